This design comes from an exercise in tuning for small area, a short achievable clock period and few clock cycles per item on the open sky130 flow, not from production work.
At most, simulation tests tie the RTL to the original design; equivalence was not proved.
The runs stand in the order in which they began. Some may have run side by side, so a run need not build on the results above it, and the first need not be the original design.
Some runs may be left out. An edit can pass the tests and still lose a function that they never use.
For runs 5 to 8, only the layout was checked, not whether the RTL still works.
No activity file was given, so power comes from the tool's default toggle rates.

## flow/run.sh

```bash
#!/bin/bash
# synth_recipe.tcl (not shown) runs the flow's synth.tcl, then flattens the netlist and writes it again
# the make line also repeats each setting of config.mk as NAME=value (left out here)
make -C /OpenROAD-flow-scripts/flow DESIGN_CONFIG=/design/flow/config.mk WORK_HOME=/design/flow/orfs CLKGATE_MAP_FILE= SYNTH_SCRIPT=/design/flow/synth_recipe.tcl finish
```

## flow/constraint.sdc

```tcl
create_clock -name core_clock -period 30.0 [get_ports {clk}]
set_input_delay 6.0000 -clock core_clock [delete_from_list [all_inputs] [get_ports {clk}]]
set_output_delay 6.0000 -clock core_clock [all_outputs]
set_load 0.01 [all_outputs]
```

## flow/config.mk

```make
export PLATFORM = sky130hd
export DESIGN_NAME = dedup_sort
export DESIGN_NICKNAME = dedup_sort
export VERILOG_FILES = /design/flow/design.v
export SDC_FILE = /design/flow/constraint.sdc
export NUM_CORES = 4
export LEC_CHECK = 0
export CAP_MARGIN = 20
export CORE_MARGIN = 2
export CORE_UTILIZATION = 40
export SETUP_SLACK_MARGIN = 1.0
export SLEW_MARGIN = 20
```

## flow/design.v

```verilog
module dedup_sort (
    input  wire        clk,
    input  wire        rst,           
    input  wire        in_valid,
    output wire        in_ready,
    input  wire [39:0] in_id,
    input  wire        in_skip,
    input  wire        in_last,
    output wire        out_valid,
    input  wire        out_ready,
    output wire        out_type,      
    output wire [39:0] out_id,
    output wire [4:0]  out_count,
    output wire [3:0]  out_inv,
    output wire        out_skip,
    output wire        out_last
);
    localparam integer N = 16;
    localparam [1:0] S_IN   = 2'd0;
    localparam [1:0] S_UNIQ = 2'd1;
    localparam [1:0] S_INV  = 2'd2;
    reg [1:0]  state;
    reg [4:0]  n;           
    reg [3:0]  rank;        
    reg [3:0]  k;           
    reg [39:0] ids   [0:N-1];
    reg        skips [0:N-1];
    reg        done  [0:N-1];    
    reg [3:0]  invs  [0:N-1];
    reg        found;
    reg [39:0] best;
    reg [4:0]  best_count;
    reg        match [0:N-1];
    integer    i;
    reg        l0_ok [0:15];
    reg [39:0] l0_id [0:15];
    reg        l1_ok [0:7];
    reg [39:0] l1_id [0:7];
    reg        l2_ok [0:3];
    reg [39:0] l2_id [0:3];
    reg        l3_ok [0:1];
    reg [39:0] l3_id [0:1];
    always @(*) begin
        for (i = 0; i < 16; i = i + 1) begin
            l0_ok[i] = (i < n) && !done[i];
            l0_id[i] = ids[i];
        end
        for (i = 0; i < 8; i = i + 1) begin
            l1_ok[i] = l0_ok[2*i] || l0_ok[2*i+1];
            l1_id[i] = (l0_ok[2*i] && (!l0_ok[2*i+1] || l0_id[2*i] <= l0_id[2*i+1]))
                       ? l0_id[2*i] : l0_id[2*i+1];
        end
        for (i = 0; i < 4; i = i + 1) begin
            l2_ok[i] = l1_ok[2*i] || l1_ok[2*i+1];
            l2_id[i] = (l1_ok[2*i] && (!l1_ok[2*i+1] || l1_id[2*i] <= l1_id[2*i+1]))
                       ? l1_id[2*i] : l1_id[2*i+1];
        end
        for (i = 0; i < 2; i = i + 1) begin
            l3_ok[i] = l2_ok[2*i] || l2_ok[2*i+1];
            l3_id[i] = (l2_ok[2*i] && (!l2_ok[2*i+1] || l2_id[2*i] <= l2_id[2*i+1]))
                       ? l2_id[2*i] : l2_id[2*i+1];
        end
        found = l3_ok[0] || l3_ok[1];
        best  = (l3_ok[0] && (!l3_ok[1] || l3_id[0] <= l3_id[1])) ? l3_id[0] : l3_id[1];
        best_count = 5'd0;
        for (i = 0; i < N; i = i + 1) begin
            match[i] = (i < n) && !done[i] && (ids[i] == best);
            if (match[i])
                best_count = best_count + 5'd1;
        end
    end
    assign in_ready  = (state == S_IN);
    assign out_valid = (state == S_UNIQ && found) || (state == S_INV);
    assign out_type  = (state == S_INV);
    assign out_id    = best;
    assign out_count = best_count;
    assign out_inv   = invs[k];
    assign out_skip  = skips[k];
    assign out_last  = (state == S_INV) && ({1'b0, k} == n - 5'd1);
    always @(posedge clk) begin
        if (rst) begin
            state <= S_IN;
            n     <= 5'd0;
            rank  <= 4'd0;
            k     <= 4'd0;
        end else begin
            case (state)
                S_IN: begin
                    if (in_valid) begin
                        ids[n[3:0]]   <= in_id;
                        skips[n[3:0]] <= in_skip;
                        done[n[3:0]]  <= in_skip;
                        invs[n[3:0]]  <= 4'd0;
                        n <= n + 5'd1;
                        if (in_last || n == 5'd15) begin
                            rank  <= 4'd0;
                            state <= S_UNIQ;
                        end
                    end
                end
                S_UNIQ: begin
                    if (!found) begin
                        k     <= 4'd0;
                        state <= S_INV;
                    end else if (out_ready) begin
                        for (i = 0; i < N; i = i + 1) begin
                            if (match[i]) begin
                                done[i] <= 1'b1;
                                invs[i] <= rank;
                            end
                        end
                        rank <= rank + 4'd1;
                    end
                end
                S_INV: begin
                    if (out_ready) begin
                        k <= k + 4'd1;
                        if (out_last) begin
                            n     <= 5'd0;
                            state <= S_IN;
                        end
                    end
                end
                default: state <= S_IN;
            endcase
        end
    end
endmodule
```

==> results.ini, run 1 <==
[routing]
vias=62230
dr.pass1.iters=8
drtIter0Drc=10220
routed_wl_um=396800
remaining_drc_errors=0
avgViaCountPerCell=6.679
postRouteAntennaNets=0
wl_per_cell_um=42.59

[die]
io_pins=100
floorplan.die.width_um=394.2
die_h_um=394.2
die_area_sq_um=155400
initial_core_util_pct=40.18
rows=143
core_sq_um=151500

[worst_setup_path]
r2r-start=ids[8][33]
path_common_cell=ha_1
ff2ff_path_depth=56
cp-end-kind=output pin
crit_start=ids[8][33]
regToRegSetupSlack_ns=14.11
critPathKind=reg -> out
worst_setup_path_start_kind=register
slowest_delay_ns=0.64
arrival_ns=22.24
r2r-end=invs[13][2]
cp_max_fo=28
critPathSlowestCell=nor3_1
cp.required_ns=24.00

[status]
status=complete, no violations

[logic_synthesis]
synth-seq-cells=755
synthesis.area_sq_um=60890
synth_most_common_cell=edfxtp_1
syn_avg_cell_area_sq_um=9.704
syn_nets=6942
yosysTopAreaCell=edfxtp_1
yosysSeqAreaShare_pct=36.66
synth_common_cells=edfxtp_1, ha_1, inv_1
ys_top_cells_by_area=edfxtp_1, ha_1, xnor2_1
synthFlopType=edfxtp_1
synth-edff-count=720
syn_inst=6275
ys_types=122
synth-warning-count=10
async_flop_share_pct=0
synth.top_cell.area_share_pct=35.51

[pwr]
p_sw_uw=2280
p_int_uw=2730
ir_drop_uv=57.12
p_leak_uw=0.03073
clkPwrFrac_pct=24.0
p_comb_share_pct=52.4
swShare_pct=45.51
powerDensity_nw_per_um2=66.52
power.share.sequential_pct=23.6
p_total_uw=5010

[clock_network]
cts_tree=built
clock_latency_ns=0.76
root_buffer=clkbuf_16
cts.path.max_buffers=3
numCtsBuffers=91
cts.htree.levels=3
path_clk_slew_ns=0.06
cts_sinks=755

[timing]
whs_ns=0.4768
tns_ns=0
relSlewSlack_pct=13.71
fin_crit_sh_pct=94.13
finalHoldViolations=0
fmax_mhz=35.41
maxSlewViolCount=0
finalSetupViolations=0
worstMarginPinSlew_ns=1.294
fin_crit_ns=28.24
skew_ns=0.04741
rsz0062_at_grt=no

[global_routing]
grt_use_total_pct=49.37
grt_pass1_wl_um=515700
antenna_found_initial=41
grt_pass1_vias=57650
overflow=0
grt_max_degree=65

[hold_path]
whs_path_depth=2
hp-start=done[5]
hold_end=done[5]
min_path_type=reg -> reg

[placement]
port_buffers=99
gp_congestion=1.144
place_area_sq_um=70950
place_hpwl_um=310800

[layout]
nets=7847
seqCellArea_sq_um=22330
fillers=14070
stdcell_area_sq_um=75320
drive_gt1_share_pct=20.50
area_delta_synth_final_pct=23.69
multi_input_area_sq_um=36350

[job]
maxCapViolations=0

==> logic make-up after synthesis <==
family / after synthesis / share of synthesized area [%]
adder cells (fa/ha/maj): 621 / 12.76
XOR/XNOR: 569 / 8.406
buffers and inverters: 811 / 5.449
multiplexers: 372 / 6.721
AO/OA/AOI/OAI: 1371 / 15.21
flip-flops: 755 / 36.66
AND/OR/NAND/NOR: 1776 / 14.80
==> stage by stage <==
stage                     worst slack (ns)  cells  utilization, %
after global placement              0.3753   9048           46.81
after global routing                0.9412   9288           49.65
final                                1.760   9317           49.70
after detailed placement            0.5892   9048           46.82
after floorplan                      4.822   6275               -
after CTS                            1.038   9234           49.06
==> power by group through the flow <==
stage	combinational, uW	clock [uW]	sequential, uW
floorplan	943	0	1190
global placement	2450	0	1200
detailed placement	2430	0	1200
CTS	2440	1200	1180
global route	2570	1240	1180
finish	2620	1200	1180
==> repair_timing <==
item / 4_1_cts / 5_1_grt
gates resized for setup: 18 / 92
setup buffers: 13 / 52
cloned: 2 / 2
hold buffers: 0 / 0
setup endpoints to repair: 4 / 4
pin swaps: 6 / 14
==> cell type report <==
| type | instances | area share [%] |
|---|---|---|
| repair buffers | 1084 | 11.75 |
| clock buffers | 113 | 3.254 |
| diodes | 29 | 0.09635 |
| multi-input cells | 4713 | 48.26 |
| clock inverters | 58 | 0.9370 |
| inverters | 535 | 2.691 |
| well taps | 2030 | 3.372 |
| flip-flops and latches | 755 | 29.64 |
==> placed cells by master (no fill, tap or decap), types with 22 or more instances in the layout <==
cell type and n:
clkdlybuf4s50_1 66, mux4_2 25, a31oi_1 34, xnor2_1 503, edfxtp_1 720, nor4_1 112
nor3_1 200, and2_1 38, diode_2 29, or3_1 28, nor2b_1 25, nand3_1 115
mux2i_1 294, nor2_1 269, o22ai_1 167, nor2_2 28, nand2_1 496, a21o_1 54
a211oi_1 107, o211ai_1 37, buf_4 931, a21oi_1 324, a2111oi_0 34, buf_2 32
xor2_1 54, a221oi_1 27, o22a_1 32, dfxtp_1 32, mux2_2 22, clkbuf_16 92
nand4_1 229, o21a_1 29, and3_1 47, o21ai_0 223, buf_12 48, inv_1 525
mux2i_2 27, ha_1 621
==> sequential cells by signal, indices dropped and copies added, names as in the netlist, named ones only <==
register  flops
state         2
n             5
k             4
skips        16
ids         640
done         16
rank          4
invs         64
==> worst max path at each step <==
| stage | slack, ns | to | depth (start not counted) |
|---|---|---|---|
| 6_report | 1.76 | out_count[4] | 92 |
| 5_1_grt | 0.94 | out_count[4] | 98 |
| 4_1_cts | 1.04 | out_count[4] | 99 |
| 3_5_place_dp | 0.59 | out_count[4] | 97 |
| 3_3_place_gp | 0.38 | out_count[4] | 97 |
| 2_1_floorplan | 4.82 | out_count[4] | 98 |
==> worst max-delay path, delay by kind of cell (launching register included) <==
kind | cells | cell delay (ns)
AOI/OAI and AO/OA | 26 | 6.03
xor gates and xnor gates | 7 | 1.65
adders and majority gates | 13 | 3.74
buffers and inverters | 15 | 3.04
DFF | 1 | 0.48
muxes | 2 | 0.34
and+or+nand+nor | 29 | 6.14
==> routing by layer <==
layer	global-route usage, %	vias up	share of wire (%)
li1	-	25460	-
met1	62.28	30390	37
met2	68.81	5084	40
met3	15.02	1286	13
met4	41.26	12	10
met5	0	-	0.029
Testbench counts, summed over its fixed seeds: cycles 16,649, items 6,688.
==> run 2: changes to the inputs <==
==> flow/design.v (replaced) <==
module dedup_sort (
    input  wire        clk,
    input  wire        rst,           
    input  wire        in_valid,
    output wire        in_ready,
    input  wire [39:0] in_id,
    input  wire        in_skip,
    input  wire        in_last,
    output wire        out_valid,
    input  wire        out_ready,
    output wire        out_type,      
    output wire [39:0] out_id,
    output wire [4:0]  out_count,
    output wire [3:0]  out_inv,
    output wire        out_skip,
    output wire        out_last
);
    localparam integer N = 16;
    integer i;
    reg [39:0] ids  [0:N-1];
    reg        sk   [0:N-1];    
    reg        fo   [0:N-1];    
    reg        ev   [0:N-1];    
    reg [3:0]  rk   [0:N-1];    
    reg        rdy;
    reg        s1_v;
    reg [39:0] s1_id;
    reg        s1_skip;
    reg        s1_last;
    reg [3:0]  s1_idx;
    reg [4:0]  acnt;        
    reg        lock;        
    reg [4:0]  ucnt;        
    wire fire  = in_valid && rdy;
    wire alast = in_last || (acnt == 5'd15);
    reg        lt   [0:N-1];
    reg        eq   [0:N-1];
    reg        dup;
    reg [4:0]  pos;
    reg        uniq;
    reg        evm  [0:N-1];    
    wire       s2_first = (s1_idx == 4'd0);
    always @(*) begin
        dup = 1'b0;
        pos = 5'd0;
        for (i = 0; i < N; i = i + 1) begin
            evm[i] = ev[i] && !s2_first;
            lt[i] = ids[i] < s1_id;
            eq[i] = ids[i] == s1_id;
            if (evm[i] && fo[i] && eq[i]) dup = 1'b1;
            if (evm[i] && fo[i] && lt[i]) pos = pos + 5'd1;
        end
        uniq = !s1_skip && !dup;
    end
    wire       s2_done  = s1_v && s1_last;         
    wire [4:0] s2_ucnt  = (s2_first ? 5'd0 : ucnt) + {4'd0, uniq};
    always @(posedge clk) begin
        if (s1_v) begin
            for (i = 0; i < N; i = i + 1) begin
                if (i == s1_idx) begin
                    ids[i] <= s1_id;
                    sk[i]  <= s1_skip;
                    fo[i]  <= uniq;
                    ev[i]  <= 1'b1;
                    rk[i]  <= pos[3:0];
                end else begin
                    if (s2_first) ev[i] <= 1'b0;
                    if (uniq && evm[i] && !lt[i]) rk[i] <= rk[i] + 4'd1;
                end
            end
        end
    end
    always @(posedge clk) begin
        s1_id   <= in_id;
        s1_skip <= in_skip;
        s1_last <= alast;
        s1_idx  <= acnt[3:0];
        if (s1_v) ucnt <= s2_ucnt;
    end
    localparam [1:0] O_NONE = 2'd0;
    localparam [1:0] O_UNIQ = 2'd1;
    localparam [1:0] O_INV  = 2'd2;
    reg [1:0]  ost;
    reg [3:0]  rr;          
    reg [4:0]  kf;          
    reg [4:0]  on;          
    reg        bpend;       
    reg [4:0]  bn;          
    reg [4:0]  bu;          
    reg        ov;
    reg        o_type;
    reg [39:0] o_id;
    reg [4:0]  o_count;
    reg [3:0]  o_inv;
    reg        o_skip;
    reg        o_last;
    assign in_ready  = rdy;
    assign out_valid = ov;
    assign out_type  = o_type;
    assign out_id    = o_id;
    assign out_count = o_count;
    assign out_inv   = o_inv;
    assign out_skip  = o_skip;
    assign out_last  = o_last;
    wire can = !ov || out_ready;
    reg [39:0] u_id;
    reg [4:0]  u_cnt;
    always @(*) begin
        u_id  = 40'd0;
        u_cnt = 5'd0;
        for (i = 0; i < N; i = i + 1) begin
            if (ev[i] && rk[i] == rr) begin
                if (fo[i]) u_id = u_id | ids[i];
                if (!sk[i]) u_cnt = u_cnt + 5'd1;
            end
        end
    end
    wire       fetch_u  = can && (ost == O_UNIQ);
    wire       fetch_i  = can && (ost == O_INV);
    wire       u_end    = fetch_u && ({1'b0, rr} == bu - 5'd1);
    wire       i_end    = fetch_i && (kf == on - 5'd1);
    wire       o_free   = (ost == O_NONE) || i_end;
    wire       nb_ok    = bpend || s2_done;
    wire [4:0] nb_n     = bpend ? bn : {1'b0, s1_idx} + 5'd1;
    wire [4:0] nb_u     = bpend ? bu : s2_ucnt;
    wire       start    = o_free && nb_ok;
    reg [1:0]  ost_n;
    reg [4:0]  kf_n;
    reg        lock_n;
    reg [4:0]  acnt_n;
    always @(*) begin
        ost_n  = ost;
        kf_n   = kf;
        lock_n = lock;
        acnt_n = acnt;
        if (fire) begin
            acnt_n = acnt + 5'd1;
            if (alast) lock_n = 1'b1;
        end
        if (fetch_i) kf_n = kf + 5'd1;
        if (u_end) begin
            ost_n  = O_INV;
            kf_n   = 5'd0;
            lock_n = 1'b0;
            acnt_n = 5'd0;
        end else if (start) begin
            if (nb_u != 5'd0) begin
                ost_n = O_UNIQ;
            end else begin
                ost_n  = O_INV;
                kf_n   = 5'd0;
                lock_n = 1'b0;
                acnt_n = 5'd0;
            end
        end else if (i_end) begin
            ost_n = O_NONE;
        end
    end
    always @(posedge clk) begin
        if (rst) begin
            rdy   <= 1'b1;
            s1_v  <= 1'b0;
            acnt  <= 5'd0;
            lock  <= 1'b0;
            ost   <= O_NONE;
            kf    <= 5'd0;
            bpend <= 1'b0;
            ov    <= 1'b0;
        end else begin
            s1_v  <= fire;
            acnt  <= acnt_n;
            lock  <= lock_n;
            ost   <= ost_n;
            kf    <= kf_n;
            rdy   <= !lock_n && (ost_n != O_INV || acnt_n < kf_n);
            if (start)        bpend <= 1'b0;
            else if (s2_done) bpend <= 1'b1;
            if (fetch_u || fetch_i) ov <= 1'b1;
            else if (out_ready)     ov <= 1'b0;
        end
    end
    always @(posedge clk) begin
        if (s2_done) begin
            bn <= {1'b0, s1_idx} + 5'd1;
            bu <= s2_ucnt;
        end
        if (start) begin
            on <= nb_n;
            rr <= 4'd0;
        end else if (fetch_u) begin
            rr <= rr + 4'd1;
        end
        if (fetch_u) begin
            o_type  <= 1'b0;
            o_id    <= u_id;
            o_count <= u_cnt;
            o_last  <= 1'b0;
        end else if (fetch_i) begin
            o_type  <= 1'b1;
            o_inv   <= rk[kf[3:0]];
            o_skip  <= sk[kf[3:0]];
            o_last  <= i_end;
        end
    end
endmodule
==> run 2 against run 1 <==
  * First-iteration DRC count fell by 42%
  * Setup slack better by 13 ns
  * Sequential power increased by 19%
  * Critical path type is now reg -> reg
  * Critical endpoint is now rk[6][1]
  * Largest cell class is now registers
==> results.ini, run 2 <==
[logic_synthesis]
yosysSeqAreaShare_pct=50.08
ys_top_cells_by_area=edfxtp_1, ha_1, dfxtp_1
synthesis.area_sq_um=51990
synth-seq-cells=890
synth.top_cell.area_share_pct=47.42
synth_common_cells=edfxtp_1, ha_1, nand2_1
synth-edff-count=821
syn_inst=4304
synth-warning-count=9
yosysTopAreaCell=edfxtp_1
syn_avg_cell_area_sq_um=12.08
synthFlopType=edfxtp_1
syn_nets=5054
ys_types=104
async_flop_share_pct=0
synth_most_common_cell=edfxtp_1

[layout]
fillers=11650
drive_gt1_share_pct=8.232
multi_input_area_sq_um=24930
nets=5202
area_delta_synth_final_pct=12.86
final_common_cell=edfxtp_1
final_cell_mix=edfxtp_1, ha_1, nand2_1
largest_reg_flops=640
seqCellArea_sq_um=26040

[global_routing]
grt_max_degree=43
antenna_found_initial=4
grt_pass1_wl_um=279400
grt_use_total_pct=29.42
overflow=0
grt_pass1_vias=37930

[timing]
skew_ns=0.05369
maxSlewViolCount=0
fmax_mhz=66.30
finalWorstSetupSlack_ns=14.92
finalSetupViolations=0
relSlewSlack_pct=8.956
worstMarginPinSlew_ns=1.355
tns_ns=0
rsz0062_at_grt=no
fin_crit_sh_pct=50.27
fin_crit_ns=15.08
finalHoldViolations=0

[die]
rows=132
core_sq_um=129300
die_h_um=364.5
floorplan.die.width_um=364.5
die_area_sq_um=132900
initial_core_util_pct=40.20
io_pins=100

[placement]
dp_slack_ns=15.14
port_buffers=99
place_hpwl_um=137400
gp_congestion=0.9584

[clock_network]
cts.path.max_buffers=3
cts_setup_buffers=0
clock_latency_ns=0.76
cts_resized=0
numCtsBuffers=98
path_clk_slew_ns=0.06
cts.htree.levels=3
ctsHoldBuffers=0
root_buffer=clkbuf_16
cts_sinks=890
cts_tree=built

[worst_setup_path]
path_common_cell=ha_1
cp_max_fo=17
cp-end-kind=register
ff2ff_path_depth=61
cp.required_ns=30.41
critPathKind=reg -> reg
worst_setup_path_start_kind=register
slowest_delay_ns=0.85
critPathSlowestCell=mux2i_2
arrival_ns=15.49

[hold_path]
whs_path_depth=0
min_path_type=reg -> reg

[status]
status=complete, no violations

[routing]
dr.pass1.iters=9
wl_per_cell_um=31.78
remaining_drc_errors=0
drtIter0Drc=5949
routed_wl_um=199400
avgViaCountPerCell=6.398
postRouteAntennaNets=0
vias=40140

[pwr]
p_leak_uw=0.02250
swShare_pct=27.04
powerDensity_nw_per_um2=53.22
p_sw_uw=844.5
p_comb_share_pct=13.8
ir_drop_uv=41.20
p_int_uw=2278
p_total_uw=3123
clkPwrFrac_pct=40.9
power.share.sequential_pct=45.3

[job]
maxCapViolations=0

-- run 2: changes by cell type in the layout (fill, tap and decap cells not counted), sizes merged, moves of 99 or more --
cell and change:
a21oi -99, xnor2 -411, buf -944, nand2 -169, nor2 -172, mux2i -302
edfxtp +101, inv -368, nor3 -154, o22ai -162, nor4 -109
-- run 2: power by group through the flow --
stage                     logic, uW  clock network, uW  registers (uW)
after CTS                       422               1290            1410
after floorplan                 269                  0            1430
after global routing            465               1330            1420
after detailed placement        420                  0            1440
after global placement          415                  0            1440
final                           431               1280            1410
-- run 2: routing by layer --
layer  share of wire (%)  up-vias  global-route usage, %
li1                    -    17420                      -
met1                  40    19730                  39.31
met2                  44     2450                  45.73
met3                 9.9      537                  5.648
met4                 5.7        4                  14.52
met5               0.013        -                      0
-- run 2: cell type report --
type                    instances  area share, %
clock inverters                54          1.092
flip-flops and latches        890          44.37
clock buffers                 125          4.698
repair buffers                172          2.623
diodes                          1       0.004265
well taps                    1742          3.715
multi-input cells            3132          42.48
inverters                     158          1.019
-- run 2: through the flow --
| step | cells | utilization [%] | hold slack (ns) | instance area, sq um |
|---|---|---|---|---|
| final | 6274 | 45.37 | 0.3897 | 58680 |
| after CTS | 6273 | 45.36 | 0.3955 | 58660 |
| after global placement | 6094 | 42.74 | 0.3863 | 55270 |
| after global routing | 6273 | 45.37 | 0.3989 | 58670 |
| after floorplan | 4304 | - | 0.3581 | 51990 |
| after detailed placement | 6094 | 42.74 | 0.3870 | 55270 |
-- run 2: critical path, delay by kind of cell (launching register included) --
family                   cells  cell delay (ns)
AO/OA/AOI/OAI               23             4.97
adder cells (fa/ha/maj)     15             4.60
AND/OR/NAND/NOR             16             2.42
multiplexers                 3             1.44
buffers and inverters        4             0.69
flip-flops                   1             0.63
-- run 2: path summary, 6_finish.rpt --
kind | end | start | slack [ns]
min reg2reg | s1_idx[3] | acnt[3] | 0.39
max | rk[6][1] | s1_id[1] | 14.92
min | s1_idx[3] | acnt[3] | 0.39
max reg2reg | rk[6][1] | s1_id[1] | 14.92
-- run 2: kinds of logic (layout without fill, tap and decap cells) --
logic type | after synthesis | in the layout | synth area share, %
AND/OR/NAND/NOR | 1136 | 1136 | 11.39
AO/OA/AOI/OAI | 1064 | 1064 | 14.61
flip-flops | 890 | 890 | 50.08
adder cells (fa/ha/maj) | 704 | 704 | 16.94
buffers and inverters | 282 | 509 | 2.255
XOR/XNOR | 188 | 188 | 3.892
multiplexers | 40 | 40 | 0.8327
other | 0 | 1 | 0
Testbench counts for the RTL of run 2, summed over its fixed seeds: cycles 11,197, items 6,688.
==> run 3: changes to the inputs <==
==> flow/design.v (replaced) <==
module dedup_sort (
    input  wire        clk,
    input  wire        rst,           
    input  wire        in_valid,
    output wire        in_ready,
    input  wire [39:0] in_id,
    input  wire        in_skip,
    input  wire        in_last,
    output wire        out_valid,
    input  wire        out_ready,
    output wire        out_type,      
    output wire [39:0] out_id,
    output wire [4:0]  out_count,
    output wire [3:0]  out_inv,
    output wire        out_skip,
    output wire        out_last
);
    localparam integer N = 16;
    integer i;
    reg [39:0] ids  [0:N-1];
    reg        sk   [0:N-1];    
    reg        fo   [0:N-1];    
    reg        ev   [0:N-1];    
    reg [3:0]  rk   [0:N-1];    
    reg        rdy;
    reg        s1_v;
    reg [39:0] s1_id;
    reg        s1_skip;
    reg        s1_last;
    reg [3:0]  s1_idx;
    reg [4:0]  acnt;        
    reg        lock;        
    reg [4:0]  ucnt;        
    wire fire  = in_valid && rdy;
    wire alast = in_last || (acnt == 5'd15);
    function [1:0] cmp40;
        input [39:0] a;
        input [39:0] b;
        reg   [63:0] g, e;
        integer k, w;
        begin
            for (k = 0; k < 64; k = k + 1) begin
                if (k < 40) begin
                    g[k] = !a[k] && b[k];
                    e[k] = a[k] == b[k];
                end else begin
                    g[k] = 1'b0;
                    e[k] = 1'b1;
                end
            end
            for (w = 32; w >= 1; w = w / 2)
                for (k = 0; k < w; k = k + 1) begin
                    g[k] = g[2*k+1] || (e[2*k+1] && g[2*k]);
                    e[k] = e[2*k+1] && e[2*k];
                end
            cmp40 = {g[0], e[0]};
        end
    endfunction
    function [4:0] pc16;
        input [15:0] v;
        reg   [1:0] s2 [0:7];
        reg   [2:0] s4 [0:3];
        reg   [3:0] s8 [0:1];
        integer k;
        begin
            for (k = 0; k < 8; k = k + 1) s2[k] = {1'b0, v[2*k]} + {1'b0, v[2*k+1]};
            for (k = 0; k < 4; k = k + 1) s4[k] = {1'b0, s2[2*k]} + {1'b0, s2[2*k+1]};
            for (k = 0; k < 2; k = k + 1) s8[k] = {1'b0, s4[2*k]} + {1'b0, s4[2*k+1]};
            pc16 = {1'b0, s8[0]} + {1'b0, s8[1]};
        end
    endfunction
    reg [15:0] lt, eq, evm, ltc;
    reg        dup;
    reg [4:0]  pos;
    reg        uniq;
    wire       s2_first = (s1_idx == 4'd0);
    always @(*) begin
        for (i = 0; i < N; i = i + 1) begin
            evm[i] = ev[i] && !s2_first;       
            {lt[i], eq[i]} = cmp40(ids[i], s1_id);
            ltc[i] = evm[i] && fo[i] && lt[i];
        end
        dup = 1'b0;
        for (i = 0; i < N; i = i + 1)
            if (evm[i] && fo[i] && eq[i]) dup = 1'b1;
        pos  = pc16(ltc);
        uniq = !s1_skip && !dup;
    end
    wire       s2_done  = s1_v && s1_last;         
    wire [4:0] s2_ucnt  = (s2_first ? 5'd0 : ucnt) + {4'd0, uniq};
    always @(posedge clk) begin
        if (s1_v) begin
            for (i = 0; i < N; i = i + 1) begin
                if (i == s1_idx) begin
                    ids[i] <= s1_id;
                    sk[i]  <= s1_skip;
                    fo[i]  <= uniq;
                    ev[i]  <= 1'b1;
                    rk[i]  <= pos[3:0];
                end else begin
                    if (s2_first) ev[i] <= 1'b0;
                    if (uniq && evm[i] && !lt[i]) rk[i] <= rk[i] + 4'd1;
                end
            end
        end
    end
    always @(posedge clk) begin
        s1_id   <= in_id;
        s1_skip <= in_skip;
        s1_last <= alast;
        s1_idx  <= acnt[3:0];
        if (s1_v) ucnt <= s2_ucnt;
    end
    localparam [1:0] O_NONE = 2'd0;
    localparam [1:0] O_UNIQ = 2'd1;
    localparam [1:0] O_INV  = 2'd2;
    reg [1:0]  ost;
    reg [3:0]  rr;          
    reg [4:0]  kf;          
    reg [4:0]  on;          
    reg        bpend;       
    reg [4:0]  bn;          
    reg [4:0]  bu;          
    reg        ov;
    reg        o_type;
    reg [39:0] o_id;
    reg [4:0]  o_count;
    reg [3:0]  o_inv;
    reg        o_skip;
    reg        o_last;
    assign in_ready  = rdy;
    assign out_valid = ov;
    assign out_type  = o_type;
    assign out_id    = o_id;
    assign out_count = o_count;
    assign out_inv   = o_inv;
    assign out_skip  = o_skip;
    assign out_last  = o_last;
    wire can = !ov || out_ready;
    reg [39:0] u_id;
    reg [15:0] u_hit;
    always @(*) begin
        u_id  = 40'd0;
        for (i = 0; i < N; i = i + 1) begin
            u_hit[i] = ev[i] && rk[i] == rr && !sk[i];
            if (ev[i] && rk[i] == rr && fo[i]) u_id = u_id | ids[i];
        end
    end
    wire [4:0] u_cnt = pc16(u_hit);
    wire       bypass   = (ost == O_NONE);
    wire       p_zero   = !(|ltc);                             
    wire       b_low    = uniq && p_zero;                      
    wire       b_same   = !s1_skip && !uniq && p_zero;         
    wire [39:0] f_id    = (bypass && b_low) ? s1_id : u_id;
    wire [4:0] f_cnt    = (bypass && b_low) ? 5'd1 :
                          (bypass && b_same) ? u_cnt + 5'd1 : u_cnt;
    wire       s2_any   = !s1_skip || (!s2_first && ucnt != 5'd0);
    wire       klast    = (kf == on - 5'd1);
    wire       ulast    = bypass ? (s2_ucnt == 5'd1) : ({1'b0, rr} == bu - 5'd1);
    wire       nb_ok    = bpend || s2_done;
    wire [4:0] nb_n     = bpend ? bn : {1'b0, s1_idx} + 5'd1;
    wire       nb_any   = bpend ? (bu != 5'd0) : s2_any;
    reg        sv_live;
    reg [3:0]  sv_rk;
    reg        sv_sk;
    localparam integer NS = 21;
    wire [NS-1:0] nsv [0:3];
    genvar g;
    generate
        for (g = 0; g < 4; g = g + 1) begin : g_ns
            localparam F = (g >= 2);
            localparam C = (g % 2 == 1);
            reg       fu, fi, ue, ie, st;
            reg [1:0] o;
            reg [4:0] k, a;
            reg       l, bp, sl, v, rd;
            reg [3:0] r;
            always @(*) begin
                fu = C && ((ost == O_UNIQ) || (bypass && s2_done && s2_any));
                fi = C && (ost == O_INV);
                ue = fu && ulast;
                ie = fi && klast;
                st = ((ost == O_NONE) || ie) && nb_ok;
                o = ost;
                k = fi ? kf + 5'd1 : kf;
                l = lock;
                a = acnt;
                if (F) begin
                    a = acnt + 5'd1;
                    if (alast) l = 1'b1;
                end
                if (ue) begin
                    o = O_INV;
                    k = 5'd0;
                    l = 1'b0;
                    a = 5'd0;
                end else if (st) begin
                    if (nb_any) begin
                        o = O_UNIQ;
                    end else begin
                        o = O_INV;
                        k = 5'd0;
                        l = 1'b0;
                        a = 5'd0;
                    end
                end else if (ie) begin
                    o = O_NONE;
                end
                r  = ue ? 4'd0 : fu ? rr + 4'd1 : rr;
                bp = st ? 1'b0 : (s2_done ? 1'b1 : bpend);
                sl = (s1_v && (ost == O_INV) && (s1_idx == kf[3:0]) && !fi) ? 1'b1 :
                     (fi ? 1'b0 : sv_live);
                v  = fu || fi || (ov && !C);
                rd = !l && (o != O_INV || a <= k);
            end
            assign nsv[g] = {rd, a, l, o, k, r, bp, sl, v};
        end
    endgenerate
    wire [NS-1:0] ns00 = nsv[0];
    wire [NS-1:0] ns01 = nsv[1];
    wire [NS-1:0] ns10 = nsv[2];
    wire [NS-1:0] ns11 = nsv[3];
    wire [NS-1:0] ns_f = out_ready ? ns11 : ns10;    
    wire [NS-1:0] ns_n = out_ready ? ns01 : ns00;
    wire [NS-1:0] ns_c = ov ? ns_f : ns11;
    wire [NS-1:0] ns_d = ov ? ns_n : ns01;
    wire [NS-1:0] ns   = (in_valid && rdy) ? ns_c : ns_d;
    wire       fetch_u  = can && ((ost == O_UNIQ) || (bypass && s2_done && s2_any));
    wire       fetch_i  = can && (ost == O_INV);
    wire       i_end    = fetch_i && klast;
    wire       start    = ((ost == O_NONE) || i_end) && nb_ok;
    always @(posedge clk) begin
        if (rst) begin
            rdy     <= 1'b1;
            s1_v    <= 1'b0;
            acnt    <= 5'd0;
            lock    <= 1'b0;
            ost     <= O_NONE;
            kf      <= 5'd0;
            rr      <= 4'd0;
            bpend   <= 1'b0;
            sv_live <= 1'b0;
            ov      <= 1'b0;
        end else begin
            s1_v  <= fire;
            {rdy, acnt, lock, ost, kf, rr, bpend, sv_live, ov} <= ns;
        end
    end
    always @(posedge clk) begin
        if (s1_v) begin
            sv_rk <= rk[s1_idx];
            sv_sk <= sk[s1_idx];
        end
        if (s2_done) begin
            bn <= {1'b0, s1_idx} + 5'd1;
            bu <= s2_ucnt;
        end
        if (start) on <= nb_n;
        if (fetch_u) begin
            o_type  <= 1'b0;
            o_id    <= f_id;
            o_count <= f_cnt;
            o_last  <= 1'b0;
        end else if (fetch_i) begin
            o_type  <= 1'b1;
            o_inv   <= sv_live ? sv_rk : rk[kf[3:0]];
            o_skip  <= sv_live ? sv_sk : sk[kf[3:0]];
            o_last  <= i_end;
        end
    end
endmodule
==> run 3 against run 2 <==
  * Area after synthesis increased by 2.2%
  * Clock skew is 0.021 ns lower
  * Synthesized cell count rose by 10%
  * Sequential share of layout area fell by 0.88 points
  * Core utilization grew 0.41 points
==> results.ini, run 3 <==
[logic_synthesis]
yosysSeqAreaShare_pct=49.30
syn_nets=5516
ys_types=79
synth_most_common_cell=edfxtp_1
synthFlopType=edfxtp_1
synthesis.area_sq_um=53150
synth-warning-count=12
syn_inst=4747
async_flop_share_pct=0
synth-seq-cells=896
yosysTopAreaCell=edfxtp_1
syn_avg_cell_area_sq_um=11.20
ys_top_cells_by_area=edfxtp_1, ha_1, inv_1
synth_common_cells=edfxtp_1, inv_1, ha_1
synth-edff-count=826
synth.top_cell.area_share_pct=46.66

[timing]
tns_ns=0
relSlewSlack_pct=14.95
fmax_mhz=126.5
finalHoldViolations=0
worstMarginPinSlew_ns=1.262
skew_ns=0.03251
finalSetupViolations=0
fin_crit_sh_pct=26.34
rsz0062_at_grt=no
maxSlewViolCount=0
fin_crit_ns=7.903

[routing]
drtIter0Drc=4956
remaining_drc_errors=0
wl_per_cell_um=28.08
avgViaCountPerCell=5.931
postRouteAntennaNets=0
dr.pass1.iters=8
routed_wl_um=190300
dr_wl_met3_um=16710
dr.max_layer_used=met5
vias=40200
m1WireLength_um=79660
wl_met2_um=85070

[worst_setup_path]
ff2ff_path_depth=20
critPathKind=reg -> reg
r2r-start=s1_id[33]
cp_max_fo=33
cp-endpoint=rk[7][1]
crit_start=s1_id[33]
cp.required_ns=30.44
regToRegSetupSlack_ns=22.10
worst_setup_path_start_kind=register
cp-end-kind=register
arrival_ns=8.34
r2r-end=rk[7][1]

[hold_path]
min_path_type=reg -> reg

[layout]
largest_reg_flops=640
area_delta_synth_final_pct=13.37
final_common_cell=edfxtp_1
nets=5703
drive_gt1_share_pct=7.567
final_cell_mix=edfxtp_1, inv_1, ha_1
layout.cells.non_filler=6778

[die]
initial_core_util_pct=40.38
io_pins=100
die_area_sq_um=135800
die_h_um=368.5
rows=133
floorplan.die.width_um=368.5
core_sq_um=131600

[clock_network]
cts_setup_buffers=0
root_buffer=clkbuf_16
ctsHoldBuffers=0
cts_resized=0
path_clk_slew_ns=0.07
cts_tree=built
cts.htree.levels=3
numCtsBuffers=105
clock_latency_ns=0.75
cts_sinks=896
cts.path.max_buffers=3

[placement]
place_hpwl_um=132200
gp_congestion=0.9830
dp_cells=6582
port_buffers=99

[pwr]
ir_drop_uv=45.09
p_leak_uw=0.02541
powerDensity_nw_per_um2=55.18

[global_routing]
grt_pass1_vias=38860
grt_pass1_wl_um=272600
overflow=0
antenna_found_initial=5
grt_max_degree=51
grt_use_total_pct=27.56

[job]
maxCapViolations=0

[status]
status=complete, no violations

run 3: worst max-delay path: stages (launching register included):
cell	delay [ns]
dfxtp_1	0.31
buf_4	0.39
ha_1	0.33
a21o_1	0.16
a21o_1	0.17
a21oi_1	0.34
o21ai_0	0.24
a2111oi_1	0.96
and3_1	0.29
o21ai_0	0.22
o211a_1	0.31
nand4_1	0.23
fa_1	0.48
fa_1	0.53
fa_1	0.52
fa_1	0.47
inv_1	0.07
ha_1	0.15
inv_1	0.05
fa_1	1.15
o21ai_0	0.22
run 3: per-stage QoR:
stage	hold slack, ns	utilization, %	power (uW)	instance area [sq um]	setup slack [ns]
finish	0.4077	45.78	3325	60260	22.10
detailed placement	0.4117	43.10	2008	56730	21.56
floorplan	0.3439	-	1797	53150	21.98
global route	0.4090	45.78	3435	60260	21.89
CTS	0.4099	45.77	3335	60250	21.95
global placement	0.4103	43.10	2001	56730	21.53
run 3: metal layers:
layer,up-vias,track usage (%)
met5,-,0
met1,19740,37.76
met3,340,4.360
li1,18100,-
met2,2016,42.95
met4,4,12.37
run 3: worst min path at each step:
stage	from	endpoint	cells past startpoint
floorplan	acnt[3]	s1_idx[3]	0
CTS	acnt[3]	s1_idx[3]	0
detailed placement	acnt[3]	s1_idx[3]	0
global route	acnt[3]	s1_idx[3]	0
global placement	acnt[3]	s1_idx[3]	0
finish	acnt[3]	s1_idx[3]	0
run 3: layout make-up:
type                       instances  area (sq um)
inverter                         749          2813
fill                           12170         71370
clock buffer                     131          2796
multi-input combinational       2981         23770
clock inverter                    64         716.9
sequential                       896         26210
antenna                            1         2.502
tap                             1755          2196
timing repair buffer             201          1757
run 3: power breakdown:
part | switching [uW] | leakage, uW | internal, uW
registers | 32.1 | 0.00805 | 1430
logic | 333 | 0.0156 | 197
clock network | 558 | 0.00173 | 780
run 3: cell families (layout without fill, tap and decap cells):
kind of cell / count (synthesis) / in the layout / synth area share (%)
AO/OA/AOI/OAI: 1109 / 1109 / 14.40
AND/OR/NAND/NOR: 958 / 958 / 9.008
flip-flops: 896 / 896 / 49.30
buffers and inverters: 870 / 1145 / 6.254
adder cells (fa/ha/maj): 723 / 723 / 17.30
XOR/XNOR: 132 / 132 / 2.175
multiplexers: 59 / 59 / 1.558
other: 0 / 1 / 0
Testbench counts for the RTL of run 3, summed over its fixed seeds: cycles 10,442, items 6,688.
==> run 4: changes to the inputs <==
--- a/flow/config.mk
+++ b/flow/config.mk
@@ -9,3 +9,4 @@
 export CORE_MARGIN = 2
-export CORE_UTILIZATION = 40
+export CORE_UTILIZATION = 60
+export CTS_BUF_LIST = sky130_fd_sc_hd__clkbuf_4 sky130_fd_sc_hd__clkbuf_8
 export SETUP_SLACK_MARGIN = 1.0
==> run 4 against run 3 <==
  * Non-clock buffer count rose by 5
  * Critical path depth grew 1
  * First-iteration DRC count up 15%
  * Largest power group unchanged
  * Highest routed layer unchanged
  * Clock power fell by 14%
==> results.ini, run 4 <==
[job]
maxCapViolations=0

[timing]
worstMarginPinSlew_ns=1.262
relSlewSlack_pct=15.01
fin_crit_sh_pct=26.44
tns_ns=0
finalSetupViolations=0
rsz0062_at_grt=no
fmax_mhz=126.1
finalHoldViolations=0
fin_crit_ns=7.931
finalWorstSetupSlack_ns=22.07
skew_ns=0.03074
maxSlewViolCount=0

[die]
core_sq_um=88100
initial_core_util_pct=60.33
die_h_um=301.6
rows=109
floorplan.die.width_um=301.6
io_pins=100
die_area_sq_um=90990

[logic_synthesis]
synth-edff-count=826
synth-seq-cells=896
yosysSeqAreaShare_pct=49.30
synthFlopType=edfxtp_1
syn_avg_cell_area_sq_um=11.20
synthesis.area_sq_um=53150
ys_types=79
syn_inst=4747
syn_nets=5516
synth-warning-count=12
async_flop_share_pct=0
ys_top_cells_by_area=edfxtp_1, ha_1, inv_1
synth.top_cell.area_share_pct=46.66
synth_most_common_cell=edfxtp_1
yosysTopAreaCell=edfxtp_1
synth_common_cells=edfxtp_1, inv_1, ha_1

[global_routing]
grt_pass1_vias=39250
antenna_found_initial=4
grt_pass1_wl_um=261800
grt_max_degree=45
grt_use_total_pct=39.91
overflow=0

[worst_setup_path]
crit_start=s1_id[37]
cp-end-kind=register
regToRegSetupSlack_ns=22.07
arrival_ns=8.48
worst_setup_path_start_kind=register
cp_max_fo=33
critPathKind=reg -> reg
cp.required_ns=30.55
r2r-end=rk[12][2]
ff2ff_path_depth=21
r2r-start=s1_id[37]

[hold_path]
whs_path_depth=0
hp-start=acnt[3]
min_path_type=reg -> reg
hold_end=s1_idx[3]

[routing]
vias=41090
avgViaCountPerCell=6.552
drtIter0Drc=5687
routed_wl_um=181200
remaining_drc_errors=0
dr.pass1.iters=6
wl_per_cell_um=28.89
postRouteAntennaNets=0

[pwr]
power.share.sequential_pct=46.4
clkPwrFrac_pct=36.8
p_total_uw=3140
p_sw_uw=886.4
p_int_uw=2253
ir_drop_uv=51.13
powerDensity_nw_per_um2=53.06
swShare_pct=28.23
p_leak_uw=0.02537
p_comb_share_pct=16.8

[layout]
area_delta_synth_final_pct=11.31
drive_gt1_share_pct=9.479
largest_reg_flops=640
final_common_cell=edfxtp_1
seqCellArea_sq_um=26210
final_cell_mix=edfxtp_1, inv_1, ha_1
multi_input_area_sq_um=23760
fillers=6948
nets=5758

[clock_network]
cts_tree=built
cts_resized=0
clock_latency_ns=0.87
cts_setup_buffers=0
cts.path.max_buffers=3
numCtsBuffers=155
cts_sinks=896
cts.htree.levels=4
root_buffer=clkbuf_8
ctsHoldBuffers=0
path_clk_slew_ns=0.06

[placement]
gp_congestion=0.9548
place_hpwl_um=124400
dp_slack_ns=21.32
port_buffers=99

[status]
status=complete, no violations

-- run 4: changes by cell type in the layout (fill, tap and decap cells not counted), sizes merged --
cell and change:
clkbuf +103, clkinv -14, bufinv -12, buf +5, clkinvlp +2
-- run 4: layout make-up --
type,count,area share [%]
flip-flops and latches,896,44.29
multi-input cells,2981,40.16
clock buffers,234,4.883
inverters,749,4.752
repair buffers,206,3.028
well taps,1165,2.464
clock inverters,40,0.4145
diodes,1,0.004229
-- run 4: metal layers --
layer	track usage [%]	part of all wire (%)	vias to the layer above	wire, um
met5	0	0.013	-	24
met4	20.56	5.7	4	10310
met3	8.033	11	466	19310
met2	59.91	44	2433	79320
met1	55.06	40	19970	72250
li1	-	-	18220	-
-- run 4: metrics by stage --
| stage | cells | cell area [sq um] | utilization, % | hold slack (ns) |
|---|---|---|---|---|
| floorplan | 4747 | 53150 | - | 0.3439 |
| global placement | 5996 | 56010 | 63.58 | 0.3929 |
| detailed placement | 5997 | 56030 | 63.60 | 0.3917 |
| CTS | 6271 | 59160 | 67.15 | 0.4089 |
| global route | 6272 | 59170 | 67.16 | 0.4064 |
| finish | 6272 | 59170 | 67.16 | 0.4267 |
-- run 4: logic make-up after synthesis --
kind of cell | count (synthesis) | share of synthesized area [%]
AO/OA/AOI/OAI | 1109 | 14.40
AND/OR/NAND/NOR | 958 | 9.008
flip-flops | 896 | 49.30
buffers and inverters | 870 | 6.254
adder cells (fa/ha/maj) | 723 | 17.30
XOR/XNOR | 132 | 2.175
multiplexers | 59 | 1.558
-- run 4: worst max path at each step --
stage | to | slack, ns | cells past startpoint
CTS | out_type | 22.07 | 1
global placement | rr[3] | 21.37 | 8
finish | rk[12][2] | 22.07 | 21
floorplan | rr[3] | 21.98 | 7
detailed placement | rr[3] | 21.32 | 8
global route | rk[2][2] | 21.88 | 21
-- run 4: worst max-delay path, stage by stage, from the launching register on --
cell and delay, ns:
dfxtp_1 0.31, buf_4 0.36, ha_1 0.32, a21o_1 0.16, a21o_1 0.17, a21oi_1 0.32, o21ai_0 0.31, a2111oi_0 1.01
and3_1 0.28, o21ai_0 0.18, o211a_1 0.28, nand4_1 0.20, fa_1 0.47, fa_1 0.51, fa_1 0.53, fa_1 0.50
inv_1 0.08, ha_1 0.17, inv_1 0.06, fa_1 0.40, xor2_2 0.76, o21ai_0 0.24
-- run 4: power by group through the flow --
stage	Clock [uW]	Combinational (uW)	Sequential [uW]
after floorplan	0	302	1490
after global placement	0	508	1480
after detailed placement	0	515	1480
after CTS	1160	518	1460
after global routing	1210	568	1460
final	1150	527	1460
==> run 5: changes to the inputs <==
--- a/flow/design.v
+++ b/flow/design.v
@@ -22,3 +22,2 @@
     reg        fo   [0:N-1];    
-    reg        ev   [0:N-1];    
     reg [3:0]  rk   [0:N-1];    
@@ -78,3 +77,3 @@
         for (i = 0; i < N; i = i + 1) begin
-            evm[i] = ev[i] && !s2_first;       
+            evm[i] = (i < s1_idx);             
             {lt[i], eq[i]} = cmp40(ids[i], s1_id);
@@ -90,2 +89,10 @@
     wire [4:0] s2_ucnt  = (s2_first ? 5'd0 : ucnt) + {4'd0, uniq};
+    reg        pw;
+    reg [3:0]  pj;
+    reg [3:0]  pq;
+    reg [3:0]  rke [0:N-1];
+    reg        rinc;
+    always @(*)
+        for (i = 0; i < N; i = i + 1)
+            rke[i] = (pw && pj == i) ? pq : rk[i];
     always @(posedge clk) begin
@@ -97,7 +104,2 @@
                     fo[i]  <= uniq;
-                    ev[i]  <= 1'b1;
-                    rk[i]  <= pos[3:0];
-                end else begin
-                    if (s2_first) ev[i] <= 1'b0;
-                    if (uniq && evm[i] && !lt[i]) rk[i] <= rk[i] + 4'd1;
                 end
@@ -105,2 +107,12 @@
         end
+        for (i = 0; i < N; i = i + 1) begin
+            rinc = s1_v && uniq && evm[i] && !lt[i];
+            if ((pw && pj == i) || rinc) rk[i] <= rke[i] + {3'd0, rinc};
+        end
+        pj <= s1_idx;
+        pq <= pos[3:0];
+    end
+    always @(posedge clk) begin
+        if (rst) pw <= 1'b0;
+        else     pw <= s1_v;
     end
@@ -141,7 +153,10 @@
     reg [15:0] u_hit;
+    reg [15:0] evr;             
     always @(*) begin
+        for (i = 0; i < N; i = i + 1)
+            evr[i] = (ost == O_NONE) ? (i < s1_idx) : (i < on);
         u_id  = 40'd0;
         for (i = 0; i < N; i = i + 1) begin
-            u_hit[i] = ev[i] && rk[i] == rr && !sk[i];
-            if (ev[i] && rk[i] == rr && fo[i]) u_id = u_id | ids[i];
+            u_hit[i] = evr[i] && rke[i] == rr && !sk[i];
+            if (evr[i] && rke[i] == rr && fo[i]) u_id = u_id | ids[i];
         end
==> flow/flow/run.sh (new file) <==
#!/bin/bash
# Standard layout, with timing repair asked to aim for a shorter period than
# the clock's (the SDC is unchanged): repair_timing keeps working until each
# path has SETUP_SLACK_MARGIN ns of slack at the design's period.
set -euo pipefail
bash standard.sh SETUP_SLACK_MARGIN=22.5 finish > run_standard.log 2>&1
==> flow/standard.sh (new file) <==
#!/bin/bash
# synth_recipe.tcl (not shown) runs the flow's synth.tcl, then flattens the netlist and writes it again
# the make line also repeats each setting of config.mk as NAME=value (left out here)
make -C /OpenROAD-flow-scripts/flow DESIGN_CONFIG=/design/flow/config.mk WORK_HOME=/design/flow/orfs CLKGATE_MAP_FILE= SYNTH_SCRIPT=/design/flow/synth_recipe.tcl "${@:-finish}"
--- a/flow/config.mk
+++ b/flow/config.mk
@@ -9,4 +9,3 @@
 export CORE_MARGIN = 2
-export CORE_UTILIZATION = 60
-export CTS_BUF_LIST = sky130_fd_sc_hd__clkbuf_4 sky130_fd_sc_hd__clkbuf_8
+export CORE_UTILIZATION = 40
 export SETUP_SLACK_MARGIN = 1.0
removed: flow/run.sh
==> run 5 against run 4 <==
  * Still clean
  * Hold slack better by 0.048 ns
  * Clock-buffer cell count is 92 lower
  * Die area grew 51%
  * Fmax increased by 6.5%
  * Critical path depth down 20
  * Non-clock buffer count increased by 45
  * Largest cell class unchanged
  * Highest routed layer unchanged
==> results.ini, run 5 <==
[layout]
drive_gt1_share_pct=8.917
final_cell_mix=edfxtp_1, ha_1, inv_1
stdcell_area_sq_um=61240
area_delta_synth_final_pct=13.56
fillers=12330
final_common_cell=edfxtp_1
fin_util_pct=45.83
largest_reg_flops=640
nets=5863

[worst_setup_path]
critPathSlowestCell=edfxtp_1
cp_max_fo=1
r2r-start=pj[3]
worst_setup_path_start_kind=register
crit_family=flip-flops
path_buf_inv=1
arrival_ns=1.45
cp.required_ns=24.00
critPathKind=reg -> out
cp-end-kind=output pin
slowest_delay_ns=0.45
regToRegSetupSlack_ns=22.78
crit_chain=clkdlybuf4s15_1
crit_start=o_id[35]

[timing]
fin_crit_sh_pct=24.83
fmax_mhz=134.2
skew_ns=0.06387
finalWorstSetupSlack_ns=22.55
rsz0062_at_grt=no
tns_ns=0
worstMarginPinSlew_ns=1.200
relSlewSlack_pct=19.97
finalHoldViolations=0
fin_crit_ns=7.449
maxSlewViolCount=0
finalSetupViolations=0

[placement]
port_buffers=99
dp_slack_ns=21.59
place_hpwl_um=147400
place_area_sq_um=57540
gp_congestion=0.9886

[logic_synthesis]
syn_inst=4932
async_flop_share_pct=0
ys_types=100
synth_common_cells=edfxtp_1, ha_1, inv_1
synthFlopType=edfxtp_1
synthAdderAreaFrac_pct=16.40
syn_avg_cell_area_sq_um=10.93
synthMuxAreaShare_pct=1.629
synth-seq-cells=890
synth_most_common_cell=edfxtp_1
synth.top_cell.area_share_pct=45.16
synth-xor-area-share_pct=1.399
yosysTopAreaCell=edfxtp_1
yosysSeqAreaShare_pct=48.10
synth-edff-count=811
syn_nets=5673
ys_top_cells_by_area=edfxtp_1, ha_1, inv_1
synth-warning-count=12
synthesis.area_sq_um=53920
synthSimpleGateAreaFrac_pct=12.29
synth_comb_area_leader=adder cells
synth-compound-area-share_pct=13.90

[pwr]
swShare_pct=27.87
p_total_uw=3246
p_leak_uw=0.02522
p_int_uw=2342
p_sw_uw=904.9
power.share.sequential_pct=43.8
powerDensity_nw_per_um2=53.02
clkPwrFrac_pct=41.6
p_comb_share_pct=14.6
ir_drop_uv=57.28

[die]
die_area_sq_um=137800
core_sq_um=133600
io_pins=100
die_h_um=371.2
floorplan.die.width_um=371.2
rows=134
initial_core_util_pct=40.35

[clock_network]
cts_sinks=890
cts_tree=built
cts.path.max_buffers=3
path_clk_slew_ns=0.06
numCtsBuffers=106
cts.htree.levels=3
clock_latency_ns=0.77
root_buffer=clkbuf_16

[job]
maxCapViolations=0

[global_routing]
overflow=0
grt_use_total_pct=30.03
grt_pass1_wl_um=296600
grt_pass1_vias=41260
antenna_found_initial=9
grt_max_degree=46

[hold_path]
hp-start=o_type
min_path_type=reg -> reg

[routing]
wl_per_cell_um=30.04
vias=43300
routed_wl_um=209800
avgViaCountPerCell=6.200
drtIter0Drc=5942
postRouteAntennaNets=0
dr.pass1.iters=8
remaining_drc_errors=0

[status]
status=complete, no violations

## run 5: per-stage QoR
step | hold WS, ns | cells
floorplan | 0.3290 | 4932
global placement | 0.4792 | 6767
detailed placement | 0.4746 | 6771
CTS | 0.4840 | 6972
global route | 0.5015 | 6983
finish | 0.4745 | 6984
## run 5: logic make-up (layout without fill, tap and decap cells)
| logic type | count (synthesis) | in the layout |
|---|---|---|
| muxes | 78 | 78 |
| buffers and inverters | 835 | 1118 |
| other | 0 | 1 |
| xor gates and xnor gates | 84 | 84 |
| AOI/OAI and AO/OA | 1119 | 1119 |
| and+or+nand+nor | 1231 | 1231 |
| adders and majority gates | 695 | 695 |
| DFF | 890 | 890 |
## run 5: layout make-up
type	instances	area (sq um)	share of cell area, %
Clock buffer	142	2939	4.800
Sequential cell	890	25940	42.36
Clock inverter	59	684.4	1.118
Inverter	666	2504	4.089
Multi-Input combinational cell	3207	24850	40.58
Timing Repair Buffer	251	2105	3.437
Antenna cell	1	2.502	0.004087
Tap cell	1768	2212	3.613
## run 5: final timing paths
check             depth (start not counted)    endpoint
hold / removal                            2      o_type
hold reg to reg                           2      o_type
setup reg to reg                         17  o_count[4]
setup / recovery                          1  out_id[35]
## run 5: layer usage
metal / wire, um / up-vias / GRT usage (%)
met1: 83070 / 21170 / 40.04
met3: 23050 / 562 / 6.904
met5: 123 / - / 0
met4: 12040 / 14 / 14.57
met2: 91530 / 2565 / 45.99
li1: - / 18980 / -
## run 5: power groups by stage
stage               clock (uW)  sequential, uW  combinational, uW
global route              1410            1430                508
detailed placement           0            1450                464
finish                    1350            1420                473
floorplan                    0            1460                251
CTS                       1360            1420                460
global placement             0            1450                456
## run 5: what timing repair did
action,in CTS,in global routing
pin swaps,0,3
cloned,0,0
hold buffers,0,0
resized for setup,60,11
endpoints found under the setup margin,57,8
setup buffers,0,10
==> run 6: changes to the inputs <==
==> flow/run.sh (new file) <==
#!/bin/bash
# synth_recipe.tcl (not shown) runs the flow's synth.tcl, then flattens the netlist and writes it again
# the make line also repeats each setting of config.mk as NAME=value (left out here)
make -C /OpenROAD-flow-scripts/flow DESIGN_CONFIG=/design/flow/config.mk WORK_HOME=/design/flow/orfs CLKGATE_MAP_FILE= SYNTH_SCRIPT=/design/flow/synth_recipe.tcl finish
removed: flow/flow/run.sh
removed: flow/standard.sh
==> run 6 against run 5 <==
  * Still clean
  * First-iteration DRC count down 0.89%
  * Synthesized cell count unchanged
  * Routed wire length up 0.16%
  * Total power about the same
  * Area after synthesis unchanged
  * Global-route usage about the same
  * Fmax down 5.7%
  * Largest cell class unchanged
==> results.ini, run 6 <==
[pwr]
p_leak_uw=0.02506
p_sw_uw=905.8
clkPwrFrac_pct=41.6
powerDensity_nw_per_um2=53.12
power.share.sequential_pct=43.8
swShare_pct=27.89
ir_drop_uv=70.64
p_comb_share_pct=14.6
p_int_uw=2341

[clock_network]
cts.htree.levels=3
ctsHoldBuffers=0
path_clk_slew_ns=0.06
cts.path.max_buffers=3
clock_latency_ns=0.79
cts_setup_buffers=0
numCtsBuffers=103
cts_resized=0
cts_sinks=890
cts_tree=built
root_buffer=clkbuf_16

[logic_synthesis]
yosysTopAreaCell=edfxtp_1
async_flop_share_pct=0
synth-seq-cells=890
yosysSeqAreaShare_pct=48.10
ys_types=100
synth_common_cells=edfxtp_1, ha_1, inv_1
syn_nets=5673
synth-edff-count=811
synthesis.area_sq_um=53920
synth.top_cell.area_share_pct=45.16
syn_avg_cell_area_sq_um=10.93
synthFlopType=edfxtp_1
ys_top_cells_by_area=edfxtp_1, ha_1, inv_1
synth_most_common_cell=edfxtp_1
syn_inst=4932
synth-warning-count=12

[die]
die_area_sq_um=137800
io_pins=100
die_h_um=371.2
initial_core_util_pct=40.35
floorplan.die.width_um=371.2
core_sq_um=133600
rows=134

[routing]
remaining_drc_errors=0
wl_per_cell_um=30.17
postRouteAntennaNets=0
dr.pass1.iters=9
drtIter0Drc=5889
avgViaCountPerCell=6.197
routed_wl_um=210200
vias=43170

[worst_setup_path]
worst_setup_path_start_kind=register
cp-end-kind=output pin
crit_start=o_id[6]
crit_cells=1
r2r-start=s1_idx[1]
r2r-end=rdy
critPathKind=reg -> out
critPathSlowestCell=clkdlybuf4s50_1
cp-endpoint=out_id[6]
crit_chain=clkdlybuf4s50_1
path_buf_inv=1
regToRegSetupSlack_ns=22.55
cp.required_ns=24.00
crit_family=buffers and inverters
ff2ff_path_depth=29
cp_max_fo=1
arrival_ns=1.90
slowest_delay_ns=0.61

[layout]
final_common_cell=edfxtp_1
area_delta_synth_final_pct=13.36
largest_reg_flops=640
nets=5848
final_cell_mix=edfxtp_1, ha_1, inv_1
fillers=12360
drive_gt1_share_pct=8.370

[timing]
finalSetupViolations=0
whs_ns=0.4808
tns_ns=0
rsz0062_at_grt=no
fin_crit_sh_pct=26.32
fmax_mhz=126.6
fin_crit_ns=7.896
skew_ns=0.08843
worstMarginPinSlew_ns=1.310
maxSlewViolCount=0
finalHoldViolations=0
relSlewSlack_pct=12.44

[hold_path]
min_path_type=reg -> reg

[global_routing]
grt_pass1_vias=41250
overflow=0
grt_use_total_pct=30.00
grt_max_degree=52
antenna_found_initial=16
grt_pass1_wl_um=296700

[placement]
gp_congestion=1.023
place_hpwl_um=147000
port_buffers=99

[status]
status=complete, no violations

[job]
maxCapViolations=0

==> run 6: cell counts after synthesis <==
Identical to the previous run, type by type.
==> run 6: how the worst min path moves through the flow <==
stage | endpoint | slack, ns | start | cells after the start
floorplan | pj[2] | 0.33 | s1_idx[2] | 0
global placement | acnt[4] | 0.48 | acnt[4] | 2
detailed placement | o_type | 0.48 | o_type | 2
CTS | o_type | 0.49 | o_type | 2
global route | s1_idx[2] | 0.50 | acnt[2] | 0
finish | o_type | 0.48 | o_type | 2
==> run 6: layout make-up <==
class | count | area [sq um] | area share, %
clock inverter | 58 | 759.5 | 1.243
timing repair buffer | 239 | 2057 | 3.365
clock buffer | 137 | 2835 | 4.638
antenna | 1 | 2.502 | 0.004094
multi-input combinational | 3207 | 24820 | 40.61
tap | 1768 | 2212 | 3.619
sequential | 890 | 25940 | 42.43
inverter | 666 | 2500 | 4.090
==> run 6: metrics by stage <==
stage | setup slack [ns] | instances | utilization (%) | total power (uW) | cell area, sq um
finish | 22.10 | 6966 | 45.74 | 3247 | 61120
global route | 22.01 | 6966 | 45.74 | 3338 | 61120
CTS | 22.05 | 6963 | 45.71 | 3250 | 61080
detailed placement | 21.78 | 6768 | 43.02 | 1911 | 57480
global placement | 21.75 | 6767 | 43.01 | 1907 | 57480
floorplan | 21.02 | 4932 | - | 1712 | 53920
==> run 6: metal layers <==
metal	global-route usage [%]	wire [um]	share of wire, %
met1	39.93	83770	40
met2	46.08	92210	44
met3	7.216	22820	11
met4	13.86	11250	5.4
met5	0	103	0.049
==> run 6: power groups by stage <==
stage / combinational (uW) / clock (uW) / sequential (uW)
floorplan: 251 / 0 / 1460
global placement: 457 / 0 / 1450
detailed placement: 462 / 0 / 1450
CTS: 465 / 1360 / 1420
global route: 509 / 1400 / 1430
finish: 474 / 1350 / 1420
==> run 6: logic make-up after synthesis <==
| logic type | after synthesis | share of synthesized area (%) |
|---|---|---|
| buffers and inverters | 835 | 6.281 |
| AND/OR/NAND/NOR | 1231 | 12.29 |
| XOR/XNOR | 84 | 1.399 |
| adder cells (fa/ha/maj) | 695 | 16.40 |
| multiplexers | 78 | 1.629 |
| AO/OA/AOI/OAI | 1119 | 13.90 |
| flip-flops | 890 | 48.10 |
==> run 6: tightest hold or removal path: cells and delay by family (launching register included) <==
kind | cells | cell delay, ns
DFF | 1 | 0.33
and+or+nand+nor | 2 | 0.12
==> run 7: changes to the inputs <==
--- a/flow/design.v
+++ b/flow/design.v
@@ -19,3 +19,3 @@
     integer i;
-    reg [39:0] ids  [0:N-1];
+    reg [39:0] nids [0:N-1];    
     reg        sk   [0:N-1];    
@@ -35,14 +35,16 @@
     function [1:0] cmp40;
-        input [39:0] a;
+        input [39:0] na;
         input [39:0] b;
-        reg   [63:0] g, e;
+        reg   [63:0] g, p;
+        reg          anyg;
         integer k, w;
         begin
+            anyg = |(na & b);
             for (k = 0; k < 64; k = k + 1) begin
                 if (k < 40) begin
-                    g[k] = !a[k] && b[k];
-                    e[k] = a[k] == b[k];
+                    g[k] = na[k] && b[k];
+                    p[k] = na[k] || b[k];
                 end else begin
                     g[k] = 1'b0;
-                    e[k] = 1'b1;
+                    p[k] = 1'b1;
                 end
@@ -51,6 +53,6 @@
                 for (k = 0; k < w; k = k + 1) begin
-                    g[k] = g[2*k+1] || (e[2*k+1] && g[2*k]);
-                    e[k] = e[2*k+1] && e[2*k];
-                end
-            cmp40 = {g[0], e[0]};
+                    g[k] = g[2*k+1] || (p[2*k+1] && g[2*k]);
+                    p[k] = p[2*k+1] && p[2*k];
+                end
+            cmp40 = {g[0], p[0] && !anyg};
         end
@@ -78,3 +80,3 @@
             evm[i] = (i < s1_idx);             
-            {lt[i], eq[i]} = cmp40(ids[i], s1_id);
+            {lt[i], eq[i]} = cmp40(nids[i], s1_id);
             ltc[i] = evm[i] && fo[i] && lt[i];
@@ -101,3 +103,3 @@
                 if (i == s1_idx) begin
-                    ids[i] <= s1_id;
+                    nids[i] <= ~s1_id;
                     sk[i]  <= s1_skip;
@@ -151,3 +153,3 @@
     wire can = !ov || out_ready;
-    reg [39:0] u_id;
+    reg [39:0] u_nid;
     reg [15:0] u_hit;
@@ -157,9 +159,10 @@
             evr[i] = (ost == O_NONE) ? (i < s1_idx) : (i < on);
-        u_id  = 40'd0;
+        u_nid = 40'd0;
         for (i = 0; i < N; i = i + 1) begin
             u_hit[i] = evr[i] && rke[i] == rr && !sk[i];
-            if (evr[i] && rke[i] == rr && fo[i]) u_id = u_id | ids[i];
-        end
-    end
-    wire [4:0] u_cnt = pc16(u_hit);
+            if (evr[i] && rke[i] == rr && fo[i]) u_nid = u_nid | nids[i];
+        end
+    end
+    wire [4:0]  u_cnt = pc16(u_hit);
+    wire [39:0] u_id  = ~u_nid;
     wire       bypass   = (ost == O_NONE);
==> flow/flow/run.sh (new file) <==
#!/bin/bash
# Standard layout, with timing repair asked to aim for a shorter period than
# the clock's (the SDC is unchanged): repair_timing keeps working until each
# path has SETUP_SLACK_MARGIN ns of slack at the design's period. Ports are
# buffered with buf_2 instead of the delay cell buffer_ports picks by default.
set -euo pipefail
bash standard.sh SETUP_SLACK_MARGIN=23 \
  "BUFFER_PORTS_ARGS=-buffer_cell sky130_fd_sc_hd__buf_2" \
  finish > run_standard.log 2>&1
==> flow/standard.sh (new file) <==
#!/bin/bash
# synth_recipe.tcl (not shown) runs the flow's synth.tcl, then flattens the netlist and writes it again
# the make line also repeats each setting of config.mk as NAME=value (left out here)
make -C /OpenROAD-flow-scripts/flow DESIGN_CONFIG=/design/flow/config.mk WORK_HOME=/design/flow/orfs CLKGATE_MAP_FILE= SYNTH_SCRIPT=/design/flow/synth_recipe.tcl "${@:-finish}"
removed: flow/run.sh
==> run 7 against run 6 <==
  * Flip-flop and latch count stayed put
  * Combinational power shrank 23%
  * Die area fell by 9.2%
  * Clock-buffer cell count fell by 1
  * Core utilization shrank 0.32 points
  * Highest routed layer unchanged
==> results.ini, run 7 <==
[status]
status=complete, no violations

[clock_network]
path_clk_slew_ns=0.06
clock_latency_ns=0.78
cts.htree.levels=3
cts.path.max_buffers=3
root_buffer=clkbuf_16
numCtsBuffers=99
ctsHoldBuffers=0
cts_tree=built
cts_sinks=890

[logic_synthesis]
synth_common_cells=edfxtp_1, nor2_1, a22oi_1
synthesis.area_sq_um=48900
synth_most_common_cell=edfxtp_1
synth-seq-cells=890
synth.top_cell.area_share_pct=49.81
synthFlopType=edfxtp_1
yosysTopAreaCell=edfxtp_1
syn_avg_cell_area_sq_um=11.11
async_flop_share_pct=0
synth-edff-count=811
ys_types=98
syn_nets=4541
synth-warning-count=12
ys_top_cells_by_area=edfxtp_1, a221oi_1, a22o_1
syn_inst=4401
yosysSeqAreaShare_pct=53.04

[timing]
maxSlewViolCount=0
fin_crit_ns=7.338
whs_ns=0.4761
fmax_mhz=136.3
tns_ns=0
skew_ns=0.05084
worstMarginPinSlew_ns=1.299
relSlewSlack_pct=13.23
fin_crit_sh_pct=24.46
rsz0062_at_grt=yes
finalHoldViolations=0
finalSetupViolations=0

[pwr]
ir_drop_uv=75.67
power.share.sequential_pct=45.9
p_total_uw=3083
p_comb_share_pct=11.9
p_int_uw=2232
powerDensity_nw_per_um2=55.83
clkPwrFrac_pct=42.2
p_sw_uw=851.0
p_leak_uw=0.01813
swShare_pct=27.61

[global_routing]
grt_use_total_pct=45.64
overflow=0
antenna_found_initial=35
grt_max_degree=56
grt_pass1_vias=41560
grt_pass1_wl_um=386300

[layout]
area_delta_synth_final_pct=12.91
final_cell_mix=edfxtp_1, nor2_1, a21oi_1
drive_gt1_share_pct=13.62
final_common_cell=edfxtp_1
nets=4576
largest_reg_flops=640

[worst_setup_path]
critPathSlowestCell=edfxtp_1
slowest_delay_ns=0.41
cp-end-kind=output pin
arrival_ns=1.34
cp_max_fo=1
crit_family=flip-flops
crit_cells=1
worst_setup_path_start_kind=register
cp.required_ns=24.00
critPathKind=reg -> out
crit_chain=buf_2
ff2ff_path_depth=27
path_buf_inv=1

[placement]
gp_congestion=1.127
port_buffers=99
place_hpwl_um=218000

[die]
die_h_um=353.6
initial_core_util_pct=40.23
die_area_sq_um=125100
rows=128
core_sq_um=121600
io_pins=100
floorplan.die.width_um=353.6

[routing]
routed_wl_um=293800
vias=46670
postRouteAntennaNets=0
remaining_drc_errors=0
wl_per_cell_um=47.66
drtIter0Drc=9409
avgViaCountPerCell=7.571
dr.pass1.iters=10

[hold_path]
whs_path_depth=0
min_path_type=reg -> reg

[job]
maxCapViolations=0

-- run 7: cell count changes after synthesis, moves of 88 or more --
cell	before	now
a221oi_1	74	193
inv_1	665	101
nand2_1	331	163
o22ai_1	10	179
a22o_1	38	187
ha_1	675	74
nor2_1	139	419
a21o_1	99	11
-- run 7: worst reg2reg max path: cells and delay by family (launching register included) --
kind / cells / cell delay, ns
and+or+nand+nor: 10 / 2.57
AOI/OAI and AO/OA: 11 / 2.31
adders and majority gates: 3 / 0.85
buffers and inverters: 3 / 1.07
DFF: 1 / 0.39
-- run 7: metrics by stage --
| stage | worst slack, ns | area [sq um] | util [%] | instances |
|---|---|---|---|---|
| after floorplan | 22.51 | 48920 | - | 4401 |
| after global placement | 21.50 | 51140 | 42.07 | 5942 |
| after detailed placement | 21.66 | 51250 | 42.16 | 5947 |
| after CTS | 22.63 | 54800 | 45.08 | 6138 |
| after global routing | 22.60 | 55170 | 45.39 | 6149 |
| final | 22.66 | 55210 | 45.42 | 6164 |
-- run 7: layer usage --
layer | global-route usage [%] | wire length [um] | up-vias
li1 | - | - | 17860
met1 | 58.10 | 107300 | 23120
met5 | 0 | 186 | -
met2 | 65.91 | 121400 | 4573
met3 | 13.57 | 37830 | 1083
met4 | 33.16 | 27160 | 28
-- run 7: final cells by class --
| cell class | count | area, sq um |
|---|---|---|
| fillers | 11180 | 66350 |
| flip-flops and latches | 890 | 25970 |
| multi-input cells | 3087 | 21540 |
| clock buffers | 136 | 2759 |
| well taps | 1625 | 2033 |
| repair buffers | 251 | 1815 |
| clock inverters | 52 | 650.6 |
| inverters | 107 | 401.6 |
| diodes | 16 | 40.04 |
-- run 7: timing repair --
action,in CTS,in global routing
setup buffers,3,10
endpoints found under the setup margin,99,61
endpoints found under the hold margin,0,0
gates resized for setup,28,65
pin swaps,2,13
-- run 7: worst paths after layout --
kind	startpoint	end	slack [ns]
worst max-delay path	o_skip	out_skip	22.66
worst max register to register	s1_id[18]	rdy	22.74
worst min register to register	s1_idx[0]	pj[0]	0.48
worst min-delay path	s1_idx[0]	pj[0]	0.48
-- run 7: kinds of logic (layout without fill, tap and decap cells) --
family | after synthesis | in the layout | share of synthesized area, %
adders and majority gates | 128 | 128 | 3.419
muxes | 130 | 130 | 2.866
xor gates and xnor gates | 132 | 132 | 2.364
and+or+nand+nor | 1173 | 1173 | 11.71
DFF | 890 | 890 | 53.04
buffers and inverters | 424 | 546 | 4.046
AOI/OAI and AO/OA | 1524 | 1524 | 22.55
other | 0 | 16 | 0
-- run 7: power groups by stage --
stage                     clock network, uW  registers [uW]  logic, uW
after detailed placement                  0            1440        342
after global routing                   1340            1410        376
after global placement                    0            1440        342
final                                  1300            1420        367
after floorplan                           0            1420        198
after CTS                              1300            1410        346
==> run 8: changes to the inputs <==
--- a/flow/flow/run.sh
+++ b/flow/flow/run.sh
@@ -4,3 +4,4 @@
 # path has SETUP_SLACK_MARGIN ns of slack at the design's period. Ports are
-# buffered with buf_2 instead of the delay cell buffer_ports picks by default.
+# buffered with buf_2 instead of the delay cell buffer_ports picks by default,
+# and the clock tree uses larger sink clusters and no dummy loads.
 set -euo pipefail
@@ -8,2 +9,3 @@
   "BUFFER_PORTS_ARGS=-buffer_cell sky130_fd_sc_hd__buf_2" \
+  "CTS_ARGS=-sink_clustering_enable -repair_clock_nets -sink_clustering_size 30 -sink_clustering_max_diameter 100 -dont_use_dummy_load" \
   finish > run_standard.log 2>&1
==> run 8 against run 7 <==
  * Still clean on timing, DRC and antenna
  * Critical path depth is the same
  * Final cell count decreased by 2.3%
  * Global-route usage shrank 0.43 points
  * Hold slack got worse by 0.033 ns
  * First-iteration DRC count down 2.5%
  * Sequential power about the same
  * Critical path type unchanged
  * Critical endpoint is now out_id[24]
  * Largest cell class unchanged
  * Highest routed layer unchanged
==> results.ini, run 8 <==
[hold_path]
min_path_type=reg -> reg
hp-start=s1_idx[0]

[worst_setup_path]
critPathSlowestCell=edfxtp_1
cp-end-kind=output pin
critPathKind=reg -> out
crit_chain=buf_6
cp.required_ns=24.00
cp_max_fo=1
r2r-start=s1_id[21]
slowest_delay_ns=0.45
crit_start=o_id[24]
crit_family=flip-flops
arrival_ns=1.31
path_buf_inv=1
worst_setup_path_start_kind=register

[logic_synthesis]
async_flop_share_pct=0
synth-seq-cells=890
synth.top_cell.area_share_pct=49.81
synth_common_cells=edfxtp_1, nor2_1, a22oi_1
synth-warning-count=12
synth_most_common_cell=edfxtp_1
synthesis.area_sq_um=48900
synthFlopType=edfxtp_1
ys_types=98
yosysSeqAreaShare_pct=53.04
ys_top_cells_by_area=edfxtp_1, a221oi_1, a22o_1
syn_inst=4401
syn_nets=4541
yosysTopAreaCell=edfxtp_1
syn_avg_cell_area_sq_um=11.11
synth-edff-count=811

[job]
maxCapViolations=0

[timing]
tns_ns=0
finalWorstSetupSlack_ns=22.69
fin_crit_sh_pct=24.36
worstMarginPinSlew_ns=1.279
fmax_mhz=136.8
finalSetupViolations=0
relSlewSlack_pct=14.53
maxSlewViolCount=0
skew_ns=0.08879
rsz0062_at_grt=yes
finalHoldViolations=0
fin_crit_ns=7.308

[routing]
drtIter0Drc=9177
vias=45980
wl_per_cell_um=48.45
routed_wl_um=291700
avgViaCountPerCell=7.636
dr.pass1.iters=9
remaining_drc_errors=0
postRouteAntennaNets=0

[clock_network]
cts_tree=built
path_clk_slew_ns=0.12
numCtsBuffers=43
cts.path.max_buffers=3
ctsHoldBuffers=0
clock_latency_ns=0.72
cts_sinks=890
cts.htree.levels=2
root_buffer=clkbuf_16

[placement]
place_hpwl_um=218000
gp_congestion=1.127
place_area_sq_um=51250
dp_slack_ns=21.66
dp_cells=5947
port_buffers=99

[die]
rows=128
io_pins=100
initial_core_util_pct=40.23
core_sq_um=121600
floorplan.die.width_um=353.6
die_h_um=353.6
die_area_sq_um=125100

[layout]
final_common_cell=edfxtp_1
multi_input_area_sq_um=21600
nets=4520
area_delta_synth_final_pct=8.311
stdcell_area_sq_um=52960
largest_reg_flops=640
drive_gt1_share_pct=11.63
layout.cells.non_filler=6021
fillers=11330
final_cell_mix=edfxtp_1, nor2_1, a21oi_1
seqCellArea_sq_um=25970

[pwr]
powerDensity_nw_per_um2=46.28
p_leak_uw=0.01702
ir_drop_uv=49.18

[global_routing]
grt_pass1_wl_um=382800
antenna_found_initial=36
grt_max_degree=56
grt_use_total_pct=45.21
grt_pass1_vias=40850
overflow=0

[status]
status=complete, no violations

[run 8: logic make-up (layout without fill, tap and decap cells)]
group	count (synthesis)	after routing	synth area share, %
compound gates	1524	1524	22.55
fa+ha+maj	128	128	3.419
buf+inv	424	401	4.046
other cells	0	18	0
flops	890	890	53.04
mux	130	130	2.866
simple gates	1173	1173	11.71
xor+xnor	132	132	2.364
[run 8: through the flow]
step                util, %  hold WS (ns)  total power (uW)
floorplan                 -        0.3416              1621
global placement      42.07        0.4559              1780
detailed placement    42.16        0.4522              1780
CTS                   43.22        0.4818              2423
global route          43.54        0.4378              2493
finish                43.57        0.4435              2451
[run 8: worst paths after layout]
path	slack [ns]	to	depth (start not counted)
max	22.69	out_id[24]	1
min	0.44	pj[0]	0
min reg2reg	0.44	pj[0]	0
max reg2reg	22.78	rdy	29
[run 8: per-layer routing]
metal | routed length, um | vias up | track usage (%)
met4 | 26830 | 20 | 32.43
li1 | - | 17650 | -
met5 | 143 | - | 0.2642
met2 | 120900 | 4466 | 65.76
met3 | 36950 | 1034 | 11.95
met1 | 106900 | 22810 | 58.25
[run 8: report_power, final]
part           total, uW  switching (uW)  internal (uW)
logic                368             263            105
registers           1410            33.2           1380
clock network        670             413            257
[run 8: area by class of cell]
type	count	share of cell area, %
Antenna cell	18	0.08505
Clock buffer	43	2.032
Inverter	107	0.7584
Multi-Input combinational cell	3087	40.78
Sequential cell	890	49.04
Tap cell	1625	3.839
Timing Repair Buffer	251	3.473
[run 8: timing repair]
action / 4_1_cts / 5_1_grt
setup buffers: 3 / 10
setup endpoints to repair: 104 / 58
pin swaps: 2 / 9
gates resized for setup: 43 / 66
hold endpoints to repair: 0 / 0
==> run 9: changes to the inputs <==
--- a/flow/design.v
+++ b/flow/design.v
@@ -91,10 +91,2 @@
     wire [4:0] s2_ucnt  = (s2_first ? 5'd0 : ucnt) + {4'd0, uniq};
-    reg        pw;
-    reg [3:0]  pj;
-    reg [3:0]  pq;
-    reg [3:0]  rke [0:N-1];
-    reg        rinc;
-    always @(*)
-        for (i = 0; i < N; i = i + 1)
-            rke[i] = (pw && pj == i) ? pq : rk[i];
     always @(posedge clk) begin
@@ -106,2 +98,5 @@
                     fo[i]  <= uniq;
+                    rk[i]  <= pos[3:0];
+                end else begin
+                    if (uniq && evm[i] && !lt[i]) rk[i] <= rk[i] + 4'd1;
                 end
@@ -109,12 +104,2 @@
         end
-        for (i = 0; i < N; i = i + 1) begin
-            rinc = s1_v && uniq && evm[i] && !lt[i];
-            if ((pw && pj == i) || rinc) rk[i] <= rke[i] + {3'd0, rinc};
-        end
-        pj <= s1_idx;
-        pq <= pos[3:0];
-    end
-    always @(posedge clk) begin
-        if (rst) pw <= 1'b0;
-        else     pw <= s1_v;
     end
@@ -161,4 +146,4 @@
         for (i = 0; i < N; i = i + 1) begin
-            u_hit[i] = evr[i] && rke[i] == rr && !sk[i];
-            if (evr[i] && rke[i] == rr && fo[i]) u_nid = u_nid | nids[i];
+            u_hit[i] = evr[i] && rk[i] == rr && !sk[i];
+            if (evr[i] && rk[i] == rr && fo[i]) u_nid = u_nid | nids[i];
         end
==> run 9 against run 8 <==
  * Sequential share of layout area rose by 0.45 points
  * Routed wire length fell by 3.6%
  * First-iteration DRC count grew 3.7%
  * Register-to-register slack improved by 0.18 ns
  * Combinational power up about 20%
  * Critical path depth stayed put
  * Flip-flop and latch count fell by 9
  * Clock-buffer cell count up 2
  * Via count decreased by 0.75%
  * Highest routed layer unchanged
  * Largest cell class unchanged
==> results.ini, run 9 <==
[worst_setup_path]
ff2ff_path_depth=29
crit_chain=buf_2
slowest_delay_ns=0.43
critPathSlowestCell=edfxtp_1
critPathKind=reg -> out
worst_setup_path_start_kind=register
path_buf_inv=1
regToRegSetupSlack_ns=22.96
cp.required_ns=24.00
cp_max_fo=1
r2r-start=s1_id[1]
cp-end-kind=output pin
crit_family=flip-flops
arrival_ns=1.30
r2r-end=rdy

[clock_network]
cts_sinks=881
root_buffer=clkbuf_16
path_clk_slew_ns=0.11
clock_latency_ns=0.72
numCtsBuffers=45
cts_tree=built
cts.htree.levels=2
ctsHoldBuffers=0
cts.path.max_buffers=3

[routing]
vias=45640
dr.pass1.iters=12
drtIter0Drc=9519
routed_wl_um=281200
avgViaCountPerCell=7.579
remaining_drc_errors=0
postRouteAntennaNets=0
wl_per_cell_um=46.71

[hold_path]
hp-start=o_type
min_path_type=reg -> reg
hold_end=o_type
whs_path_depth=2

[pwr]
p_leak_uw=0.01669
powerDensity_nw_per_um2=48.81
ir_drop_uv=44.89

[logic_synthesis]
synthMuxAreaShare_pct=1.354
synth-edff-count=811
yosysSeqAreaShare_pct=53.30
synthAdderAreaFrac_pct=2.903
ys_top_cells_by_area=edfxtp_1, a22oi_1, nor2_1
synth-warning-count=11
syn_inst=4438
synth-xor-area-share_pct=2.465
syn_nets=4564
synthSimpleGateAreaFrac_pct=12.92
synth.top_cell.area_share_pct=50.40
synth_common_cells=edfxtp_1, nor2_1, a22oi_1
synth-seq-cells=881
synthesis.area_sq_um=48320
async_flop_share_pct=0
syn_avg_cell_area_sq_um=10.89
ys_types=95
synthFlopType=edfxtp_1
synth-compound-area-share_pct=23.05
yosysTopAreaCell=edfxtp_1
synth_comb_area_leader=compound AO/OA/AOI/OAI gates
synth_most_common_cell=edfxtp_1

[timing]
rsz0062_at_grt=yes
skew_ns=0.08277
relSlewSlack_pct=8.481
finalHoldViolations=0
whs_ns=0.4790
tns_ns=0
fin_crit_ns=7.299
worstMarginPinSlew_ns=1.358
fin_crit_sh_pct=24.33
maxSlewViolCount=0
finalSetupViolations=0
fmax_mhz=137.0

[layout]
drive_gt1_share_pct=9.640
nets=4516
final_common_cell=edfxtp_1
area_delta_synth_final_pct=7.815
stdcell_area_sq_um=52090
multi_input_area_sq_um=21010
final_cell_mix=edfxtp_1, nor2_1, a22oi_1
seqCellArea_sq_um=25780
largest_reg_flops=640
layout.cells.non_filler=6021
fillers=11300

[die]
die_area_sq_um=123600
io_pins=100
die_h_um=351.6
core_sq_um=119800
floorplan.die.width_um=351.6
initial_core_util_pct=40.33
rows=127

[placement]
place_area_sq_um=50370
port_buffers=99
dp_cells=5942
place_hpwl_um=204600
gp_congestion=1.125

[global_routing]
grt_max_degree=61
grt_pass1_wl_um=370800
grt_use_total_pct=44.45
antenna_found_initial=37
grt_pass1_vias=40660
overflow=0

[status]
status=complete, no violations

[job]
maxCapViolations=0

run 9: cell types whose count changed in the layout (fill, tap and decap cells not counted), sizes merged, moves of 45 or more:
| cell | previous run | this run |
|---|---|---|
| a22o | 187 | 81 |
| a222oi | 28 | 104 |
| a22oi | 224 | 355 |
| nand3 | 112 | 172 |
| and4 | 2 | 47 |
| a221oi | 194 | 73 |
run 9: what timing repair did:
action	CTS	global route
pin swaps	3	5
cloned	0	0
resized for setup	30	87
endpoints found under the setup margin	125	119
setup buffers	7	4
run 9: how the worst max path moves through the flow:
stage                       to  slack, ns  startpoint  cells past startpoint
global placement           rdy      21.83   s1_idx[1]                     29
global route        out_id[18]      22.70    o_id[18]                      1
detailed placement         rdy      21.86   s1_idx[1]                     29
floorplan                rr[3]      22.51   out_ready                      6
CTS                 out_id[18]      22.68    o_id[18]                      1
finish              out_id[17]      22.70    o_id[17]                      1
run 9: power breakdown:
| group | internal, uW | switching, uW | total (uW) |
|---|---|---|---|
| Combinational | 133 | 310 | 442 |
| Sequential | 1380 | 36.3 | 1420 |
| Clock | 268 | 415 | 683 |
run 9: stage by stage:
stage / total power, uW / worst slack [ns] / utilization (%)
floorplan: 1673 / 22.51 / -
global route: 2592 / 22.70 / 43.44
finish: 2543 / 22.70 / 43.48
CTS: 2511 / 22.68 / 43.12
global placement: 1855 / 21.83 / 42.01
detailed placement: 1854 / 21.86 / 42.04
run 9: cells by family (layout without fill, tap and decap cells):
| family | count (synthesis) | in the layout |
|---|---|---|
| compound gates | 1576 | 1576 |
| xor+xnor | 136 | 136 |
| fa+ha+maj | 105 | 105 |
| buf+inv | 433 | 383 |
| flops | 881 | 881 |
| mux | 61 | 61 |
| other cells | 0 | 21 |
| simple gates | 1246 | 1246 |
run 9: routing by layer:
metal	GRT usage (%)	routed length (um)
met5	0	212
met4	32.03	26510
met3	14.06	37270
met2	66.04	118200
met1	54.53	99040
run 9: layout make-up:
cell class	count	share of cell area, %
timing repair buffer	231	3.262
sequential	881	49.49
inverter	107	0.7950
tap	1612	3.872
multi-input combinational	3124	40.32
antenna	21	0.1009
clock buffer	45	2.162
Testbench counts for the RTL of run 9, summed over its fixed seeds: cycles 10,442, items 6,688.
==> run 10: changes to the inputs <==
--- a/flow/design.v
+++ b/flow/design.v
@@ -161,3 +161,6 @@
     wire       klast    = (kf == on - 5'd1);
-    wire       ulast    = bypass ? (s2_ucnt == 5'd1) : ({1'b0, rr} == bu - 5'd1);
+    wire       u_prev0  = s2_first || (ucnt == 5'd0);
+    wire       u_prev1  = !s2_first && (ucnt == 5'd1);
+    wire       s2_one   = u_prev0 ? uniq : (u_prev1 && !uniq);
+    wire       ulast    = bypass ? s2_one : ({1'b0, rr} == bu - 5'd1);
     wire       nb_ok    = bpend || s2_done;
==> flow/flow/run.sh (replaced) <==
#!/bin/bash
# Standard layout, with timing repair asked to aim for a shorter period than
# the clock's (the SDC is unchanged): repair_timing keeps working until each
# path has SETUP_SLACK_MARGIN ns of slack at the design's period. Ports are
# buffered with buf_2 instead of the delay cell buffer_ports picks by default,
# the clock tree uses larger sink clusters and no dummy loads, and repair_design
# keeps 30% away from the slew and capacitance limits.
set -euo pipefail
bash standard.sh SETUP_SLACK_MARGIN=23 SLEW_MARGIN=30 CAP_MARGIN=30 \
  "BUFFER_PORTS_ARGS=-buffer_cell sky130_fd_sc_hd__buf_2" \
  "CTS_ARGS=-sink_clustering_enable -repair_clock_nets -sink_clustering_size 20 -sink_clustering_max_diameter 80 -dont_use_dummy_load" \
  finish > run_standard.log 2>&1
==> run 10 against run 9 <==
  * Still clean on timing, DRC and antenna
  * Global-route usage decreased by 0.83 points
  * Flip-flop and latch count unchanged
  * Hold slack got worse by 0.015 ns
  * Sequential power about the same
  * Clock power increased by 12%
  * Setup slack improved by 0.021 ns
  * Routed wire length decreased by 2.1%
  * Non-clock buffer count increased by 12
  * Critical endpoint is now out_id[21]
  * Highest routed layer unchanged
==> results.ini, run 10 <==
[layout]
largest_reg_flops=640
fillers=11340
area_delta_synth_final_pct=8.402
fin_util_pct=43.67
final_cell_mix=edfxtp_1, nor2_1, a22oi_1
nets=4572
drive_gt1_share_pct=10.24
final_common_cell=edfxtp_1

[timing]
finalSetupViolations=0
fin_crit_ns=7.278
relSlewSlack_pct=19.03
fmax_mhz=137.4
rsz0062_at_grt=yes
tns_ns=0
worstMarginPinSlew_ns=1.215
maxSlewViolCount=0
fin_crit_sh_pct=24.26
finalHoldViolations=0
finalWorstSetupSlack_ns=22.72
skew_ns=0.07946
whs_ns=0.4636

[routing]
wl_per_cell_um=45.28
remaining_drc_errors=0
vias=45510
avgViaCountPerCell=7.487
routed_wl_um=275200
drtIter0Drc=9084
dr.pass1.iters=12
postRouteAntennaNets=0

[logic_synthesis]
yosysSeqAreaShare_pct=53.36
ys_types=101
synth-xor-area-share_pct=2.432
yosysTopAreaCell=edfxtp_1
synth_comb_area_leader=compound AO/OA/AOI/OAI gates
synth.top_cell.area_share_pct=50.46
synthAdderAreaFrac_pct=3.173
synthSimpleGateAreaFrac_pct=13.16
ys_top_cells_by_area=edfxtp_1, a22oi_1, nor2_1
synth-warning-count=11
synthesis.area_sq_um=48270
synth_most_common_cell=edfxtp_1
synth-compound-area-share_pct=22.59
async_flop_share_pct=0
syn_inst=4460
synthFlopType=edfxtp_1
syn_avg_cell_area_sq_um=10.82
synth_common_cells=edfxtp_1, nor2_1, a22oi_1
synthMuxAreaShare_pct=1.286
syn_nets=4586
synth-edff-count=811
synth-seq-cells=881

[clock_network]
root_buffer=clkbuf_16
ctsHoldBuffers=0
cts_tree=built
clock_latency_ns=0.73
numCtsBuffers=57
cts.htree.levels=2
cts.path.max_buffers=3
path_clk_slew_ns=0.08
cts_sinks=881

[hold_path]
whs_path_depth=0
hold_end=s1_idx[3]
hp-start=acnt[3]
min_path_type=reg -> reg

[pwr]
swShare_pct=29.04
powerDensity_nw_per_um2=49.19
p_leak_uw=0.01749
power.share.sequential_pct=54.6
ir_drop_uv=42.06
p_comb_share_pct=15.7
p_sw_uw=747.4
clkPwrFrac_pct=29.6
p_int_uw=1826
p_total_uw=2574

[worst_setup_path]
critPathSlowestCell=edfxtp_1
r2r-start=s1_id[1]
crit_chain=buf_2
cp.required_ns=24.00
regToRegSetupSlack_ns=22.97
critPathKind=reg -> out
cp_max_fo=1
cp-end-kind=output pin
arrival_ns=1.28
path_buf_inv=1
slowest_delay_ns=0.41
ff2ff_path_depth=16
r2r-end=rk[12][1]
worst_setup_path_start_kind=register
crit_family=flip-flops

[global_routing]
grt_max_degree=57
overflow=0
grt_use_total_pct=43.62
grt_pass1_vias=40350
met3_usage_pct=14.98
use_met1_pct=56.91
grt_pass1_wl_um=365300
grt_busiest_layer=met2
grtUsageMet2_pct=61.93
antenna_found_initial=46

[placement]
port_buffers=99
place_hpwl_um=202100
dp_slack_ns=21.65
gp_congestion=1.167

[die]
die_area_sq_um=123500
initial_core_util_pct=40.28
io_pins=100
floorplan.die.width_um=351.4
rows=127
core_sq_um=119800
die_h_um=351.4

[job]
maxCapViolations=0

[status]
status=complete, no violations

-- run 10: cell count changes after synthesis, moves of 41 or more --
| cell | delta |
|---|---|
| nand3_1 | -60 |
| a22oi_1 | -49 |
| a211o_1 | +42 |
| nand2_1 | +92 |
| nor2_1 | +41 |
| nand4_1 | +41 |
-- run 10: worst max path at each step --
stage	start	to	depth (start not counted)	slack [ns]
floorplan	out_ready	rr[3]	5	22.45
global placement	out_ready	rr[3]	7	21.65
detailed placement	out_ready	rr[3]	7	21.65
CTS	o_id[21]	out_id[21]	1	22.68
global route	o_id[21]	out_id[21]	1	22.70
finish	o_id[21]	out_id[21]	1	22.72
-- run 10: area by class of cell --
cell class,instances,area (sq um),share of cell area [%]
diodes,22,55.05,0.1052
flip-flops and latches,881,25780,49.27
repair buffers,243,1719,3.286
clock buffers,57,1426,2.726
inverters,103,390.4,0.7461
well taps,1612,2017,3.855
multi-input cells,3160,20940,40.01
-- run 10: kinds of logic after synthesis --
| group | count (synthesis) |
|---|---|
| DFF | 881 |
| adders and majority gates | 117 |
| AOI/OAI and AO/OA | 1525 |
| xor gates and xnor gates | 134 |
| and+or+nand+nor | 1324 |
| buffers and inverters | 420 |
| muxes | 59 |
-- run 10: what timing repair did --
item / CTS / global route
gates cloned: 1 / 0
setup endpoints to repair: 147 / 121
pin swaps: 1 / 4
endpoints found under the hold margin: 0 / 0
resized for setup: 17 / 32
setup buffers: 3 / 3
-- run 10: layer usage --
| layer | up-vias | part of all wire [%] |
|---|---|---|
| met5 | - | 0.056 |
| met4 | 24 | 8.1 |
| met3 | 936 | 14 |
| met2 | 4252 | 41 |
| met1 | 22540 | 37 |
| li1 | 17760 | - |
-- run 10: metrics by stage --
stage	std cells	area [sq um]
floorplan	4460	48280
global placement	5982	50420
detailed placement	5987	50510
CTS	6048	52040
global route	6056	52270
finish	6078	52320
-- run 10: power groups by stage --
stage	clock network, uW	logic, uW	registers [uW]
after floorplan	0	221	1420
after global placement	0	378	1430
after detailed placement	0	380	1430
after CTS	764	385	1400
after global routing	801	419	1410
final	763	405	1410
Testbench counts for the RTL of run 10, summed over its fixed seeds: cycles 10,442, items 6,688.
==> run 11: changes to the inputs <==
--- a/flow/config.mk
+++ b/flow/config.mk
@@ -9,3 +9,3 @@
 export CORE_MARGIN = 2
-export CORE_UTILIZATION = 40
+export CORE_UTILIZATION = 50
 export SETUP_SLACK_MARGIN = 1.0
==> run 11 against run 10 <==
  * First-iteration DRC count increased by 25%
  * Clock-buffer cell count decreased by 3
  * Sequential power hardly changed
  * Non-clock buffer count down 5
  * Global-route usage up 8.7 points
  * Register-to-register slack worse by 0.09 ns
  * Area after synthesis did not move
  * Hold slack better by 0.0097 ns
  * Final cell count down 5.8%
  * Core utilization grew 11 points
==> results.ini, run 11 <==
[logic_synthesis]
synthFlopType=edfxtp_1
ys_types=101
syn_inst=4460
yosysTopAreaCell=edfxtp_1
synthSimpleGateAreaFrac_pct=13.16
async_flop_share_pct=0
synth.top_cell.area_share_pct=50.46
synth-seq-cells=881
ys_top_cells_by_area=edfxtp_1, a22oi_1, nor2_1
synth-compound-area-share_pct=22.59
synth-warning-count=11
synthesis.area_sq_um=48270
synth-edff-count=811
synth-xor-area-share_pct=2.432
synth_most_common_cell=edfxtp_1
synthAdderAreaFrac_pct=3.173
synth_common_cells=edfxtp_1, nor2_1, a22oi_1
synth_comb_area_leader=compound AO/OA/AOI/OAI gates
syn_avg_cell_area_sq_um=10.82
synthMuxAreaShare_pct=1.286
yosysSeqAreaShare_pct=53.36
syn_nets=4586

[pwr]
p_int_uw=1808
powerDensity_nw_per_um2=48.93
power.share.sequential_pct=55.6
p_comb_share_pct=15.7
p_leak_uw=0.01742
swShare_pct=28.64
p_sw_uw=725.6
clkPwrFrac_pct=28.7
ir_drop_uv=62.83

[die]
rows=113
initial_core_util_pct=50.65
core_sq_um=95290
floorplan.die.width_um=314.7
io_pins=100
die_area_sq_um=99030
die_h_um=314.7

[routing]
postRouteAntennaNets=0
avgViaCountPerCell=8.099
routed_wl_um=265600
drtIter0Drc=11350
remaining_drc_errors=0
dr.pass1.iters=11
wl_per_cell_um=46.42
vias=46350

[timing]
rsz0062_at_grt=yes
tns_ns=0
finalWorstSetupSlack_ns=22.76
finalHoldViolations=0
fin_crit_ns=7.235
maxSlewViolCount=0
skew_ns=0.05904
fin_crit_sh_pct=24.12
relSlewSlack_pct=17.75
finalSetupViolations=0
fmax_mhz=138.2
worstMarginPinSlew_ns=1.222

[clock_network]
numCtsBuffers=54
root_buffer=clkbuf_16
clock_latency_ns=0.71
path_clk_slew_ns=0.09
cts_tree=built
cts_sinks=881
cts.path.max_buffers=3
ctsHoldBuffers=0
cts.htree.levels=2

[layout]
drive_gt1_share_pct=10.12
final_cell_mix=edfxtp_1, nor2_1, a22oi_1
nets=4566
fillers=8253
largest_reg_flops=640
final_common_cell=edfxtp_1
area_delta_synth_final_pct=7.271

[global_routing]
grt_use_total_pct=52.35
overflow=0
antenna_found_initial=48
grt_pass1_wl_um=351400
grt_pass1_vias=40600
grt_max_degree=57

[worst_setup_path]
crit_family=flip-flops
cp-end-kind=output pin
r2r-end=rk[14][3]
cp.required_ns=24.00
path_buf_inv=1
regToRegSetupSlack_ns=22.88
worst_setup_path_start_kind=register
slowest_delay_ns=0.38
r2r-start=s1_id[25]
critPathSlowestCell=edfxtp_1
ff2ff_path_depth=18
critPathKind=reg -> out
arrival_ns=1.24
cp_max_fo=1
crit_chain=buf_2

[hold_path]
hp-start=acnt[3]
min_path_type=reg -> reg
whs_path_depth=0
hold_end=s1_idx[3]

[placement]
dp_slack_ns=21.73
port_buffers=99
place_hpwl_um=197300
gp_congestion=1.186

[job]
maxCapViolations=0

[status]
status=complete, no violations

[run 11: cell counts after synthesis]
No cell type changed its count.
[run 11: layout make-up]
cell class / count / area (sq um) / area share (%)
clock buffers: 54 / 1351 / 2.610
diodes: 20 / 50.05 / 0.09666
repair inverters: 2 / 10.01 / 0.01933
inverters: 103 / 394.1 / 0.7612
multi-input cells: 3160 / 20910 / 40.38
flip-flops and latches: 881 / 25780 / 49.79
well taps: 1265 / 1583 / 3.057
repair buffers: 238 / 1702 / 3.287
[run 11: metrics by stage]
| step | cells | hold slack [ns] | cell area (sq um) | util (%) | power [uW] |
|---|---|---|---|---|---|
| 2_1_floorplan | 4460 | 0.3831 | 48280 | - | 1644 |
| 3_3_place_gp | 5626 | 0.4508 | 49910 | 52.37 | 1794 |
| 3_5_place_dp | 5635 | 0.4546 | 50050 | 52.52 | 1800 |
| 4_1_cts | 5693 | 0.4693 | 51490 | 54.04 | 2499 |
| 5_1_grt | 5705 | 0.4845 | 51730 | 54.29 | 2569 |
| 6_report | 5723 | 0.4732 | 51780 | 54.33 | 2534 |
[run 11: repair_timing]
action,CTS,global route
cloned,1,2
setup buffers,3,2
pin swaps,1,0
resized for setup,16,30
endpoints found under the setup margin,145,119
hold endpoints to repair,0,0
[run 11: kinds of logic after synthesis]
group | count (synthesis)
AND/OR/NAND/NOR | 1324
adder cells (fa/ha/maj) | 117
buffers and inverters | 420
AO/OA/AOI/OAI | 1525
XOR/XNOR | 134
flip-flops | 881
multiplexers | 59
[run 11: worst max-delay path by stage]
stage | end | cells after the start | from | slack (ns)
final | out_id[8] | 1 | o_id[8] | 22.76
after global routing | out_id[8] | 1 | o_id[8] | 22.75
after CTS | out_id[8] | 1 | o_id[8] | 22.75
after detailed placement | rr[3] | 7 | out_ready | 21.73
after global placement | rr[3] | 7 | out_ready | 21.76
after floorplan | rr[3] | 5 | out_ready | 22.45
[run 11: power by group through the flow]
| stage | logic (uW) | clock network (uW) | registers (uW) |
|---|---|---|---|
| floorplan | 221 | 0 | 1420 |
| global route | 406 | 754 | 1410 |
| CTS | 374 | 721 | 1400 |
| detailed placement | 368 | 0 | 1430 |
| finish | 397 | 728 | 1410 |
| global placement | 363 | 0 | 1430 |
[run 11: per-layer routing]
metal | GRT usage, % | routed length, um | up-vias | share of wire, %
met4 | 35.55 | 24440 | 40 | 9.2
met1 | 67.36 | 92450 | 22390 | 35
met3 | 20.67 | 43610 | 1145 | 16
li1 | - | - | 17740 | -
met5 | 0 | 259 | - | 0.098
met2 | 72.36 | 104900 | 5041 | 39

==> port drivers added, routing unchanged <==
The flow's constraints put no driver on any port. The routed layouts listed below were extracted and timed again, unchanged, in two steps.
Step 1 (the two cells are an assumption about what drives the block):
set clk [get_ports {clk}]
set_driving_cell -lib_cell sky130_fd_sc_hd__clkbuf_16 $clk
set_driving_cell -lib_cell sky130_fd_sc_hd__buf_2 [delete_from_list [all_inputs] $clk]
Step 2, shift: input delay + t, output delay - t, t = (earliest + latest rising clock arrival at the registers) / 2. This alone moves slack from input paths to output paths.
Slacks: no drivers / after step 1 / after step 2; pairs: no drivers / after step 1.
| run | t (ns) | setup slack, ns | latest minus earliest clock arrival (ns) | worst data-port slew with drivers (ns) |
|---|---|---|---|---|
| run 1 | 0.835 | 1.760 / 1.665 / 2.500 | 0.056 / 0.056 | 0.10 |
| run 2 | 0.810 | 14.918 / 14.918 / 14.918 | 0.054 / 0.055 | 0.05 |
| run 3 | 0.806 | 22.097 / 22.097 / 21.610 | 0.034 / 0.034 | 0.04 |
| run 4 | 0.921 | 22.069 / 22.029 / 21.325 | 0.032 / 0.032 | 0.04 |
| run 5 | 0.820 | 22.551 / 22.469 / 21.940 | 0.064 / 0.064 | 0.05 |
| run 6 | 0.822 | 22.104 / 22.028 / 21.736 | 0.089 / 0.088 | 0.06 |
| run 7 | 0.829 | 22.662 / 22.586 / 22.294 | 0.051 / 0.051 | 0.04 |
| run 8 | 0.748 | 22.692 / 22.616 / 22.334 | 0.089 / 0.088 | 0.04 |
| run 9 | 0.758 | 22.701 / 22.620 / 22.610 | 0.086 / 0.086 | 0.04 |
| run 10 | 0.768 | 22.722 / 22.645 / 22.526 | 0.079 / 0.080 | 0.06 |
| run 11 | 0.762 | 22.765 / 22.683 / 22.504 | 0.067 / 0.067 | 0.04 |
After both steps setup and hold are still met in every run listed. The setup slack of run 4, which loses most, moves by -0.040 ns with the drivers and by -0.744 ns with both steps.
